From an optimization exercise on the open Yosys and OpenROAD flow, aimed at small area, a short achievable clock period and few clock cycles; shortcuts taken in it are not production practice. Only simulation tests tie the RTL to the original design; equivalence was not proved. Order is by start time. A run may have started before the one above it ended, and the first run may already hold edits. The series may have gaps, and a smaller design here may also do less where the tests do not look. Power figures rest on the tool's default switching activity, not on a simulated workload.

$ cat run.sh
#!/bin/bash
# synth_recipe.tcl (not shown) runs the flow's synth.tcl, then flattens the netlist and writes it again
# the make line also repeats each setting of config.mk as NAME=value (left out here)
make -C /OpenROAD-flow-scripts/flow DESIGN_CONFIG=/design/flow/config.mk WORK_HOME=/design/flow/orfs CLKGATE_MAP_FILE= SYNTH_SCRIPT=/design/flow/synth_recipe.tcl finish
$ cat config.mk
export PLATFORM = sky130hd
export DESIGN_NAME = acu_check
export DESIGN_NICKNAME = acu_check
export VERILOG_FILES = /design/flow/design.v
export SDC_FILE = /design/flow/constraint.sdc
export NUM_CORES = 4
export LEC_CHECK = 0
export CAP_MARGIN = 20
export CORE_MARGIN = 2
export CORE_UTILIZATION = 25
export SLEW_MARGIN = 20
$ cat constraint.sdc
create_clock -name core_clock -period 11.0 [get_ports {clk}]
set_input_delay 2.2000 -clock core_clock [delete_from_list [all_inputs] [get_ports {clk}]]
set_output_delay 2.2000 -clock core_clock [all_outputs]
set_load 0.01 [all_outputs]
$ cat design.v
module acu_check (
    input  wire        clk,
    input  wire        rst,
    input  wire        req_valid,
    output wire        req_ready,
    input  wire [63:0] req_addr,
    input  wire [12:0] req_len,        
    input  wire [1:0]  req_kind,       
    input  wire [1:0]  req_dir,        
    input  wire [11:0] req_binding,
    input  wire [7:0]  req_vh,
    output reg         run_valid,
    input  wire        run_ready,
    output reg  [63:0] run_addr,
    output reg  [12:0] run_len,
    output reg         run_ok,
    output reg         run_last,
    output reg         run_viol,       
    output reg         run_split,      
    input  wire        reg_we,
    input  wire [12:0] reg_addr,
    input  wire [31:0] reg_wdata,
    output reg  [31:0] reg_rdata
);
    localparam NRULES = 16;
    reg              cfg_enable;
    reg  [2:0]       evt;              
    reg              fv_valid;
    reg  [1:0]       fv_dir;
    reg              fv_write;
    reg  [12:0]      fv_len;
    reg  [11:0]      fv_binding;
    reg  [63:0]      fv_addr;
    reg  [3:0]       fv_rule;
    reg  [7:0]       fv_vh;
    reg  [31:0]      viol_cnt;
    reg  [31:0]      split_cnt;
    reg  [31:0]      tail_cnt;
    reg  [2:0]       cnt_ovf;
    reg              rule_valid [0:NRULES-1];
    reg  [1:0]       rule_scope [0:NRULES-1];
    reg  [11:0]      rule_sid   [0:NRULES-1];
    reg  [1:0]       rule_dir   [0:NRULES-1];
    reg              rule_rd    [0:NRULES-1];
    reg              rule_wr    [0:NRULES-1];
    reg  [57:0]      rule_base  [0:NRULES-1];
    reg  [57:0]      rule_limit [0:NRULES-1];
    wire       rule_sel  = reg_addr[12] & (reg_addr[11:9] == 3'd0);
    wire [3:0] rule_idx  = reg_addr[8:5];
    wire [2:0] rule_word = reg_addr[4:2];
    reg  [4:0] rules_active;
    integer k;
    always @(*) begin
        rules_active = 5'd0;
        for (k = 0; k < NRULES; k = k + 1)
            rules_active = rules_active + {4'd0, rule_valid[k]};
    end
    always @(*) begin
        reg_rdata = 32'd0;
        if (rule_sel) begin
            case (rule_word)
                3'd0: reg_rdata = {13'd0, rule_wr[rule_idx], rule_rd[rule_idx], rule_dir[rule_idx],
                                   rule_sid[rule_idx], rule_scope[rule_idx], rule_valid[rule_idx]};
                3'd2: reg_rdata = rule_base[rule_idx][31:0];
                3'd3: reg_rdata = {6'd0, rule_base[rule_idx][57:32]};
                3'd4: reg_rdata = rule_limit[rule_idx][31:0];
                3'd5: reg_rdata = {6'd0, rule_limit[rule_idx][57:32]};
                default: reg_rdata = 32'd0;
            endcase
        end else if (reg_addr[12] == 1'b0) begin
            case (reg_addr[11:2])
                10'h000: reg_rdata = {31'd0, cfg_enable};
                10'h001: reg_rdata = {17'd0, fv_valid, 9'd0, rules_active};
                10'h002: reg_rdata = {29'd0, evt};
                10'h004: reg_rdata = {3'd0, fv_binding, fv_len, fv_write, fv_dir, fv_valid};
                10'h005: reg_rdata = fv_addr[31:0];
                10'h006: reg_rdata = fv_addr[63:32];
                10'h007: reg_rdata = {10'd0, 1'b0, fv_vh, 9'd0, fv_rule};
                10'h010: reg_rdata = viol_cnt;
                10'h011: reg_rdata = split_cnt;
                10'h012: reg_rdata = tail_cnt;
                10'h03F: reg_rdata = {29'd0, cnt_ovf};
                default: reg_rdata = 32'd0;
            endcase
        end
    end
    localparam S_IDLE  = 2'd0;
    localparam S_BLOCK = 2'd1;
    localparam S_FLUSH = 2'd2;
    reg  [1:0]  state;
    reg  [51:0] r_page;          
    reg  [12:0] r_start;         
    reg  [12:0] r_end;           
    reg  [1:0]  r_kind;
    reg  [1:0]  r_dir;
    reg  [11:0] r_binding;
    reg  [7:0]  r_vh;
    reg  [5:0]  r_blk;           
    reg  [5:0]  r_last_blk;
    reg         o_valid;
    reg  [12:0] o_start;
    reg  [12:0] o_len;
    reg         o_ok;
    reg         v_any;           
    reg         v_first_ok;      
    reg         v_any_ok;        
    reg  [12:0] v_first;         
    reg  [3:0]  v_rule;          
    reg  [12:0] v_forb;          
    assign req_ready = (state == S_IDLE);
    wire [57:0] blk = {r_page, r_blk};
    reg  [NRULES-1:0] hit;
    integer i;
    always @(*) begin
        for (i = 0; i < NRULES; i = i + 1) begin
            hit[i] = rule_valid[i]
                   && (rule_dir[i] == 2'd0 || rule_dir[i] == r_dir)
                   && (rule_scope[i] == 2'd0
                       || (rule_scope[i] == 2'd1 && rule_sid[i] == {4'd0, r_vh})
                       || (rule_scope[i] == 2'd2 && rule_sid[i] == r_binding))
                   && (rule_base[i] <= blk)
                   && (blk <= rule_limit[i]);
        end
    end
    reg         pick_hit;
    reg  [3:0]  pick;
    integer j;
    always @(*) begin
        pick_hit = 1'b0;
        pick     = 4'd0;
        for (j = NRULES - 1; j >= 0; j = j - 1) begin
            if (hit[j]) begin
                pick_hit = 1'b1;
                pick     = j[3:0];
            end
        end
    end
    reg blk_ok;
    always @(*) begin
        blk_ok = 1'b1;
        if (cfg_enable && pick_hit) begin
            case (r_kind)
                2'd0:        blk_ok = rule_rd[pick];
                2'd1, 2'd2:  blk_ok = rule_wr[pick];
                default:     blk_ok = rule_rd[pick] & rule_wr[pick];
            endcase
        end
    end
    wire [12:0] blk_lo    = {1'b0, r_blk, 6'd0};
    wire [12:0] blk_hi    = blk_lo + 13'd64;
    wire [12:0] blk_a     = (r_start > blk_lo) ? r_start : blk_lo;
    wire [12:0] blk_z     = (r_end < blk_hi) ? r_end : blk_hi;
    wire [12:0] blk_bytes = blk_z - blk_a;
    wire        blk_first = (r_blk == r_start[11:6]);
    wire        blk_final = (r_blk == r_last_blk);
    wire out_free = !run_valid || run_ready;
    wire need_emit = o_valid && (o_ok != blk_ok);
    wire advance   = (state == S_BLOCK) && (!need_emit || out_free);
    wire        fin_split = (r_kind == 2'd1) ? (v_any && v_any_ok)
                          : (r_kind == 2'd0) ? (v_any && v_first_ok)
                          : 1'b0;
    wire [12:0] fin_len   = (r_kind == 2'd1) ? v_forb
                          : (r_kind == 2'd0) ? (r_end - v_first)
                          : (r_end - r_start);
    always @(posedge clk) begin
        if (rst) begin
            state      <= S_IDLE;
            r_page     <= 52'd0;
            r_start    <= 13'd0;
            r_end      <= 13'd0;
            r_kind     <= 2'd0;
            r_dir      <= 2'd0;
            r_binding  <= 12'd0;
            r_vh       <= 8'd0;
            r_blk      <= 6'd0;
            r_last_blk <= 6'd0;
            o_valid    <= 1'b0;
            o_start    <= 13'd0;
            o_len      <= 13'd0;
            o_ok       <= 1'b0;
            v_any      <= 1'b0;
            v_first_ok <= 1'b0;
            v_any_ok   <= 1'b0;
            v_first    <= 13'd0;
            v_rule     <= 4'd0;
            v_forb     <= 13'd0;
            run_valid  <= 1'b0;
            run_addr   <= 64'd0;
            run_len    <= 13'd0;
            run_ok     <= 1'b0;
            run_last   <= 1'b0;
            run_viol   <= 1'b0;
            run_split  <= 1'b0;
        end else begin
            if (run_valid && run_ready)
                run_valid <= 1'b0;
            case (state)
                S_IDLE: begin
                    if (req_valid) begin
                        state      <= S_BLOCK;
                        r_page     <= req_addr[63:12];
                        r_start    <= {1'b0, req_addr[11:0]};
                        r_end      <= {1'b0, req_addr[11:0]} + req_len;
                        r_kind     <= req_kind;
                        r_dir      <= req_dir;
                        r_binding  <= req_binding;
                        r_vh       <= req_vh;
                        r_blk      <= req_addr[11:6];
                        r_last_blk <= ({1'b0, req_addr[11:0]} + req_len - 13'd1) >> 6;
                        o_valid    <= 1'b0;
                        v_any      <= 1'b0;
                        v_first_ok <= 1'b0;
                        v_any_ok   <= 1'b0;
                        v_first    <= 13'd0;
                        v_rule     <= 4'd0;
                        v_forb     <= 13'd0;
                    end
                end
                S_BLOCK: begin
                    if (advance) begin
                        if (need_emit) begin
                            run_valid <= 1'b1;
                            run_addr  <= {r_page, o_start[11:0]};
                            run_len   <= o_len;
                            run_ok    <= o_ok;
                            run_last  <= 1'b0;
                            run_viol  <= 1'b0;
                            run_split <= 1'b0;
                        end
                        if (o_valid && !need_emit) begin
                            o_len <= o_len + blk_bytes;
                        end else begin
                            o_valid <= 1'b1;
                            o_start <= blk_a;
                            o_len   <= blk_bytes;
                            o_ok    <= blk_ok;
                        end
                        if (blk_first)
                            v_first_ok <= blk_ok;
                        if (blk_ok) begin
                            v_any_ok <= 1'b1;
                        end else begin
                            v_forb <= v_forb + blk_bytes;
                            if (!v_any) begin
                                v_any   <= 1'b1;
                                v_first <= blk_a;
                                v_rule  <= pick;
                            end
                        end
                        if (blk_final)
                            state <= S_FLUSH;
                        else
                            r_blk <= r_blk + 6'd1;
                    end
                end
                S_FLUSH: begin
                    if (out_free) begin
                        run_valid <= 1'b1;
                        run_addr  <= {r_page, o_start[11:0]};
                        run_len   <= o_len;
                        run_ok    <= o_ok;
                        run_last  <= 1'b1;
                        run_viol  <= v_any;
                        run_split <= fin_split;
                        o_valid   <= 1'b0;
                        state     <= S_IDLE;
                    end
                end
                default: state <= S_IDLE;
            endcase
        end
    end
    wire finish = (state == S_FLUSH) && out_free;
    wire fin_viol = finish && v_any;
    always @(posedge clk) begin
        if (rst) begin
            cfg_enable <= 1'b1;
            evt        <= 3'd0;
            fv_valid   <= 1'b0;
            fv_dir     <= 2'd0;
            fv_write   <= 1'b0;
            fv_len     <= 13'd0;
            fv_binding <= 12'd0;
            fv_addr    <= 64'd0;
            fv_rule    <= 4'd0;
            fv_vh      <= 8'd0;
            viol_cnt   <= 32'd0;
            split_cnt  <= 32'd0;
            tail_cnt   <= 32'd0;
            cnt_ovf    <= 3'd0;
        end else begin
            if (reg_we && !reg_addr[12]) begin
                case (reg_addr[11:2])
                    10'h000: cfg_enable <= reg_wdata[0];
                    10'h002: evt        <= evt & ~reg_wdata[2:0];
                    10'h004: if (reg_wdata[0]) fv_valid <= 1'b0;
                    10'h03F: cnt_ovf    <= cnt_ovf & ~reg_wdata[2:0];
                    default: ;
                endcase
            end
            if (fin_viol) begin
                evt[0] <= 1'b1;
                if (viol_cnt == 32'hFFFF_FFFF)
                    cnt_ovf[0] <= 1'b1;
                else
                    viol_cnt <= viol_cnt + 32'd1;
                if (!fv_valid) begin
                    fv_valid   <= 1'b1;
                    fv_dir     <= r_dir;
                    fv_write   <= (r_kind != 2'd0);
                    fv_len     <= fin_len;
                    fv_binding <= r_binding;
                    fv_addr    <= {r_page, v_first[11:0]};
                    fv_rule    <= v_rule;
                    fv_vh      <= r_vh;
                    evt[1]     <= 1'b1;
                end
                if (fin_split) begin
                    evt[2] <= 1'b1;
                    if (split_cnt == 32'hFFFF_FFFF)
                        cnt_ovf[1] <= 1'b1;
                    else
                        split_cnt <= split_cnt + 32'd1;
                end
                if (r_kind == 2'd0) begin
                    if (tail_cnt == 32'hFFFF_FFFF)
                        cnt_ovf[2] <= 1'b1;
                    else
                        tail_cnt <= tail_cnt + 32'd1;
                end
            end
        end
    end
    integer n;
    always @(posedge clk) begin
        if (rst) begin
            for (n = 0; n < NRULES; n = n + 1) begin
                rule_valid[n] <= 1'b0;
                rule_scope[n] <= 2'd0;
                rule_sid[n]   <= 12'd0;
                rule_dir[n]   <= 2'd0;
                rule_rd[n]    <= 1'b0;
                rule_wr[n]    <= 1'b0;
                rule_base[n]  <= 58'd0;
                rule_limit[n] <= 58'd0;
            end
        end else if (reg_we && rule_sel) begin
            case (rule_word)
                3'd0: begin
                    rule_valid[rule_idx] <= reg_wdata[0];
                    rule_scope[rule_idx] <= reg_wdata[2:1];
                    rule_sid[rule_idx]   <= reg_wdata[14:3];
                    rule_dir[rule_idx]   <= reg_wdata[16:15];
                    rule_rd[rule_idx]    <= reg_wdata[17];
                    rule_wr[rule_idx]    <= reg_wdata[18];
                end
                3'd2: rule_base[rule_idx][31:0]   <= reg_wdata;
                3'd3: rule_base[rule_idx][57:32]  <= reg_wdata[25:0];
                3'd4: rule_limit[rule_idx][31:0]  <= reg_wdata;
                3'd5: rule_limit[rule_idx][57:32] <= reg_wdata[25:0];
                default: ;
            endcase
        end
    end
endmodule
==> results of run 1 <==
## Yosys cell counts, types with 32 or more instances
cell      count  area share
a221o_1      32      0.0019
ha_1       1944        0.14
o21a_1       44      0.0020
nand3_1     238      0.0071
a21oi_1     928       0.027
or3_1        42      0.0016
xor2_1      226       0.012
a221oi_1     61      0.0032
mux4_2      675       0.090
clkbuf_1    656       0.015
inv_1      1125       0.025
dfxtp_1     464       0.055
nand4_1     409       0.015
nand2b_1     45      0.0017
and2_1     2181       0.081
and3_1       47      0.0017
a211oi_1    120      0.0053
and4_1       42      0.0022
nor2b_1      71      0.0026
edfxtp_1   2160        0.38
buf_2        49      0.0015
o21bai_1     47      0.0021
o21ai_0     511       0.015
nor2_1      556       0.012
a31oi_1      36      0.0013
xnor2_1     240       0.012
nand2_1     915       0.020
mux2i_1     140      0.0083
a22oi_1     100      0.0044
nor4_1      118      0.0044
buf_1        90      0.0020
a21o_1      181      0.0080
nor3_1      133      0.0039
o211ai_1     75      0.0033
## power by group through the flow
stage	Clock [uW]	Combinational [uW]	Sequential, uW
global route	11300	6790	11800
global placement	0	6020	11900
detailed placement	0	6150	12000
floorplan	0	3770	11700
finish	10800	6350	11800
CTS	10900	6180	11700
## cell families after synthesis
kind of cell             Yosys count  share of synthesized area
flip-flops                      2624                      0.439
multiplexers                     821                     0.0987
XOR/XNOR                         466                     0.0242
AND/OR/NAND/NOR                 4873                      0.157
AO/OA/AOI/OAI                   2450                     0.0913
adder cells (fa/ha/maj)         1959                      0.146
buffers and inverters           1935                     0.0438
## critical path: cells and delay by family (launching register included)
family | cells | cell delay [ps]
AND/OR/NAND/NOR | 7 | 3130
AO/OA/AOI/OAI | 10 | 4000
adder cells (fa/ha/maj) | 1 | 500
flip-flops | 1 | 750
buffers and inverters | 2 | 910
## metal layers
| metal | track usage | up-vias | wire length [um] |
|---|---|---|---|
| met2 | 0.288 | 7644 | 292000 |
| met1 | 0.256 | 65432 | 272000 |
| met3 | 0.0489 | 1426 | 79600 |
| met5 | 0 | - | 176 |
| met4 | 0.117 | 26 | 49600 |
| li1 | - | 56062 | - |
## final cells by class
| class | instances | area share |
|---|---|---|
| multi-input combinational | 10569 | 0.454 |
| sequential | 2624 | 0.381 |
| tap | 8938 | 0.0574 |
| clock buffer | 416 | 0.0448 |
| timing repair buffer | 696 | 0.0313 |
| inverter | 1126 | 0.0217 |
| clock inverter | 165 | 0.00912 |
| antenna | 62 | 0.000797 |
## worst paths after layout
check                                 start           to  cells past startpoint  slack [ps]
worst max-delay path             r_page[46]     o_len[4]                     20        1480
worst min-delay path            fv_addr[22]  fv_addr[22]                      2         460
worst max register to register   r_page[46]     o_len[4]                     20        1480
worst min register to register  fv_addr[22]  fv_addr[22]                      2         460
## sequential cells by signal, summed over array words and instances, names as in the netlist, 32 cells and up
register / flops
rule_base: 928
rule_limit: 928
rule_sid: 192
fv_addr: 64
run_addr: 64
r_page: 52
rule_dir: 32
rule_scope: 32
split_cnt: 32
tail_cnt: 32
viol_cnt: 32
## metrics by stage
step | setup slack, ps | power (uW) | std cells | hold slack [ps] | area [sq um]
2_1_floorplan | 3240 | 15500 | 15128 | 431 | 169000
3_3_place_gp | 1810 | 18000 | 23947 | 442 | 184000
3_5_place_dp | 1780 | 18100 | 23949 | 448 | 184000
4_1_cts | 1760 | 28800 | 24530 | 457 | 194000
5_1_grt | 1460 | 29900 | 24540 | 476 | 195000
6_report | 1480 | 29000 | 24596 | 456 | 195000
==> metrics.md, run 1 <==
| Metric | Value |
|---|---|
| Status | `timing/DRC/antenna clean` |
| # Post-CTS Setup Buffers | `0` |
| Synth Warn # | `1` |
| Crit. End Element | `flop` |
| Vias in the first global route | `123881` |
| Clock skew | `60.8 ps` |
| Flops & latches, synth | `~2600` |
| Min-Delay Path Class | `flop to flop` |
| Switching share of power | `0.321` |
| Final nets | `17445` |
| Slew @ Worst Pin | `between 1000 and 1500 ps` |
| Internal Dissipation | `around 20000 uW` |
| Via density | `between 5 and 6` |
| Drc violations | `0` |
| Max-cap violation count | `0` |
| Detail Route Antenna Nets | `0` |
| Filler instances | `about 69000` |
| First-pass GRT wire length | `about 950000 um` |
| WL per Instance | `~28 um` |
| Tcrit/Tclk final | `0.865` |
| Gr ovfl total | `0` |
| Kind of critical path | `flop to flop` |
| Commonest non-fill, non-tap cells in the layout | `and2_1 (2181), edfxtp_1 (2160), ha_1 (1944)` |
| Pins over their slew limit | `0` |
| CTS Buf Count | `318` |
| Peak supply drop | `between 0.1 and 0.15 mV` |
| Setup Total Neg Slack | `0 ps` |
| Routed Wire Length | `approximately 700000 um` |
| Syn Nets | `17238` |
| Die area | `a little under 700000 sq um` |
| Synth Flop Type | `edfxtp_1` |
| Setup Viol. Count Final | `0` |
| Hold_buf cts | `0` |
| Slowest stage delay, CP | `about 1100 ps` |
| Pin count of the biggest net entering global routing | `95` |
| Leak | `0.0754 uW` |
| Asr flop ratio synth | `0` |
| Worst path cell trace | `inv_1 > ha_1 > nand4_1 > nor4_1 > nand4_1 > nor4_1 > a211o_1 > a221oi_2 > nor4_2 > nand2b_1 > a21boi_1 > o2111ai_1 > o311ai_2 > o22ai_4 > a21oi_2 > o21ai_2 > a31oi_4 > buf_4 > nor2_1 > a311oi_1` |
| Fmax | `about 110 MHz` |
| RePlAce Congestion | `a little over 1` |
| CTS tree | `done` |
| Boundary pin count | `between 200 and 300` |
| Commonest non-fill, non-tap cell in the layout | `and2_1` |
| RSZ-0062 raised after global routing | `false` |
| Slew HR | `0.160` |
| Initial Utilization | `0.251` |
| CP required | `11870 ps` |
| Chip Height | `around 830 um` |
| Pwr per Cell Area | `between 100 and 150 nW/um^2` |
| CP Launch Type | `flop` |
| Clock Latency Late Sink | `between 900 and 1000 ps` |
| Clock network power share | `0.374` |
| H-tree Lvls | `5` |
| CTS root buf | `clkbuf_16` |
| Syn-to-layout area delta | `15.2%` |
| Register area share after synthesis | `0.439` |
| Row Count | `301` |
| Clk buf depth | `4` |
| Cells after Synth | `15128` |
| Initial detailed-routing violation count | `roughly 19000` |
| Post-layout min period | `~9500 ps` |
| CORE AREA | `around 670000 sq um` |
| Pre-Repair DR Iteration Count | `9` |
| Clk slew on worst S/H paths | `approximately 60 ps` |
| CP Max Fanout | `28` |
| Psw | `9300 uW` |
| Combinational power share | `0.219` |
| Syn_area_per_cell | `11.2 sq um` |
| Sequential power share | `0.407` |
| Post-synthesis instance area | `about 170000 sq um` |
| Post-synth EDFFs | `roughly 2200` |
| Crit path DAT | `between 10000 and 15000 ps` |
| Fin util | `0.289` |
| GRT Total Usage | `0.195` |
| Post-CTS resize count | `0` |
| Multi-input combinational cell area | `88300 sq um` |
| Max stage delay cell, worst path | `nor4_1` |
| DP HPWL | `between 500000 and 600000 um` |
| Initial antenna violation count | `110` |
| Seq. cell area | `around 74000 sq um` |
| Clock sinks | `between 2000 and 3000` |
| Layout cell share with drive strength beyond 1 | `0.121` |
| Final hold vios | `0` |
| Die W | `around 830 um` |
| Unique masters post-synth | `approximately 120` |
| DR vias | `between 100k and 150k` |
| PortBufs | `~260` |
Testbench counts, summed over its fixed seeds: cycles 16,816.
==> run 2: changes to the inputs <==
==> design.v (replaced) <==
module acu_check (
    input  wire        clk,
    input  wire        rst,
    input  wire        req_valid,
    output wire        req_ready,
    input  wire [63:0] req_addr,
    input  wire [12:0] req_len,        
    input  wire [1:0]  req_kind,       
    input  wire [1:0]  req_dir,        
    input  wire [11:0] req_binding,
    input  wire [7:0]  req_vh,
    output reg         run_valid,
    input  wire        run_ready,
    output reg  [63:0] run_addr,
    output reg  [12:0] run_len,
    output reg         run_ok,
    output reg         run_last,
    output reg         run_viol,       
    output reg         run_split,      
    input  wire        reg_we,
    input  wire [12:0] reg_addr,
    input  wire [31:0] reg_wdata,
    output reg  [31:0] reg_rdata
);
    localparam NRULES = 16;
    reg              cfg_enable;
    reg  [2:0]       evt;              
    reg              fv_valid;
    reg  [1:0]       fv_dir;
    reg              fv_write;
    reg  [12:0]      fv_len;
    reg  [11:0]      fv_binding;
    reg  [63:0]      fv_addr;
    reg  [3:0]       fv_rule;
    reg  [7:0]       fv_vh;
    reg  [31:0]      viol_cnt;
    reg  [31:0]      split_cnt;
    reg  [31:0]      tail_cnt;
    reg  [2:0]       cnt_ovf;
    reg              rule_valid [0:NRULES-1];
    reg  [1:0]       rule_scope [0:NRULES-1];
    reg  [11:0]      rule_sid   [0:NRULES-1];
    reg  [1:0]       rule_dir   [0:NRULES-1];
    reg              rule_rd    [0:NRULES-1];
    reg              rule_wr    [0:NRULES-1];
    reg  [31:0]      rule_bl    [0:NRULES-1];    
    reg  [25:0]      rule_bh    [0:NRULES-1];    
    reg  [31:0]      rule_ll    [0:NRULES-1];    
    reg  [25:0]      rule_lh    [0:NRULES-1];    
    reg  [NRULES-1:0] wr_w0, wr_bl, wr_bh, wr_ll, wr_lh;
    wire       rule_sel  = reg_addr[12] & (reg_addr[11:9] == 3'd0);
    wire [3:0] rule_idx  = reg_addr[8:5];
    wire [2:0] rule_word = reg_addr[4:2];
    reg  [4:0] rules_active;
    integer k;
    always @(*) begin
        rules_active = 5'd0;
        for (k = 0; k < NRULES; k = k + 1)
            rules_active = rules_active + {4'd0, rule_valid[k]};
    end
    always @(*) begin
        reg_rdata = 32'd0;
        if (rule_sel) begin
            case (rule_word)
                3'd0: reg_rdata = {13'd0, rule_wr[rule_idx], rule_rd[rule_idx], rule_dir[rule_idx],
                                   rule_sid[rule_idx], rule_scope[rule_idx], 1'b0}
                                  & {32{wr_w0[rule_idx]}}
                                  | {31'd0, rule_valid[rule_idx]};
                3'd2: reg_rdata = rule_bl[rule_idx] & {32{wr_bl[rule_idx]}};
                3'd3: reg_rdata = {6'd0, rule_bh[rule_idx] & {26{wr_bh[rule_idx]}}};
                3'd4: reg_rdata = rule_ll[rule_idx] & {32{wr_ll[rule_idx]}};
                3'd5: reg_rdata = {6'd0, rule_lh[rule_idx] & {26{wr_lh[rule_idx]}}};
                default: reg_rdata = 32'd0;
            endcase
        end else if (reg_addr[12] == 1'b0) begin
            case (reg_addr[11:2])
                10'h000: reg_rdata = {31'd0, cfg_enable};
                10'h001: reg_rdata = {17'd0, fv_valid, 9'd0, rules_active};
                10'h002: reg_rdata = {29'd0, evt};
                10'h004: reg_rdata = {3'd0, fv_binding, fv_len, fv_write, fv_dir, fv_valid};
                10'h005: reg_rdata = fv_addr[31:0];
                10'h006: reg_rdata = fv_addr[63:32];
                10'h007: reg_rdata = {10'd0, 1'b0, fv_vh, 9'd0, fv_rule};
                10'h010: reg_rdata = viol_cnt;
                10'h011: reg_rdata = split_cnt;
                10'h012: reg_rdata = tail_cnt;
                10'h03F: reg_rdata = {29'd0, cnt_ovf};
                default: reg_rdata = 32'd0;
            endcase
        end
    end
    wire [25:0] p_hi = req_addr[63:38];      
    wire [25:0] p_lo = req_addr[37:12];
    wire        p_hi_z = (p_hi == 26'd0);
    wire        p_lo_z = (p_lo == 26'd0);
    reg  [NRULES-1:0] e_act;         
    reg  [NRULES-1:0] e_beq;         
    reg  [NRULES-1:0] e_leq;         
    reg        bh_lt, bh_eq, bl_lt, bl_eq, lh_gt, lh_eq, ll_gt, ll_eq;
    reg        b_le, l_ge, sc_ok, dir_ok;
    integer i;
    always @(*) begin
        for (i = 0; i < NRULES; i = i + 1) begin
            bh_lt = wr_bh[i] ? (rule_bh[i] < p_hi)        : !p_hi_z;
            bh_eq = wr_bh[i] ? (rule_bh[i] == p_hi)       : p_hi_z;
            bl_lt = wr_bl[i] ? (rule_bl[i][31:6] < p_lo)  : !p_lo_z;
            bl_eq = wr_bl[i] ? (rule_bl[i][31:6] == p_lo) : p_lo_z;
            lh_gt = wr_lh[i] ? (rule_lh[i] > p_hi)        : 1'b0;
            lh_eq = wr_lh[i] ? (rule_lh[i] == p_hi)       : p_hi_z;
            ll_gt = wr_ll[i] ? (rule_ll[i][31:6] > p_lo)  : 1'b0;
            ll_eq = wr_ll[i] ? (rule_ll[i][31:6] == p_lo) : p_lo_z;
            b_le  = bh_lt | (bh_eq & (bl_lt | bl_eq));
            l_ge  = lh_gt | (lh_eq & (ll_gt | ll_eq));
            sc_ok = (rule_scope[i] == 2'd0)
                  | ((rule_scope[i] == 2'd1) & (rule_sid[i] == {4'd0, req_vh}))
                  | ((rule_scope[i] == 2'd2) & (rule_sid[i] == req_binding));
            dir_ok = (rule_dir[i] == 2'd0) | (rule_dir[i] == req_dir);
            e_act[i] = cfg_enable & rule_valid[i] & sc_ok & dir_ok & b_le & l_ge;
            e_beq[i] = bh_eq & bl_eq & wr_bl[i];
            e_leq[i] = lh_eq & ll_eq;
        end
    end
    wire [12:0] e_end  = {1'b0, req_addr[11:0]} + req_len;    
    wire [12:0] e_endm = e_end - 13'd1;
    localparam K = 8;                
    reg               w_valid;
    reg  [NRULES-1:0] w_act;
    reg  [NRULES-1:0] w_beq;
    reg  [NRULES-1:0] w_leq;
    reg  [51:0]       w_page;
    reg  [11:0]       w_start;       
    reg  [12:0]       w_end;         
    reg  [5:0]        w_last;        
    reg  [1:0]        w_kind;
    reg  [1:0]        w_dir;
    reg  [11:0]       w_binding;
    reg  [7:0]        w_vh;
    reg  [5:0]        w_blk;         
    reg               w_cont;        
    reg  [11:0]       o_start;       
    reg               o_ok;          
    reg  [3:0]        o_rule;        
    reg               v_none;        
    reg               v_any;         
    reg               v_first_ok;    
    reg               v_any_ok;      
    reg  [11:0]       v_first;       
    reg  [3:0]        v_rule;        
    reg  [12:0]       v_forb;        
    reg  [5:0]        lo [0:NRULES-1];
    reg  [5:0]        hi [0:NRULES-1];
    reg  [NRULES-1:0] okr;
    reg  [6:0]        dlo, dhi;
    reg  [K-1:0]      cov [0:NRULES-1];
    reg  [NRULES-1:0] beyond;
    integer j, kk;
    always @(*) begin
        for (j = 0; j < NRULES; j = j + 1) begin
            lo[j] = w_beq[j] ? rule_bl[j][5:0] : 6'd0;
            hi[j] = w_leq[j] ? (rule_ll[j][5:0] & {6{wr_ll[j]}}) : 6'd63;
            case (w_kind)
                2'd0:       okr[j] = rule_rd[j];
                2'd1, 2'd2: okr[j] = rule_wr[j];
                default:    okr[j] = rule_rd[j] & rule_wr[j];
            endcase
            dlo = {1'b0, lo[j]} - {1'b0, w_blk};
            dhi = {1'b0, hi[j]} - {1'b0, w_blk};
            for (kk = 0; kk < K; kk = kk + 1)
                cov[j][kk] = w_act[j]
                           & (dlo[6] | ((dlo[5:3] == 3'd0) & (dlo[2:0] <= kk)))
                           & ~dhi[6] & ((dhi[5:3] != 3'd0) | (dhi[2:0] >= kk));
            beyond[j] = w_act[j] & ((~dlo[6] & (dlo[5:3] != 3'd0) & (lo[j] <= w_last))
                                  | (~dhi[6] & ((dhi[5:3] != 3'd0) | (dhi[2:0] == 3'd7)) & (hi[j] < w_last)));
        end
    end
    reg  [K-1:0] vb;
    reg  [3:0]   pick0;
    integer b2, r2;
    always @(*) begin
        for (b2 = 0; b2 < K; b2 = b2 + 1) begin
            vb[b2] = 1'b1;
            for (r2 = NRULES - 1; r2 >= 0; r2 = r2 - 1)
                if (cov[r2][b2]) vb[b2] = okr[r2];
        end
        pick0 = 4'd0;
        for (r2 = NRULES - 1; r2 >= 0; r2 = r2 - 1)
            if (cov[r2][0]) pick0 = r2[3:0];
    end
    wire [5:0]  d_last = w_last - w_blk;
    wire        v0     = vb[0];
    reg  [K-1:0] chg;
    reg  [2:0]   cpos;
    integer c2;
    always @(*) begin
        for (c2 = 0; c2 < K; c2 = c2 + 1)
            chg[c2] = (c2 != 0) && (c2 <= d_last) && (vb[c2] != v0);
        cpos = 0;
        for (c2 = K - 1; c2 >= 1; c2 = c2 - 1)
            if (chg[c2]) cpos = c2;
    end
    wire        early   = w_cont & (v0 != o_ok);         
    wire        any_chg = |chg;
    wire        w_final = (d_last < K) | ~(|beyond);     
    wire        emit    = early | any_chg | w_final;
    wire        last_run = ~early & ~any_chg;            
    wire        r_ok    = w_cont ? o_ok : v0;
    wire [3:0]  r_rule  = w_cont ? o_rule : pick0;
    wire [5:0]  r_eblk  = early ? w_blk : (w_blk + {3'd0, cpos});
    wire [12:0] r_endb  = last_run ? w_end : {1'b0, r_eblk, 6'd0};
    wire [12:0] r_len   = r_endb - {1'b0, o_start};
    wire out_free = ~run_valid | run_ready;
    wire go       = w_valid & (~emit | out_free);
    wire done     = go & emit & last_run;
    assign req_ready = ~w_valid | done;
    wire        s_new_forb = ~v_any & ~r_ok;
    wire        s_any      = v_any | ~r_ok;
    wire        s_any_ok   = v_any_ok | r_ok;
    wire        s_first_ok = v_none ? r_ok : v_first_ok;
    wire [11:0] s_first    = s_new_forb ? o_start : v_first;
    wire [3:0]  s_rule     = s_new_forb ? r_rule : v_rule;
    wire [12:0] s_forb     = v_forb + (r_ok ? 13'd0 : r_len);
    wire        f_split    = (w_kind == 2'd1) ? (s_any & s_any_ok)
                           : (w_kind == 2'd0) ? (s_any & s_first_ok)
                           : 1'b0;
    wire [12:0] f_flen     = (w_kind == 2'd1) ? s_forb
                           : (w_kind == 2'd0) ? (w_end - {1'b0, s_first})
                           : (w_end - {1'b0, w_start});
    always @(posedge clk) begin
        if (req_ready) begin
            w_page    <= req_addr[63:12];
            w_start   <= req_addr[11:0];
            w_end     <= e_end;
            w_last    <= e_endm[11:6];
            w_kind    <= req_kind;
            w_dir     <= req_dir;
            w_binding <= req_binding;
            w_vh      <= req_vh;
            w_act     <= e_act;
            w_beq     <= e_beq;
            w_leq     <= e_leq;
        end
    end
    always @(posedge clk) begin
        if (rst) begin
            w_valid    <= 1'b0;
            w_blk      <= 6'd0;
            w_cont     <= 1'b0;
            o_start    <= 12'd0;
            o_ok       <= 1'b0;
            o_rule     <= 4'd0;
            v_none     <= 1'b1;
            v_any      <= 1'b0;
            v_first_ok <= 1'b0;
            v_any_ok   <= 1'b0;
            v_first    <= 12'd0;
            v_rule     <= 4'd0;
            v_forb     <= 13'd0;
            run_valid  <= 1'b0;
            run_addr   <= 64'd0;
            run_len    <= 13'd0;
            run_ok     <= 1'b0;
            run_last   <= 1'b0;
            run_viol   <= 1'b0;
            run_split  <= 1'b0;
        end else begin
            if (run_valid && run_ready)
                run_valid <= 1'b0;
            if (go) begin
                if (emit) begin
                    run_valid  <= 1'b1;
                    run_addr   <= {w_page, o_start};
                    run_len    <= r_len;
                    run_ok     <= r_ok;
                    run_last   <= last_run;
                    run_viol   <= s_any;
                    run_split  <= f_split;
                    v_none     <= 1'b0;
                    v_any      <= s_any;
                    v_any_ok   <= s_any_ok;
                    v_first_ok <= s_first_ok;
                    v_first    <= s_first;
                    v_rule     <= s_rule;
                    v_forb     <= s_forb;
                    o_start    <= {r_eblk, 6'd0};
                    w_cont     <= 1'b0;
                    w_blk      <= r_eblk;
                end else begin
                    w_cont     <= 1'b1;
                    o_ok       <= r_ok;
                    o_rule     <= r_rule;
                    w_blk      <= w_blk + K[5:0];
                end
            end
            if (done)
                w_valid <= 1'b0;
            if (req_ready) begin
                w_valid    <= req_valid;
                w_blk      <= req_addr[11:6];
                w_cont     <= 1'b0;
                o_start    <= req_addr[11:0];
                v_none     <= 1'b1;
                v_any      <= 1'b0;
                v_first_ok <= 1'b0;
                v_any_ok   <= 1'b0;
                v_forb     <= 13'd0;
            end
        end
    end
    wire fin_viol = done & s_any;
    always @(posedge clk) begin
        if (rst) begin
            cfg_enable <= 1'b1;
            evt        <= 3'd0;
            fv_valid   <= 1'b0;
            fv_dir     <= 2'd0;
            fv_write   <= 1'b0;
            fv_len     <= 13'd0;
            fv_binding <= 12'd0;
            fv_addr    <= 64'd0;
            fv_rule    <= 4'd0;
            fv_vh      <= 8'd0;
            viol_cnt   <= 32'd0;
            split_cnt  <= 32'd0;
            tail_cnt   <= 32'd0;
            cnt_ovf    <= 3'd0;
        end else begin
            if (reg_we && !reg_addr[12]) begin
                case (reg_addr[11:2])
                    10'h000: cfg_enable <= reg_wdata[0];
                    10'h002: evt        <= evt & ~reg_wdata[2:0];
                    10'h004: if (reg_wdata[0]) fv_valid <= 1'b0;
                    10'h03F: cnt_ovf    <= cnt_ovf & ~reg_wdata[2:0];
                    default: ;
                endcase
            end
            if (fin_viol) begin
                evt[0] <= 1'b1;
                if (viol_cnt == 32'hFFFF_FFFF)
                    cnt_ovf[0] <= 1'b1;
                else
                    viol_cnt <= viol_cnt + 32'd1;
                if (!fv_valid) begin
                    fv_valid   <= 1'b1;
                    fv_dir     <= w_dir;
                    fv_write   <= (w_kind != 2'd0);
                    fv_len     <= f_flen;
                    fv_binding <= w_binding;
                    fv_addr    <= {w_page, s_first};
                    fv_rule    <= s_rule;
                    fv_vh      <= w_vh;
                    evt[1]     <= 1'b1;
                end
                if (f_split) begin
                    evt[2] <= 1'b1;
                    if (split_cnt == 32'hFFFF_FFFF)
                        cnt_ovf[1] <= 1'b1;
                    else
                        split_cnt <= split_cnt + 32'd1;
                end
                if (w_kind == 2'd0) begin
                    if (tail_cnt == 32'hFFFF_FFFF)
                        cnt_ovf[2] <= 1'b1;
                    else
                        tail_cnt <= tail_cnt + 32'd1;
                end
            end
        end
    end
    integer n;
    always @(posedge clk) begin
        if (rst) begin
            for (n = 0; n < NRULES; n = n + 1)
                rule_valid[n] <= 1'b0;
            wr_w0 <= {NRULES{1'b0}};
            wr_bl <= {NRULES{1'b0}};
            wr_bh <= {NRULES{1'b0}};
            wr_ll <= {NRULES{1'b0}};
            wr_lh <= {NRULES{1'b0}};
        end else if (reg_we && rule_sel) begin
            case (rule_word)
                3'd0: begin
                    rule_valid[rule_idx] <= reg_wdata[0];
                    wr_w0[rule_idx]      <= 1'b1;
                end
                3'd2: wr_bl[rule_idx] <= 1'b1;
                3'd3: wr_bh[rule_idx] <= 1'b1;
                3'd4: wr_ll[rule_idx] <= 1'b1;
                3'd5: wr_lh[rule_idx] <= 1'b1;
                default: ;
            endcase
        end
    end
    always @(posedge clk) begin
        if (reg_we && rule_sel) begin
            case (rule_word)
                3'd0: begin
                    rule_scope[rule_idx] <= reg_wdata[2:1];
                    rule_sid[rule_idx]   <= reg_wdata[14:3];
                    rule_dir[rule_idx]   <= reg_wdata[16:15];
                    rule_rd[rule_idx]    <= reg_wdata[17];
                    rule_wr[rule_idx]    <= reg_wdata[18];
                end
                3'd2: rule_bl[rule_idx] <= reg_wdata;
                3'd3: rule_bh[rule_idx] <= reg_wdata[25:0];
                3'd4: rule_ll[rule_idx] <= reg_wdata;
                3'd5: rule_lh[rule_idx] <= reg_wdata[25:0];
                default: ;
            endcase
        end
    end
endmodule
==> metrics.md, run 2 <==
| Metric | Value |
|---|---|
| Pins over their slew limit | `0 (unchanged)` |
| Top post-synthesis cells by area | `edfxtp_1 (41%), ha_1 (16%), mux4_2 (8.4%)` |
| Clk buf depth | `4 (unchanged)` |
| Most numerous cell in the Yosys netlist | `edfxtp_1` |
| Post-CTS resize count | `0 (unchanged)` |
| Post-synth EDFFs | `2315 (+7.2%)` |
| Syn Nets | `16072 (-6.8%)` |
| Worst R2R Path Depth | `37 (+85%)` |
| Clock network power share | `0.374 (about the same)` |
| Clock skew | `64.8 ps (+4.05 ps)` |
| # Post-CTS Setup Buffers | `0 (unchanged)` |
| Flops & latches, synth | `2743 (+4.5%)` |
| Psw | `9300 uW (about the same)` |
| Largest family of logic cells by synthesized area | `adder cells` |
| CORE AREA | `676000 sq um (+0.44%)` |
| CP Launch Type | `flop` |
| CTS Buf Count | `320 (+0.63%)` |
| Layout cell share with drive strength beyond 1 | `0.133 (+0.0118)` |
| WL per Instance | `30.6 um (+8.5%)` |
| Chip Height | `827 um (+0.14%)` |
| R2R Path End | `v_forb[12]` |
| Dpl cell area | `186000 sq um (+1.1%)` |
| Register area share after synthesis | `0.461 (+0.0220)` |
| Fmax | `98.1 MHz (-6.7%)` |
| Leak | `0.0715 uW (-5.1%)` |
| Worst r2r src | `w_leq[12]` |
| Clk slew on worst S/H paths | `60 ps (about the same)` |
| R2R setup slack | `1020 ps (-460 ps)` |
| Setup Viol. Count Final | `0 (unchanged)` |
| Kind of critical path | `flop to output pin` |
| Initial Utilization | `0.251 (-0.000421)` |
| Tcrit/Tclk final | `0.927 (+0.0617)` |
| GRT Total Usage | `0.202 (+0.00750)` |
| Asr flop ratio synth | `0 (unchanged)` |
| Sequential power share | `0.390 (-0.017)` |
| Pwr per Cell Area | `150 nW/um^2 (+0.96%)` |
| Gr ovfl total | `0 (unchanged)` |
| Min-Delay Path Class | `flop to flop` |
| Row Count | `302 (+0.33%)` |
| Die W | `827 um (+0.14%)` |
| Post-synthesis instance area | `169000 sq um (+0.28%)` |
| CP required | `8800 ps (-3070 ps)` |
| Compound-Gate Fraction of Synth Area | `0.122 (+0.0303)` |
| Internal Dissipation | `20300 uW (+3.0%)` |
| Detail Route Antenna Nets | `0 (unchanged)` |
| Pin count of the biggest net entering global routing | `192 (+100%)` |
| Status | `timing/DRC/antenna clean` |
| Unique masters post-synth | `112 (-2.6%)` |
| Commonest non-fill, non-tap cells in the layout | `edfxtp_1 (2315), ha_1 (2099), a21oi_1 (876)` |
| Syn_area_per_cell | `12.3 sq um (+10%)` |
| Clock Latency Late Sink | `980 ps (about the same)` |
| Setup Total Neg Slack | `0 ps (unchanged)` |
| Post-synthesis simple-gate area fraction | `0.112 (-0.0451)` |
| Peak supply drop | `0.126 mV (-2.6%)` |
| First-pass GRT wire length | `986000 um (+3.4%)` |
| CP Max Fanout | `11 (-61%)` |
| Via density | `5.56 (+4.7%)` |
| Combinational power share | `0.236 (+0.017)` |
| Final hold vios | `0 (unchanged)` |
| Worst path cell trace | `a21boi_0 > ha_1 > fa_1 > nand2b_1 > a21oi_1 > xnor2_1 > nor2_1 > nand2_1 > o21ai_0 > a211oi_1 > buf_4 > a2111oi_0 > nand4_1 > o41ai_1 > o211ai_1 > nor4_4 > a21o_4 > clkdlybuf4s50_1` |
| Setup crit end | `req_ready` |
| Initial antenna violation count | `106 (-3.6%)` |
| Slew HR | `0.108 (-0.0523)` |
| Final worst slack | `804 ps (-679 ps)` |
| Post-layout min period | `10200 ps (+679 ps)` |
| Commonest non-fill, non-tap cell in the layout | `edfxtp_1` |
| Post-synth top cells | `edfxtp_1 (2315), ha_1 (2099), a21oi_1 (877)` |
| Cells after Synth | `13776 (-8.9%)` |
| RSZ-0062 raised after global routing | `false` |
| Vias in the first global route | `124656 (+0.63%)` |
| Max-cap violation count | `0 (unchanged)` |
| Post-synthesis mux area share | `0.102 (+0.00311)` |
| Synth Flop Type | `edfxtp_1` |
| CTS root buf | `clkbuf_16` |
| DP HPWL | `556000 um (+7.7%)` |
| Drc violations | `0 (unchanged)` |
| Switching share of power | `0.315 (-0.00643)` |
| Xor-xnor portion of the synthesized cell area | `0.0247 (+0.000502)` |
| Adder-cell area share of the yosys netlist | `0.161 (+0.0148)` |
| Syn-to-layout area delta | `16.1%` |
| Design area | `197000 sq um (+1.0%)` |
| Synth Warn # | `4 (+3)` |
| PortBufs | `263 (unchanged)` |
| Final nets | `16684 (-4.4%)` |
| Clock sinks | `2743 (+4.5%)` |
| Crit. End Element | `output pin` |
| Crit path DAT | `8000 ps (-2380 ps)` |
| Fin util | `0.291 (+0.00172)` |
| CTS tree | `done` |
| Slew @ Worst Pin | `1330 ps (+75.9 ps)` |
| Boundary pin count | `266 (unchanged)` |
| Routed Wire Length | `723000 um (+4.3%)` |
| Synth top area share | `0.410 (+0.0264)` |
| Max stage delay cell, worst path | `o41ai_1` |
| DR vias | `131548 (+0.73%)` |
| Worst Setup SP | `wr_ll[0]` |
| Biggest regs | `rule_bl: 512 flops, rule_ll: 512 flops` |
| Pre-Repair DR Iteration Count | `6 (-3)` |
| H-tree Lvls | `5 (unchanged)` |
| RePlAce Congestion | `0.998 (-1.4%)` |
| Yosys top cell by area | `edfxtp_1` |
| Die area | `684000 sq um (+0.28%)` |
| Initial detailed-routing violation count | `18032 (-2.6%)` |
| Pre-CTS WS | `1230 ps (-550 ps)` |
| Hold_buf cts | `0 (unchanged)` |
| Slowest stage delay, CP | `1040 ps (-20 ps)` |
## run 2: cell count changes after synthesis, sizes merged, moves of 167 or more
| cell | before | now |
|---|---|---|
| and2 | 2186 | 134 |
| nor2b | 71 | 422 |
| nand2 | 916 | 651 |
| nor2 | 557 | 731 |
| a21o | 182 | 349 |
| o21a | 44 | 348 |
| inv | 1126 | 352 |
| nand2b | 45 | 303 |
| clkbuf | 656 | 319 |
## run 2: stage by stage
| step | power (uW) | std cells | hold WS, ps |
|---|---|---|---|
| floorplan | 15900 | 13776 | 431 |
| CTS | 29400 | 23611 | 456 |
| global placement | 18400 | 23023 | 442 |
| detailed placement | 18500 | 23027 | 448 |
| finish | 29600 | 23654 | 459 |
| global route | 30500 | 23624 | 472 |
## run 2: worst min-delay path by stage
stage / startpoint / end / slack [ps] / cells after the start
floorplan: fv_len[0] / fv_len[0] / 430 / 2
global placement: v_any_ok / v_any_ok / 440 / 2
detailed placement: fv_rule[3] / fv_rule[3] / 450 / 2
CTS: fv_rule[3] / fv_rule[3] / 460 / 2
global route: fv_binding[9] / fv_binding[9] / 470 / 2
finish: fv_vh[4] / fv_vh[4] / 460 / 2
## run 2: cell families after synthesis
kind of cell	Yosys count
and+or+nand+nor	3561
AOI/OAI and AO/OA	3127
DFF	2743
adders and majority gates	2146
muxes	923
buffers and inverters	799
xor gates and xnor gates	477
## run 2: layer usage
metal | wire [um] | up-vias | global-route usage
met5 | 250 | - | 0
met4 | 49900 | 40 | 0.116
met3 | 80100 | 1523 | 0.0495
met2 | 310000 | 7732 | 0.307
met1 | 283000 | 66587 | 0.263
li1 | - | 55666 | -
## run 2: final cells by class
class	instances	area, sq um
fill	68697	479000
multi-input combinational	10234	88900
sequential	2743	78100
tap	8968	11200
clock buffer	400	8670
timing repair buffer	735	6420
clock inverter	184	1950
inverter	354	1330
antenna	36	90.1
## run 2: critical path: cells and delay by family, from the launching register on
family / cells / cell delay [ps]
adders and majority gates: 2 / 700
buffers and inverters: 2 / 810
AOI/OAI and AO/OA: 8 / 3260
and+or+nand+nor: 5 / 1320
DFF: 1 / 770
xor gates and xnor gates: 1 / 120
## run 2: power groups by stage
stage / sequential [uW] / clock, uW / combinational [uW]
2_1_floorplan: 11700 / 0 / 4240
3_3_place_gp: 11700 / 0 / 6660
3_5_place_dp: 11700 / 0 / 6750
4_1_cts: 11500 / 11100 / 6780
5_1_grt: 11500 / 11500 / 7440
6_report: 11500 / 11100 / 6960
Testbench counts for the RTL of run 2, summed over its fixed seeds: cycles 2,778.
==> run 3: changes to the inputs <==
--- a/design.v
+++ b/design.v
@@ -54,38 +54,42 @@
     reg  [4:0] rules_active;
-    integer k;
+    reg  [31:0] rd_rule, rd_ctl;
+    reg  [4:0]  wsel;            
+    reg         rs;
+    integer r;
     always @(*) begin
-        rules_active = 5'd0;
-        for (k = 0; k < NRULES; k = k + 1)
-            rules_active = rules_active + {4'd0, rule_valid[k]};
-    end
-    always @(*) begin
-        reg_rdata = 32'd0;
-        if (rule_sel) begin
-            case (rule_word)
-                3'd0: reg_rdata = {13'd0, rule_wr[rule_idx], rule_rd[rule_idx], rule_dir[rule_idx],
-                                   rule_sid[rule_idx], rule_scope[rule_idx], 1'b0}
-                                  & {32{wr_w0[rule_idx]}}
-                                  | {31'd0, rule_valid[rule_idx]};
-                3'd2: reg_rdata = rule_bl[rule_idx] & {32{wr_bl[rule_idx]}};
-                3'd3: reg_rdata = {6'd0, rule_bh[rule_idx] & {26{wr_bh[rule_idx]}}};
-                3'd4: reg_rdata = rule_ll[rule_idx] & {32{wr_ll[rule_idx]}};
-                3'd5: reg_rdata = {6'd0, rule_lh[rule_idx] & {26{wr_lh[rule_idx]}}};
-                default: reg_rdata = 32'd0;
-            endcase
-        end else if (reg_addr[12] == 1'b0) begin
+        wsel[0] = rule_sel & (rule_word == 3'd0);
+        wsel[1] = rule_sel & (rule_word == 3'd2);
+        wsel[2] = rule_sel & (rule_word == 3'd3);
+        wsel[3] = rule_sel & (rule_word == 3'd4);
+        wsel[4] = rule_sel & (rule_word == 3'd5);
+        rd_rule = 32'd0;
+        for (r = 0; r < NRULES; r = r + 1) begin
+            rs = (rule_idx == r);
+            rd_rule = rd_rule
+                | ({32{rs & wsel[0] & wr_w0[r]}} & {13'd0, rule_wr[r], rule_rd[r], rule_dir[r],
+                                                    rule_sid[r], rule_scope[r], 1'b0})
+                | ({32{rs & wsel[0]}}            & {31'd0, rule_valid[r]})
+                | ({32{rs & wsel[1] & wr_bl[r]}} & rule_bl[r])
+                | ({32{rs & wsel[2] & wr_bh[r]}} & {6'd0, rule_bh[r]})
+                | ({32{rs & wsel[3] & wr_ll[r]}} & rule_ll[r])
+                | ({32{rs & wsel[4] & wr_lh[r]}} & {6'd0, rule_lh[r]});
+        end
+        rd_ctl = 32'd0;
+        if (reg_addr[12] == 1'b0) begin
             case (reg_addr[11:2])
-                10'h000: reg_rdata = {31'd0, cfg_enable};
-                10'h001: reg_rdata = {17'd0, fv_valid, 9'd0, rules_active};
-                10'h002: reg_rdata = {29'd0, evt};
-                10'h004: reg_rdata = {3'd0, fv_binding, fv_len, fv_write, fv_dir, fv_valid};
-                10'h005: reg_rdata = fv_addr[31:0];
-                10'h006: reg_rdata = fv_addr[63:32];
-                10'h007: reg_rdata = {10'd0, 1'b0, fv_vh, 9'd0, fv_rule};
-                10'h010: reg_rdata = viol_cnt;
-                10'h011: reg_rdata = split_cnt;
-                10'h012: reg_rdata = tail_cnt;
-                10'h03F: reg_rdata = {29'd0, cnt_ovf};
-                default: reg_rdata = 32'd0;
+                10'h000: rd_ctl = {31'd0, cfg_enable};
+                10'h001: rd_ctl = {17'd0, fv_valid, 9'd0, rules_active};
+                10'h002: rd_ctl = {29'd0, evt};
+                10'h004: rd_ctl = {3'd0, fv_binding, fv_len, fv_write, fv_dir, fv_valid};
+                10'h005: rd_ctl = fv_addr[31:0];
+                10'h006: rd_ctl = fv_addr[63:32];
+                10'h007: rd_ctl = {10'd0, 1'b0, fv_vh, 9'd0, fv_rule};
+                10'h010: rd_ctl = viol_cnt;
+                10'h011: rd_ctl = split_cnt;
+                10'h012: rd_ctl = tail_cnt;
+                10'h03F: rd_ctl = {29'd0, cnt_ovf};
+                default: rd_ctl = 32'd0;
             endcase
         end
+        reg_rdata = rd_rule | rd_ctl;
     end
@@ -124,3 +128,14 @@
     wire [12:0] e_endm = e_end - 13'd1;
-    localparam K = 8;                
+    reg               r_valid;
+    reg  [NRULES-1:0] r_act;
+    reg  [NRULES-1:0] r_beq;
+    reg  [NRULES-1:0] r_leq;
+    reg  [51:0]       r_page;
+    reg  [11:0]       r_start;
+    reg  [12:0]       r_end;
+    reg  [5:0]        r_last;
+    reg  [1:0]        r_kind;
+    reg  [1:0]        r_dir;
+    reg  [11:0]       r_binding;
+    reg  [7:0]        r_vh;
     reg               w_valid;
@@ -137,2 +152,4 @@
     reg  [7:0]        w_vh;
+    reg  [7:0]        w_vb;          
+    reg  [7:0]        w_gm;          
     reg  [5:0]        w_blk;         
@@ -141,3 +158,2 @@
     reg               o_ok;          
-    reg  [3:0]        o_rule;        
     reg               v_none;        
@@ -149,63 +165,40 @@
     reg  [12:0]       v_forb;        
-    reg  [5:0]        lo [0:NRULES-1];
-    reg  [5:0]        hi [0:NRULES-1];
-    reg  [NRULES-1:0] okr;
-    reg  [6:0]        dlo, dhi;
-    reg  [K-1:0]      cov [0:NRULES-1];
-    reg  [NRULES-1:0] beyond;
-    integer j, kk;
-    always @(*) begin
-        for (j = 0; j < NRULES; j = j + 1) begin
-            lo[j] = w_beq[j] ? rule_bl[j][5:0] : 6'd0;
-            hi[j] = w_leq[j] ? (rule_ll[j][5:0] & {6{wr_ll[j]}}) : 6'd63;
-            case (w_kind)
-                2'd0:       okr[j] = rule_rd[j];
-                2'd1, 2'd2: okr[j] = rule_wr[j];
-                default:    okr[j] = rule_rd[j] & rule_wr[j];
-            endcase
-            dlo = {1'b0, lo[j]} - {1'b0, w_blk};
-            dhi = {1'b0, hi[j]} - {1'b0, w_blk};
-            for (kk = 0; kk < K; kk = kk + 1)
-                cov[j][kk] = w_act[j]
-                           & (dlo[6] | ((dlo[5:3] == 3'd0) & (dlo[2:0] <= kk)))
-                           & ~dhi[6] & ((dhi[5:3] != 3'd0) | (dhi[2:0] >= kk));
-            beyond[j] = w_act[j] & ((~dlo[6] & (dlo[5:3] != 3'd0) & (lo[j] <= w_last))
-                                  | (~dhi[6] & ((dhi[5:3] != 3'd0) | (dhi[2:0] == 3'd7)) & (hi[j] < w_last)));
-        end
-    end
-    reg  [K-1:0] vb;
-    reg  [3:0]   pick0;
-    integer b2, r2;
-    always @(*) begin
-        for (b2 = 0; b2 < K; b2 = b2 + 1) begin
-            vb[b2] = 1'b1;
-            for (r2 = NRULES - 1; r2 >= 0; r2 = r2 - 1)
-                if (cov[r2][b2]) vb[b2] = okr[r2];
-        end
-        pick0 = 4'd0;
-        for (r2 = NRULES - 1; r2 >= 0; r2 = r2 - 1)
-            if (cov[r2][0]) pick0 = r2[3:0];
-    end
-    wire [5:0]  d_last = w_last - w_blk;
-    wire        v0     = vb[0];
-    reg  [K-1:0] chg;
+    wire [2:0]        wg     = w_blk[5:3];       
+    wire [2:0]        wb     = w_blk[2:0];       
+    wire [2:0]        lastg  = w_last[5:3];
+    wire [2:0]        lastb  = w_last[2:0];
+    reg  [7:0]   inr;
+    reg  [7:0]   chg;            
     reg  [2:0]   cpos;
+    reg  [7:0]   gm_after;
+    reg  [2:0]   gnext;
     integer c2;
     always @(*) begin
-        for (c2 = 0; c2 < K; c2 = c2 + 1)
-            chg[c2] = (c2 != 0) && (c2 <= d_last) && (vb[c2] != v0);
-        cpos = 0;
-        for (c2 = K - 1; c2 >= 1; c2 = c2 - 1)
+        for (c2 = 0; c2 < 8; c2 = c2 + 1)
+            inr[c2] = (c2 >= wb) && ((wg != lastg) || (c2 <= lastb));
+        chg[0] = 1'b0;
+        for (c2 = 1; c2 < 8; c2 = c2 + 1)
+            chg[c2] = inr[c2 - 1] & inr[c2] & (w_vb[c2] != w_vb[c2 - 1]);
+        cpos = 3'd0;
+        for (c2 = 7; c2 >= 1; c2 = c2 - 1)
             if (chg[c2]) cpos = c2;
+        for (c2 = 0; c2 < 8; c2 = c2 + 1)
+            gm_after[c2] = w_gm[c2] && (c2 > wg);
+        gnext = 3'd0;
+        for (c2 = 7; c2 >= 0; c2 = c2 - 1)
+            if (gm_after[c2]) gnext = c2;
     end
-    wire        early   = w_cont & (v0 != o_ok);         
+    wire        vfirst  = w_vb[wb];                      
+    wire        early   = w_cont & (w_vb[0] != o_ok);    
     wire        any_chg = |chg;
-    wire        w_final = (d_last < K) | ~(|beyond);     
+    wire        w_final = (wg == lastg) | ~(|gm_after);  
     wire        emit    = early | any_chg | w_final;
     wire        last_run = ~early & ~any_chg;            
-    wire        r_ok    = w_cont ? o_ok : v0;
-    wire [3:0]  r_rule  = w_cont ? o_rule : pick0;
-    wire [5:0]  r_eblk  = early ? w_blk : (w_blk + {3'd0, cpos});
-    wire [12:0] r_endb  = last_run ? w_end : {1'b0, r_eblk, 6'd0};
-    wire [12:0] r_len   = r_endb - {1'b0, o_start};
+    wire        r_ok    = w_cont ? o_ok : vfirst;
+    wire [5:0]  r_eblk  = early ? w_blk : {wg, cpos};
+    wire [12:0] len_fin = w_end - {1'b0, o_start};
+    wire [12:0] len_e   = {1'b0, w_blk, 6'd0} - {1'b0, o_start};
+    wire [12:0] len_g   = {1'b0, wg, 9'd0} - {1'b0, o_start};
+    wire [12:0] len_c   = len_g + {4'd0, cpos, 6'd0};
+    wire [12:0] r_len   = last_run ? len_fin : early ? len_e : len_c;
     wire out_free = ~run_valid | run_ready;
@@ -213,3 +206,80 @@
     wire done     = go & emit & last_run;
-    assign req_ready = ~w_valid | done;
+    wire take     = r_valid & (~w_valid | done);         
+    assign req_ready = ~r_valid | take;
+    wire [NRULES-1:0] s_act  = take ? r_act  : w_act;
+    wire [NRULES-1:0] s_beq  = take ? r_beq  : w_beq;
+    wire [NRULES-1:0] s_leq  = take ? r_leq  : w_leq;
+    wire [1:0]        s_kind = take ? r_kind : w_kind;
+    wire [2:0]        s_grp  = take ? r_start[11:9] : gnext;
+    reg  [5:0]        slo, shi;
+    reg               sok, lo_lt, lo_eq, hi_gt, hi_eq;
+    reg  [7:0]        cov;
+    reg  [7:0]        vb;
+    integer j, kk;
+    always @(*) begin
+        vb = 8'hFF;
+        for (j = NRULES - 1; j >= 0; j = j - 1) begin
+            slo = s_beq[j] ? rule_bl[j][5:0] : 6'd0;
+            shi = s_leq[j] ? (rule_ll[j][5:0] & {6{wr_ll[j]}}) : 6'd63;
+            case (s_kind)
+                2'd0:       sok = rule_rd[j];
+                2'd1, 2'd2: sok = rule_wr[j];
+                default:    sok = rule_rd[j] & rule_wr[j];
+            endcase
+            lo_lt = slo[5:3] < s_grp;
+            lo_eq = slo[5:3] == s_grp;
+            hi_gt = shi[5:3] > s_grp;
+            hi_eq = shi[5:3] == s_grp;
+            for (kk = 0; kk < 8; kk = kk + 1) begin
+                cov[kk] = s_act[j]
+                        & (lo_lt | (lo_eq & (slo[2:0] <= kk)))
+                        & (hi_gt | (hi_eq & (shi[2:0] >= kk)));
+                if (cov[kk]) vb[kk] = sok;
+            end
+        end
+    end
+    reg  [5:0]        rlo [0:NRULES-1];
+    reg  [5:0]        rhi [0:NRULES-1];
+    reg  [5:0]        rhi1;
+    reg  [NRULES-1:0] rok;
+    reg  [NRULES:0]   forb_above;    
+    reg               edge_ok;
+    reg  [7:0]        gm;
+    integer g;
+    always @(*) begin
+        for (g = 0; g < NRULES; g = g + 1) begin
+            rlo[g] = r_beq[g] ? rule_bl[g][5:0] : 6'd0;
+            rhi[g] = r_leq[g] ? (rule_ll[g][5:0] & {6{wr_ll[g]}}) : 6'd63;
+            case (r_kind)
+                2'd0:       rok[g] = rule_rd[g];
+                2'd1, 2'd2: rok[g] = rule_wr[g];
+                default:    rok[g] = rule_rd[g] & rule_wr[g];
+            endcase
+        end
+        forb_above[NRULES] = 1'b0;
+        for (g = NRULES - 1; g >= 0; g = g - 1)
+            forb_above[g] = forb_above[g+1] | (r_act[g] & ~rok[g]);
+        gm = 8'd0;
+        for (g = 0; g < NRULES; g = g + 1) begin
+            edge_ok = r_act[g] & (~rok[g] | forb_above[g+1]);
+            rhi1 = rhi[g] + 6'd1;
+            if (edge_ok && rlo[g] <= r_last)
+                gm = gm | (8'd1 << rlo[g][5:3]);
+            if (edge_ok && rhi[g] < r_last)
+                gm = gm | (8'd1 << rhi1[5:3]);
+        end
+    end
+    reg  [5:0]        plo, phi;
+    reg  [3:0]        pick;
+    wire [5:0]        pblk = o_start[11:6];
+    integer p;
+    always @(*) begin
+        pick = 4'd0;
+        for (p = NRULES - 1; p >= 0; p = p - 1) begin
+            plo = w_beq[p] ? rule_bl[p][5:0] : 6'd0;
+            phi = w_leq[p] ? (rule_ll[p][5:0] & {6{wr_ll[p]}}) : 6'd63;
+            if (w_act[p] && plo <= pblk && pblk <= phi)
+                pick = p[3:0];
+        end
+    end
     wire        s_new_forb = ~v_any & ~r_ok;
@@ -219,4 +289,7 @@
     wire [11:0] s_first    = s_new_forb ? o_start : v_first;
-    wire [3:0]  s_rule     = s_new_forb ? r_rule : v_rule;
-    wire [12:0] s_forb     = v_forb + (r_ok ? 13'd0 : r_len);
+    wire [3:0]  s_rule     = s_new_forb ? pick : v_rule;
+    wire [12:0] sf_fin     = v_forb + len_fin;
+    wire [12:0] sf_e       = v_forb + len_e;
+    wire [12:0] sf_c       = (v_forb + len_g) + {4'd0, cpos, 6'd0};
+    wire [12:0] s_forb     = r_ok ? v_forb : last_run ? sf_fin : early ? sf_e : sf_c;
     wire        f_split    = (w_kind == 2'd1) ? (s_any & s_any_ok)
@@ -224,4 +297,6 @@
                            : 1'b0;
-    wire [12:0] f_flen     = (w_kind == 2'd1) ? s_forb
-                           : (w_kind == 2'd0) ? (w_end - {1'b0, s_first})
+    wire [12:0] f_forb     = r_ok ? v_forb : sf_fin;
+    wire [12:0] f_tail     = s_new_forb ? len_fin : (w_end - {1'b0, v_first});
+    wire [12:0] f_flen     = (w_kind == 2'd1) ? f_forb
+                           : (w_kind == 2'd0) ? f_tail
                            : (w_end - {1'b0, w_start});
@@ -229,13 +304,27 @@
         if (req_ready) begin
-            w_page    <= req_addr[63:12];
-            w_start   <= req_addr[11:0];
-            w_end     <= e_end;
-            w_last    <= e_endm[11:6];
-            w_kind    <= req_kind;
-            w_dir     <= req_dir;
-            w_binding <= req_binding;
-            w_vh      <= req_vh;
-            w_act     <= e_act;
-            w_beq     <= e_beq;
-            w_leq     <= e_leq;
+            r_page    <= req_addr[63:12];
+            r_start   <= req_addr[11:0];
+            r_end     <= e_end;
+            r_last    <= e_endm[11:6];
+            r_kind    <= req_kind;
+            r_dir     <= req_dir;
+            r_binding <= req_binding;
+            r_vh      <= req_vh;
+            r_act     <= e_act;
+            r_beq     <= e_beq;
+            r_leq     <= e_leq;
+        end
+        if (take) begin
+            w_page    <= r_page;
+            w_start   <= r_start;
+            w_end     <= r_end;
+            w_last    <= r_last;
+            w_kind    <= r_kind;
+            w_dir     <= r_dir;
+            w_binding <= r_binding;
+            w_vh      <= r_vh;
+            w_act     <= r_act;
+            w_beq     <= r_beq;
+            w_leq     <= r_leq;
+            w_gm      <= gm;
         end
@@ -243,9 +332,31 @@
     always @(posedge clk) begin
-        if (rst) begin
-            w_valid    <= 1'b0;
-            w_blk      <= 6'd0;
+        if (go) begin
+            if (emit) begin
+                run_addr   <= {w_page, o_start};
+                run_len    <= r_len;
+                run_ok     <= r_ok;
+                run_last   <= last_run;
+                run_viol   <= s_any;
+                run_split  <= f_split;
+                v_none     <= 1'b0;
+                v_any      <= s_any;
+                v_any_ok   <= s_any_ok;
+                v_first_ok <= s_first_ok;
+                v_first    <= s_first;
+                v_rule     <= s_rule;
+                v_forb     <= s_forb;
+                o_start    <= {r_eblk, 6'd0};
+                w_cont     <= 1'b0;
+                w_blk      <= r_eblk;
+            end else begin
+                w_cont     <= 1'b1;
+                o_ok       <= r_ok;
+                w_blk      <= {gnext, 3'd0};
+                w_vb       <= vb;
+            end
+        end
+        if (take) begin
+            w_blk      <= r_start[11:6];
             w_cont     <= 1'b0;
-            o_start    <= 12'd0;
-            o_ok       <= 1'b0;
-            o_rule     <= 4'd0;
+            o_start    <= r_start;
             v_none     <= 1'b1;
@@ -254,12 +365,11 @@
             v_any_ok   <= 1'b0;
-            v_first    <= 12'd0;
-            v_rule     <= 4'd0;
             v_forb     <= 13'd0;
-            run_valid  <= 1'b0;
-            run_addr   <= 64'd0;
-            run_len    <= 13'd0;
-            run_ok     <= 1'b0;
-            run_last   <= 1'b0;
-            run_viol   <= 1'b0;
-            run_split  <= 1'b0;
+            w_vb       <= vb;
+        end
+    end
+    always @(posedge clk) begin
+        if (rst) begin
+            r_valid   <= 1'b0;
+            w_valid   <= 1'b0;
+            run_valid <= 1'b0;
         end else begin
@@ -267,41 +377,10 @@
                 run_valid <= 1'b0;
-            if (go) begin
-                if (emit) begin
-                    run_valid  <= 1'b1;
-                    run_addr   <= {w_page, o_start};
-                    run_len    <= r_len;
-                    run_ok     <= r_ok;
-                    run_last   <= last_run;
-                    run_viol   <= s_any;
-                    run_split  <= f_split;
-                    v_none     <= 1'b0;
-                    v_any      <= s_any;
-                    v_any_ok   <= s_any_ok;
-                    v_first_ok <= s_first_ok;
-                    v_first    <= s_first;
-                    v_rule     <= s_rule;
-                    v_forb     <= s_forb;
-                    o_start    <= {r_eblk, 6'd0};
-                    w_cont     <= 1'b0;
-                    w_blk      <= r_eblk;
-                end else begin
-                    w_cont     <= 1'b1;
-                    o_ok       <= r_ok;
-                    o_rule     <= r_rule;
-                    w_blk      <= w_blk + K[5:0];
-                end
-            end
+            if (go && emit)
+                run_valid <= 1'b1;
             if (done)
                 w_valid <= 1'b0;
-            if (req_ready) begin
-                w_valid    <= req_valid;
-                w_blk      <= req_addr[11:6];
-                w_cont     <= 1'b0;
-                o_start    <= req_addr[11:0];
-                v_none     <= 1'b1;
-                v_any      <= 1'b0;
-                v_first_ok <= 1'b0;
-                v_any_ok   <= 1'b0;
-                v_forb     <= 13'd0;
-            end
+            if (take)
+                w_valid <= 1'b1;
+            if (req_ready)
+                r_valid <= req_valid;
         end
@@ -378,2 +457,3 @@
             wr_lh <= {NRULES{1'b0}};
+            rules_active <= 5'd0;
         end else if (reg_we && rule_sel) begin
@@ -383,2 +463,6 @@
                     wr_w0[rule_idx]      <= 1'b1;
+                    if (reg_wdata[0] && !rule_valid[rule_idx])
+                        rules_active <= rules_active + 5'd1;
+                    else if (!reg_wdata[0] && rule_valid[rule_idx])
+                        rules_active <= rules_active - 5'd1;
                 end
--- a/config.mk
+++ b/config.mk
@@ -9,3 +9,4 @@
 export CORE_MARGIN = 2
-export CORE_UTILIZATION = 25
+export CORE_UTILIZATION = 35
+export SETUP_SLACK_MARGIN = 4.0
 export SLEW_MARGIN = 20
==> metrics.md, run 3 <==
| Metric | Value |
|---|---|
| Status | `failed layout checks` |
| Failing Checks | `max-capacitance violations, max-slew violations` |
| CTS root buf | `clkbuf_16` |
| Syn Nets | `18112 (+13%)` |
| PortBufs | `263 (unchanged)` |
| CP Launch Type | `input pin` |
| Fmax | `128 MHz (+30%)` |
| Min-delay src | `r_page[24]` |
| Peak supply drop | `0.153 mV (+22%)` |
| Worst path cell trace | `buf_12 > nor4_2 > buf_4 > nand2_8 > nor2_4 > buf_12 > buf_12 > buf_12 > and3_4 > buf_12 > a222oi_1 > nand4_1 > nor3_2 > nand3_2 > buf_6` |
| Cells after Synth | `15705 (+14%)` |
| Unique masters post-synth | `107 (-4.5%)` |
| Final hold vios | `0 (unchanged)` |
| First-pass GRT wire length | `1790000 um (+82%)` |
| Setup Total Neg Slack | `0 ps (unchanged)` |
| Clock network power share | `0.411 (+0.037)` |
| Max stage delay cell, worst path | `a222oi_1` |
| Routed Wire Length | `1470000 um (+100%)` |
| Switching share of power | `0.321 (+0.00670)` |
| Kind of critical path | `input pin to output pin` |
| Dpl cell area | `192000 sq um (+3.6%)` |
| Die W | `712 um (-14%)` |
| Slowest stage delay, CP | `860 ps (-180 ps)` |
| Yosys top cell by area | `edfxtp_1` |
| Leak | `0.0818 uW (+14%)` |
| Tcrit/Tclk final | `0.713 (-0.214)` |
| Worst r2r src | `r_kind[0]` |
| Cell with the most instances on the worst path | `buf_12` |
| Die area | `507000 sq um (-26%)` |
| Post-synthesis instance area | `175000 sq um (+3.5%)` |
| Asr flop ratio synth | `0 (unchanged)` |
| Sequential power share | `0.388 (-0.002)` |
| WL per Instance | `60.7 um (+98%)` |
| DR vias | `175556 (+33%)` |
| CP required | `8800 ps (about the same)` |
| Slew @ Worst Pin | `1530 ps (+201 ps)` |
| Pwr per Cell Area | `150 nW/um^2 (-0.46%)` |
| Buf+Inv Stages, Crit Path | `7 (+5)` |
| Post-synth EDFFs | `2551 (+10%)` |
| Via density | `7.24 (+30%)` |
| Post-layout min period | `7840 ps (-2360 ps)` |
| Post-synth top cells | `edfxtp_1 (2551), ha_1 (2240), nand2_1 (1101)` |
| Vias in the first global route | `151124 (+21%)` |
| CTS tree | `done` |
| Clock skew | `103 ps (+38.0 ps)` |
| Flops & latches, synth | `2915 (+6.3%)` |
| Synth Warn # | `3 (-1)` |
| Synth Flop Type | `edfxtp_1` |
| Slew HR | `-0.0318 (-0.140)` |
| Crit. End Element | `output pin` |
| Initial detailed-routing violation count | `33547 (+86%)` |
| Pins over their slew limit | `2 (+2)` |
| Detail Route Antenna Nets | `0 (unchanged)` |
| Combinational power share | `0.201 (-0.035)` |
| Max-cap violation count | `2 (+2)` |
| Pin count of the biggest net entering global routing | `100 (-48%)` |
| CP Max Fanout | `9 (-2)` |
| Initial Utilization | `0.351 (+0.0999)` |
| RSZ-0062 raised after global routing | `true` |
| Setup Viol. Count Final | `0 (unchanged)` |
| Commonest non-fill, non-tap cells in the layout | `edfxtp_1 (2551), ha_1 (2236), nand2_1 (1082)` |
| Crit path max-delay family | `simple AND/OR/NAND/NOR gates` |
| Design area | `216000 sq um (+9.9%)` |
| Commonest non-fill, non-tap cell in the layout | `edfxtp_1` |
| Initial antenna violation count | `274 (+160%)` |
| Syn-to-layout area delta | `23.2%` |
| Crit path DAT | `5640 ps (-2360 ps)` |
| Top post-synthesis cells by area | `edfxtp_1 (44%), ha_1 (16%), dfxtp_1 (4.2%)` |
| RePlAce Congestion | `1.16 (+16%)` |
| Biggest regs | `rule_bl: 512 flops, rule_ll: 512 flops` |
| Final nets | `19444 (+17%)` |
| CTS Buf Count | `358 (+12%)` |
| Row Count | `260 (-14%)` |
| Clock Latency Late Sink | `1110 ps (+130 ps)` |
| Min-Delay Path Class | `flop to flop` |
| Worst Setup SP | `reg_addr[4]` |
| Most numerous cell in the Yosys netlist | `edfxtp_1` |
| Register area share after synthesis | `0.478 (+0.0173)` |
| GRT Total Usage | `0.557 (+0.355)` |
| Chip Height | `712 um (-14%)` |
| Gr ovfl total | `0 (unchanged)` |
| Synth top area share | `0.437 (+0.0263)` |
| Pre-Repair DR Iteration Count | `11 (+5)` |
| Clk slew on worst S/H paths | `70 ps (about the same)` |
| DP HPWL | `1130000 um (+100%)` |
| CORE AREA | `500000 sq um (-26%)` |
| Boundary pin count | `266 (unchanged)` |
| Syn_area_per_cell | `11.2 sq um (-9.2%)` |
| Internal Dissipation | `21900 uW (+8.3%)` |
| Clock sinks | `2915 (+6.3%)` |
| Psw | `10400 uW (+12%)` |
| H-tree Lvls | `5 (unchanged)` |
| Layout cell share with drive strength beyond 1 | `0.168 (+0.0347)` |
| Clk buf depth | `4 (unchanged)` |
| Drc violations | `0 (unchanged)` |
==> run 3: cell count changes in the layout (fill, tap and decap cells not counted), moves of 179 or more <==
cell and change:
mux4_2 -617, buf_4 +484, diode_2 +208, nand3_1 +220, a22oi_1 +435, edfxtp_1 +236
buf_12 +179, nand2_1 +435, a22o_1 +220
==> run 3: final cells by class <==
cell class                      count  area [sq um]
Clock buffer                      416          9340
Multi-Input combinational cell  11819         93300
Antenna cell                      244           611
Timing Repair inverter              1          11.3
Clock inverter                    236          3230
Sequential cell                  2915         83900
Fill cell                       47412        284000
Inverter                          373          1490
Timing Repair Buffer             1569         16000
Tap cell                         6681          8360
==> run 3: kinds of logic after synthesis <==
| logic type | after synthesis | share of synthesized area |
|---|---|---|
| AO/OA/AOI/OAI | 4259 | 0.167 |
| adder cells (fa/ha/maj) | 2256 | 0.162 |
| flip-flops | 2915 | 0.478 |
| AND/OR/NAND/NOR | 4651 | 0.138 |
| multiplexers | 104 | 0.00709 |
| XOR/XNOR | 544 | 0.0272 |
| buffers and inverters | 976 | 0.0212 |
==> run 3: layer usage <==
layer	up-vias	part of all wire	global-route usage
met3	4964	0.16	0.314
met5	-	0.0018	0.0285
li1	64385	-	-
met4	110	0.12	0.535
met2	17497	0.37	0.719
met1	88600	0.35	0.630
==> run 3: repair_timing <==
item                       in CTS  in global routing
resized for setup            1084                256
hold buffers                    0                  0
gates cloned                   16                  3
setup buffers                 353                 92
pin swaps                     231                146
setup endpoints to repair      71                 55
==> run 3: through the flow <==
step	hold slack [ps]	utilization	instances	power, uW	setup WS (ps)
2_1_floorplan	400	-	15705	16000	4030
3_3_place_gp	401	0.384	22873	18800	859
3_5_place_dp	405	0.385	22886	18900	903
4_1_cts	386	0.426	23907	31900	3280
5_1_grt	380	0.431	24065	32900	3370
6_report	410	0.432	24254	32300	3160
==> run 3: path summary, 6_finish.rpt <==
| path | endpoint | slack [ps] | depth (start not counted) |
|---|---|---|---|
| worst max register to register | w_gm[6] | 4020 | 17 |
| worst min-delay path | w_page[24] | 410 | 0 |
| worst max-delay path | reg_rdata[8] | 3160 | 15 |
| worst min register to register | w_page[24] | 410 | 0 |
==> run 3: power groups by stage <==
stage	clock network (uW)	registers, uW	logic, uW
finish	13300	12500	6500
global placement	0	12700	6090
detailed placement	0	12800	6100
global route	13500	12500	6770
CTS	13200	12500	6210
floorplan	0	12700	3310
Testbench counts for the RTL of run 3, summed over its fixed seeds: cycles 2,648.
==> run 4: changes to the inputs <==
--- a/design.v
+++ b/design.v
@@ -95,2 +95,22 @@
     end
+    function [1:0] cmp26;
+        input [25:0] a;
+        input [25:0] b;
+        reg   [31:0] lt, eq;
+        integer t, w;
+        begin
+            lt = 32'd0;
+            eq = {32{1'b1}};
+            for (t = 0; t < 26; t = t + 1) begin
+                lt[t] = ~a[t] & b[t];
+                eq[t] = ~(a[t] ^ b[t]);
+            end
+            for (w = 1; w < 32; w = w * 2)
+                for (t = 0; t < 32; t = t + 2 * w) begin
+                    lt[t] = lt[t+w] | (eq[t+w] & lt[t]);
+                    eq[t] = eq[t+w] & eq[t];
+                end
+            cmp26 = {lt[0], eq[0]};
+        end
+    endfunction
     wire [25:0] p_hi = req_addr[63:38];      
@@ -103,2 +123,3 @@
     reg        bh_lt, bh_eq, bl_lt, bl_eq, lh_gt, lh_eq, ll_gt, ll_eq;
+    reg  [1:0] c_bh, c_bl, c_lh, c_ll;
     reg        b_le, l_ge, sc_ok, dir_ok;
@@ -107,10 +128,14 @@
         for (i = 0; i < NRULES; i = i + 1) begin
-            bh_lt = wr_bh[i] ? (rule_bh[i] < p_hi)        : !p_hi_z;
-            bh_eq = wr_bh[i] ? (rule_bh[i] == p_hi)       : p_hi_z;
-            bl_lt = wr_bl[i] ? (rule_bl[i][31:6] < p_lo)  : !p_lo_z;
-            bl_eq = wr_bl[i] ? (rule_bl[i][31:6] == p_lo) : p_lo_z;
-            lh_gt = wr_lh[i] ? (rule_lh[i] > p_hi)        : 1'b0;
-            lh_eq = wr_lh[i] ? (rule_lh[i] == p_hi)       : p_hi_z;
-            ll_gt = wr_ll[i] ? (rule_ll[i][31:6] > p_lo)  : 1'b0;
-            ll_eq = wr_ll[i] ? (rule_ll[i][31:6] == p_lo) : p_lo_z;
+            c_bh  = cmp26(rule_bh[i], p_hi);
+            c_bl  = cmp26(rule_bl[i][31:6], p_lo);
+            c_lh  = cmp26(p_hi, rule_lh[i]);
+            c_ll  = cmp26(p_lo, rule_ll[i][31:6]);
+            bh_lt = wr_bh[i] ? c_bh[1] : !p_hi_z;
+            bh_eq = wr_bh[i] ? c_bh[0] : p_hi_z;
+            bl_lt = wr_bl[i] ? c_bl[1] : !p_lo_z;
+            bl_eq = wr_bl[i] ? c_bl[0] : p_lo_z;
+            lh_gt = wr_lh[i] ? c_lh[1] : 1'b0;
+            lh_eq = wr_lh[i] ? c_lh[0] : p_hi_z;
+            ll_gt = wr_ll[i] ? c_ll[1] : 1'b0;
+            ll_eq = wr_ll[i] ? c_ll[0] : p_lo_z;
             b_le  = bh_lt | (bh_eq & (bl_lt | bl_eq));
@@ -128,14 +153,3 @@
     wire [12:0] e_endm = e_end - 13'd1;
-    reg               r_valid;
-    reg  [NRULES-1:0] r_act;
-    reg  [NRULES-1:0] r_beq;
-    reg  [NRULES-1:0] r_leq;
-    reg  [51:0]       r_page;
-    reg  [11:0]       r_start;
-    reg  [12:0]       r_end;
-    reg  [5:0]        r_last;
-    reg  [1:0]        r_kind;
-    reg  [1:0]        r_dir;
-    reg  [11:0]       r_binding;
-    reg  [7:0]        r_vh;
+    wire [5:0]  e_last = e_endm[11:6];
     reg               w_valid;
@@ -206,9 +220,9 @@
     wire done     = go & emit & last_run;
-    wire take     = r_valid & (~w_valid | done);         
-    assign req_ready = ~r_valid | take;
-    wire [NRULES-1:0] s_act  = take ? r_act  : w_act;
-    wire [NRULES-1:0] s_beq  = take ? r_beq  : w_beq;
-    wire [NRULES-1:0] s_leq  = take ? r_leq  : w_leq;
-    wire [1:0]        s_kind = take ? r_kind : w_kind;
-    wire [2:0]        s_grp  = take ? r_start[11:9] : gnext;
+    assign req_ready = ~w_valid | done;
+    wire take     = req_valid & req_ready;
+    wire [NRULES-1:0] s_act  = req_ready ? e_act  : w_act;
+    wire [NRULES-1:0] s_beq  = req_ready ? e_beq  : w_beq;
+    wire [NRULES-1:0] s_leq  = req_ready ? e_leq  : w_leq;
+    wire [1:0]        s_kind = req_ready ? req_kind : w_kind;
+    wire [2:0]        s_grp  = req_ready ? req_addr[11:9] : gnext;
     reg  [5:0]        slo, shi;
@@ -250,5 +264,5 @@
         for (g = 0; g < NRULES; g = g + 1) begin
-            rlo[g] = r_beq[g] ? rule_bl[g][5:0] : 6'd0;
-            rhi[g] = r_leq[g] ? (rule_ll[g][5:0] & {6{wr_ll[g]}}) : 6'd63;
-            case (r_kind)
+            rlo[g] = e_beq[g] ? rule_bl[g][5:0] : 6'd0;
+            rhi[g] = e_leq[g] ? (rule_ll[g][5:0] & {6{wr_ll[g]}}) : 6'd63;
+            case (req_kind)
                 2'd0:       rok[g] = rule_rd[g];
@@ -260,10 +274,10 @@
         for (g = NRULES - 1; g >= 0; g = g - 1)
-            forb_above[g] = forb_above[g+1] | (r_act[g] & ~rok[g]);
+            forb_above[g] = forb_above[g+1] | (e_act[g] & ~rok[g]);
         gm = 8'd0;
         for (g = 0; g < NRULES; g = g + 1) begin
-            edge_ok = r_act[g] & (~rok[g] | forb_above[g+1]);
+            edge_ok = e_act[g] & (~rok[g] | forb_above[g+1]);
             rhi1 = rhi[g] + 6'd1;
-            if (edge_ok && rlo[g] <= r_last)
+            if (edge_ok && rlo[g] <= e_last)
                 gm = gm | (8'd1 << rlo[g][5:3]);
-            if (edge_ok && rhi[g] < r_last)
+            if (edge_ok && rhi[g] < e_last)
                 gm = gm | (8'd1 << rhi1[5:3]);
@@ -304,26 +318,13 @@
         if (req_ready) begin
-            r_page    <= req_addr[63:12];
-            r_start   <= req_addr[11:0];
-            r_end     <= e_end;
-            r_last    <= e_endm[11:6];
-            r_kind    <= req_kind;
-            r_dir     <= req_dir;
-            r_binding <= req_binding;
-            r_vh      <= req_vh;
-            r_act     <= e_act;
-            r_beq     <= e_beq;
-            r_leq     <= e_leq;
-        end
-        if (take) begin
-            w_page    <= r_page;
-            w_start   <= r_start;
-            w_end     <= r_end;
-            w_last    <= r_last;
-            w_kind    <= r_kind;
-            w_dir     <= r_dir;
-            w_binding <= r_binding;
-            w_vh      <= r_vh;
-            w_act     <= r_act;
-            w_beq     <= r_beq;
-            w_leq     <= r_leq;
+            w_page    <= req_addr[63:12];
+            w_start   <= req_addr[11:0];
+            w_end     <= e_end;
+            w_last    <= e_last;
+            w_kind    <= req_kind;
+            w_dir     <= req_dir;
+            w_binding <= req_binding;
+            w_vh      <= req_vh;
+            w_act     <= e_act;
+            w_beq     <= e_beq;
+            w_leq     <= e_leq;
             w_gm      <= gm;
@@ -357,6 +358,6 @@
         end
-        if (take) begin
-            w_blk      <= r_start[11:6];
+        if (req_ready) begin
+            w_blk      <= req_addr[11:6];
             w_cont     <= 1'b0;
-            o_start    <= r_start;
+            o_start    <= req_addr[11:0];
             v_none     <= 1'b1;
@@ -371,3 +372,2 @@
         if (rst) begin
-            r_valid   <= 1'b0;
             w_valid   <= 1'b0;
@@ -381,6 +381,4 @@
                 w_valid <= 1'b0;
-            if (take)
-                w_valid <= 1'b1;
             if (req_ready)
-                r_valid <= req_valid;
+                w_valid <= req_valid;
         end
==> metrics.md, run 4 <==
| Metric | Value |
|---|---|
| Status | `timing/DRC/antenna clean` |
| Clock sinks | `2759 (-5.4%)` |
| Buf+Inv Stages, Crit Path | `5 (-2)` |
| Largest family of logic cells by synthesized area | `compound AO/OA/AOI/OAI gates` |
| Final nets | `20903 (+7.5%)` |
| First-pass GRT wire length | `1660000 um (-7.7%)` |
| Flops & latches, synth | `2759 (-5.4%)` |
| Die area | `501000 sq um (-1.1%)` |
| Tcrit/Tclk final | `0.759 (+0.0463)` |
| Crit path DAT | `6150 ps (+510 ps)` |
| Via density | `6.79 (-6.2%)` |
| Sequential power share | `0.360 (-0.028)` |
| Xor-xnor portion of the synthesized cell area | `0.0267 (-0.000455)` |
| Clk slew on worst S/H paths | `60 ps (about the same)` |
| Kind of critical path | `input pin to output pin` |
| Clock network power share | `0.364 (-0.047)` |
| Syn-to-layout area delta | `28.0%` |
| Top post-synthesis cells by area | `edfxtp_1 (41%), ha_1 (16%), dfxtp_1 (4.2%)` |
| Fmax | `120 MHz (-6.1%)` |
| Pin count of the biggest net entering global routing | `87 (-13%)` |
| Detail Route Antenna Nets | `0 (unchanged)` |
| DR vias | `172267 (-1.9%)` |
| Pwr per Cell Area | `153 nW/um^2 (+2.3%)` |
| Clk buf depth | `4 (unchanged)` |
| Clock Latency Late Sink | `1080 ps (-30 ps)` |
| GRT Total Usage | `0.509 (-0.0485)` |
| Slew HR | `0.0279 (+0.0596)` |
| Switching share of power | `0.346 (+0.0246)` |
| Drc violations | `0 (unchanged)` |
| CP required | `8800 ps (about the same)` |
| DP HPWL | `1030000 um (-9.1%)` |
| Max stage delay cell, worst path | `nand4_1` |
| Commonest non-fill, non-tap cell in the layout | `edfxtp_1` |
| Slowest stage delay, CP | `720 ps (-140 ps)` |
| Crit path max-delay family | `simple AND/OR/NAND/NOR gates` |
| Internal Dissipation | `22200 uW (+1.3%)` |
| Cells after Synth | `16420 (+4.6%)` |
| Post-synth EDFFs | `2396 (-6.1%)` |
| CP Launch Type | `input pin` |
| Max-cap violation count | `0 (-2)` |
| Yosys top cell by area | `edfxtp_1` |
| Compound-Gate Fraction of Synth Area | `0.168 (+0.000473)` |
| Row Count | `258 (-0.77%)` |
| Register area share after synthesis | `0.456 (-0.0217)` |
| Pre-Repair DR Iteration Count | `10 (-1)` |
| Unique masters post-synth | `102 (-4.7%)` |
| Crit. End Element | `output pin` |
| Post-synthesis instance area | `174000 sq um (-1.1%)` |
| Clock skew | `114 ps (+10.9 ps)` |
| CTS root buf | `clkbuf_16` |
| Chip Height | `708 um (-0.54%)` |
| Fin util | `0.450 (+0.0178)` |
| Post-layout min period | `8350 ps (+509 ps)` |
| Most numerous cell in the Yosys netlist | `edfxtp_1` |
| Adder-cell area share of the yosys netlist | `0.163 (+0.00181)` |
| Leak | `0.0870 uW (+6.3%)` |
| Peak supply drop | `0.222 mV (+45%)` |
| Syn_area_per_cell | `10.6 sq um (-5.4%)` |
| Psw | `11800 uW (+13%)` |
| Post-synthesis mux area share | `0.00982 (+0.00273)` |
| Layout cell share with drive strength beyond 1 | `0.215 (+0.0470)` |
| Min-Delay Path Class | `flop to flop` |
| Vias in the first global route | `155895 (+3.2%)` |
| Commonest non-fill, non-tap cells in the layout | `edfxtp_1 (2396), ha_1 (2184), buf_4 (1564)` |
| Final hold vios | `0 (unchanged)` |
| Slew @ Worst Pin | `1440 ps (-88.5 ps)` |
| Synth Warn # | `3 (unchanged)` |
| CORE AREA | `494000 sq um (-1.3%)` |
| Setup Viol. Count Final | `0 (unchanged)` |
| Initial Utilization | `0.351 (+0.000753)` |
| WL per Instance | `52.2 um (-14%)` |
| CTS Buf Count | `347 (-3.1%)` |
| Setup Total Neg Slack | `0 ps (unchanged)` |
| H-tree Lvls | `5 (unchanged)` |
| RSZ-0062 raised after global routing | `true` |
| Gr ovfl total | `0 (unchanged)` |
| Combinational power share | `0.276 (+0.075)` |
| Die W | `708 um (-0.54%)` |
| Biggest regs | `rule_bl: 512 flops, rule_ll: 512 flops` |
| Worst path cell trace | `buf_12 > clkinvlp_4 > ha_4 > buf_12 > and3_4 > and3_4 > buf_6 > a22oi_2 > nand2_4 > a221oi_4 > nand4_1 > nor4_2 > nand2_2 > buf_6` |
| RePlAce Congestion | `1.12 (-3.6%)` |
| Post-synth top cells | `edfxtp_1 (2396), ha_1 (2240), nand2_1 (1299)` |
| Initial antenna violation count | `182 (-34%)` |
| Filler instances | `46883 (-1.1%)` |
| Pins over their slew limit | `0 (-2)` |
| Initial detailed-routing violation count | `29516 (-12%)` |
| CP Max Fanout | `4 (-5)` |
| PortBufs | `263 (unchanged)` |
| Synth top area share | `0.415 (-0.0221)` |
| Boundary pin count | `266 (unchanged)` |
| Syn Nets | `18827 (+3.9%)` |
| Routed Wire Length | `1320000 um (-10%)` |
| Post-synthesis simple-gate area fraction | `0.137 (-0.000714)` |
| Asr flop ratio synth | `0 (unchanged)` |
| Synth Flop Type | `edfxtp_1` |
| Hold_buf cts | `0 (unchanged)` |
| CTS tree | `done` |
run 4: worst register-to-register path: stages (launching register included):
cell and delay, ps:
edfxtp_1 500, xnor2_1 210, nand3_2 270, o41ai_2 460, and3_1 300, a41oi_4 150, bufinv_16 370, buf_6 300
nor2_1 160, a21oi_1 260, inv_1 150, ha_1 210, buf_4 210, nor2b_2 140, buf_4 310, a22o_1 740
mux2i_2 270, o211ai_1 410, a2111oi_2 130, buf_4 190, o41ai_4 830
run 4: metrics by stage:
stage                     setup slack (ps)  hold slack (ps)  instances  area [sq um]  total power (uW)
after global routing                  2890              471      25296        222000             34900
final                                 2650              452      25377        222000             34000
after global placement                 446              436      23884        194000             20900
after CTS                             2930              452      25066        217000             33500
after detailed placement               325              438      23892        194000             20900
after floorplan                       3160              426      16420        174000             17000
run 4: final cells by class:
type,count,area [sq um],area share
multi-input cells,11857,95800,0.431
flip-flops and latches,2759,79200,0.357
repair buffers,2346,22500,0.101
clock inverters,212,2390,0.0108
diodes,95,238,0.00107
clock buffers,423,9310,0.0419
well taps,6500,8130,0.0366
inverters,1185,4620,0.0208
run 4: final timing paths:
check / startpoint / end / slack (ps) / cells after the start
worst max register to register: w_blk[3] / w_vb[4] / 4100 / 20
worst min register to register: fv_vh[7] / fv_vh[7] / 450 / 2
worst max-delay path: reg_addr[6] / reg_rdata[10] / 2650 / 14
worst min-delay path: fv_vh[7] / fv_vh[7] / 450 / 2
run 4: power by group through the flow:
| stage | Clock [uW] | Combinational [uW] | Sequential (uW) |
|---|---|---|---|
| after floorplan | 0 | 4670 | 12300 |
| after global placement | 0 | 8460 | 12400 |
| after detailed placement | 0 | 8490 | 12500 |
| after CTS | 12300 | 8950 | 12200 |
| after global routing | 12700 | 9960 | 12300 |
| final | 12400 | 9380 | 12200 |
run 4: repair_timing:
| item | CTS | global route |
|---|---|---|
| setup buffers | 530 | 209 |
| pin swaps | 404 | 321 |
| cloned | 9 | 3 |
| setup endpoints to repair | 48 | 49 |
| gates resized for setup | 1816 | 603 |
| endpoints found under the hold margin | 0 | 0 |
run 4: cell families after synthesis:
group           after synthesis
flops                      2759
xor+xnor                    530
simple gates               4718
fa+ha+maj                  2257
mux                         143
buf+inv                    1806
compound gates             4207
run 4: per-layer routing:
layer | share of wire | global-route usage | vias up
met5 | 0.0011 | 0.00779 | -
met4 | 0.13 | 0.524 | 62
met3 | 0.13 | 0.191 | 4295
met2 | 0.39 | 0.709 | 13962
met1 | 0.35 | 0.580 | 86341
li1 | - | - | 67607
Testbench counts for the RTL of run 4, summed over its fixed seeds: cycles 2,640.
==> run 5: changes to the inputs <==
==> design.v: back to that of run 3 <==
--- a/config.mk
+++ b/config.mk
@@ -7,6 +7,6 @@
 export LEC_CHECK = 0
-export CAP_MARGIN = 20
+export CAP_MARGIN = 30
 export CORE_MARGIN = 2
-export CORE_UTILIZATION = 35
-export SETUP_SLACK_MARGIN = 4.0
-export SLEW_MARGIN = 20
+export CORE_UTILIZATION = 30
+export SETUP_SLACK_MARGIN = 3.0
+export SLEW_MARGIN = 30
==> metrics.md, run 5 <==
| Metric | Value |
|---|---|
| Syn-to-layout area delta | `21.4%` |
| Pre-Repair DR Iteration Count | `10 (unchanged)` |
| Routed Wire Length | `1550000 um (+17%)` |
| Pin count of the biggest net entering global routing | `93 (+6.9%)` |
| Post-synthesis instance area | `175000 sq um (+1.1%)` |
| Kind of critical path | `input pin to flop` |
| Asr flop ratio synth | `0 (unchanged)` |
| Unique masters post-synth | `107 (+4.9%)` |
| Pre-CTS WS | `1320 ps (+1000 ps)` |
| Syn_area_per_cell | `11.2 sq um (+5.7%)` |
| Worst r2r src | `w_blk[5]` |
| Worst R2R Path Depth | `23 (+15%)` |
| Setup Total Neg Slack | `0 ps (unchanged)` |
| Final hold slack | `414 ps (-38.3 ps)` |
| CP Max Fanout | `4 (unchanged)` |
| Crit. End Element | `flop` |
| Leak | `0.0802 uW (-7.8%)` |
| Final worst slack | `2590 ps (-63.2 ps)` |
| Biggest regs | `rule_bl: 512 flops, rule_ll: 512 flops` |
| Setup Viol. Count Final | `0 (unchanged)` |
| Commonest non-fill, non-tap cell in the layout | `edfxtp_1` |
| Clock sinks | `2915 (+5.7%)` |
| Multi-input combinational cell area | `91200 sq um (-4.8%)` |
| Post-layout min period | `8410 ps (+63.2 ps)` |
| Hold_buf cts | `0 (unchanged)` |
| Row Count | `280 (+8.5%)` |
| Final nets | `19328 (-7.5%)` |
| Fmax | `119 MHz (-0.75%)` |
| Post-synth EDFFs | `2551 (+6.5%)` |
| Final hold vios | `0 (unchanged)` |
| CP required | `11690 ps (+2890 ps)` |
| CTS tree | `done` |
| Yosys top cell by area | `edfxtp_1` |
| Final std cells w/o fill | `25215 (-0.64%)` |
| Sequential power share | `0.391 (+0.031)` |
| CTS Buf Count | `368 (+6.1%)` |
| Synth Flop Type | `edfxtp_1` |
| Chip Height | `769 um (+8.5%)` |
| Initial antenna violation count | `336 (+85%)` |
| Die W | `769 um (+8.5%)` |
| Synth Warn # | `3 (unchanged)` |
| Syn Nets | `18112 (-3.8%)` |
| Status | `timing/DRC/antenna clean` |
| Most numerous cell in the Yosys netlist | `edfxtp_1` |
| Pins over their slew limit | `0 (unchanged)` |
| Crit path DAT | `9100 ps (+2950 ps)` |
| Detail Route Antenna Nets | `0 (unchanged)` |
| Boundary pin count | `266 (unchanged)` |
| Gr ovfl total | `0 (unchanged)` |
| Clk buf depth | `4 (unchanged)` |
| Synth top area share | `0.437 (+0.0221)` |
| Top post-synthesis cells by area | `edfxtp_1 (44%), ha_1 (16%), dfxtp_1 (4.2%)` |
| DR vias | `175185 (+1.7%)` |
| Min-Delay Path Class | `flop to flop` |
| DP HPWL | `1220000 um (+18%)` |
| Filler instances | `57393 (+22%)` |
| Min-delay src | `r_binding[8]` |
| Commonest non-fill, non-tap cells in the layout | `edfxtp_1 (2551), ha_1 (2234), nand2_1 (1090)` |
| Die area | `591000 sq um (+18%)` |
| Layout cell share with drive strength beyond 1 | `0.143 (-0.0714)` |
| Internal Dissipation | `21500 uW (-3.1%)` |
| Seq. cell area | `83900 sq um (+5.9%)` |
| Slew HR | `0.0883 (+0.0605)` |
| CTS root buf | `clkbuf_16` |
| H-tree Lvls | `5 (unchanged)` |
| R2R setup slack | `3370 ps (-730 ps)` |
| R2R Path End | `w_vb[1]` |
| Max-cap violation count | `0 (unchanged)` |
| Tcrit/Tclk final | `0.765 (+0.00575)` |
| Flops & latches, synth | `2915 (+5.7%)` |
| WL per Instance | `61.6 um (+18%)` |
| Clk slew on worst S/H paths | `60 ps (about the same)` |
| RePlAce Congestion | `1.15 (+3.2%)` |
| First-pass GRT wire length | `1880000 um (+14%)` |
| Switching share of power | `0.330 (-0.0165)` |
| Pwr per Cell Area | `151 nW/um^2 (-1.4%)` |
| CORE AREA | `582000 sq um (+18%)` |
| Register area share after synthesis | `0.478 (+0.0217)` |
| Via density | `6.95 (+2.3%)` |
| CP Launch Type | `input pin` |
| Worst Hold Depth | `0 (-2)` |
| Slew @ Worst Pin | `1350 ps (-89.7 ps)` |
| Clock network power share | `0.401 (+0.037)` |
| Peak supply drop | `0.145 mV (-35%)` |
| Initial detailed-routing violation count | `32429 (+9.9%)` |
| Overall power | `32100 uW (-5.5%)` |
| Clock skew | `134 ps (+20.0 ps)` |
| Combinational power share | `0.207 (-0.069)` |
| GRT Total Usage | `0.505 (-0.00364)` |
| Cells after Synth | `15705 (-4.4%)` |
| Initial Utilization | `0.301 (-0.0499)` |
| PortBufs | `263 (unchanged)` |
| RSZ-0062 raised after global routing | `true` |
| Psw | `10600 uW (-10%)` |
| Drc violations | `0 (unchanged)` |
| Post-synth top cells | `edfxtp_1 (2551), ha_1 (2240), nand2_1 (1101)` |
| Cells after DPL | `24079 (+0.78%)` |
| Vias in the first global route | `151446 (-2.9%)` |
| Clock Latency Late Sink | `1120 ps (+40 ps)` |
| Hold path endpoint | `w_binding[8]` |
run 5: cell count changes in the layout (fill, tap and decap cells not counted), sizes merged, moves of 82 or more:
cell	before	now
buf	2188	1228
inv	1168	382
o21a	218	496
nor2b	158	380
nand2	1300	1102
edfxtp	2396	2551
diode	95	227
a21o	206	329
a22oi	514	633
nand2b	124	231
xor2	272	360
a211oi	195	113
run 5: cell type report:
cell class              count  area share
flip-flops and latches   2915       0.394
multi-input cells       11816       0.428
repair buffers           1447      0.0660
clock buffers             450      0.0457
inverters                 373     0.00663
clock inverters           232      0.0112
well taps                7755      0.0456
diodes                    227     0.00267
run 5: logic make-up after synthesis:
family	share of synthesized area
AO/OA/AOI/OAI	0.167
adder cells (fa/ha/maj)	0.162
flip-flops	0.478
buffers and inverters	0.0212
XOR/XNOR	0.0272
multiplexers	0.00709
AND/OR/NAND/NOR	0.138
run 5: power groups by stage:
stage	clock (uW)	sequential, uW	combinational [uW]
2_1_floorplan	0	12700	3310
3_3_place_gp	0	12800	6460
3_5_place_dp	0	12800	6440
4_1_cts	12800	12600	6490
5_1_grt	13200	12600	6970
6_report	12900	12600	6670
run 5: critical path: stages:
cell and delay [ps]:
clkdlybuf4s50_1 800, clkinv_1 950, ha_1 720, nand3_1 100, nor3_1 610, nand3_1 730
nand2_1 720, a2111oi_2 140, buf_4 270, o21ai_0 380, a21boi_0 250, buf_4 270
a211oi_1 820
run 5: repair_timing:
item                       CTS  global route
setup buffers              164            41
gates resized for setup    390           106
gates cloned                 9             2
pin swaps                   93            53
setup endpoints to repair   39            37
run 5: worst max-delay path by stage:
stage                            start            end
after floorplan              run_ready   w_binding[0]
after global placement     reg_addr[6]   reg_rdata[6]
after detailed placement   reg_addr[6]  reg_rdata[27]
after CTS                  reg_addr[9]   reg_rdata[6]
after global routing         run_ready        w_vb[3]
final                     req_addr[18]       r_act[9]
run 5: stage by stage:
| step | cell area [sq um] | util |
|---|---|---|
| 6_report | 213000 | 0.366 |
| 5_1_grt | 212000 | 0.365 |
| 4_1_cts | 211000 | 0.363 |
| 3_5_place_dp | 195000 | 0.336 |
| 3_3_place_gp | 194000 | 0.334 |
| 2_1_floorplan | 175000 | - |
run 5: per-layer routing:
metal	routed length (um)	GRT usage	share of wire	vias up
met2	580000	0.657	0.37	16428
met1	588000	0.610	0.38	90099
li1	-	-	-	64145
met5	3760	0.0475	0.0024	-
met4	148000	0.385	0.095	132
met3	234000	0.274	0.15	4381
Testbench counts for the RTL of run 5, summed over its fixed seeds: cycles 2,648.
==> run 6: changes to the inputs <==
==> design.v: back to that of run 4 <==
--- a/config.mk
+++ b/config.mk
@@ -9,3 +9,4 @@
 export CORE_MARGIN = 2
-export CORE_UTILIZATION = 30
+export CORE_UTILIZATION = 35
+export CTS_BUF_LIST = sky130_fd_sc_hd__clkbuf_8
 export SETUP_SLACK_MARGIN = 3.0
==> metrics.md, run 6 <==
| Metric | Value |
|---|---|
| Status | `timing/DRC/antenna clean` |
| Commonest non-fill, non-tap cells in the layout | `edfxtp_1 (2396), ha_1 (2230), buf_4 (1442)` |
| Pin count of the biggest net entering global routing | `126 (+35%)` |
| Cells after Synth | `16420 (+4.6%)` |
| Final std cells w/o fill | `25351 (+0.54%)` |
| Register area share after synthesis | `0.456 (-0.0217)` |
| Overall power | `31900 uW (-0.69%)` |
| Crit. End Element | `output pin` |
| Setup Viol. Count Final | `0 (unchanged)` |
| Setup crit end | `reg_rdata[18]` |
| Chip Height | `708 um (-7.9%)` |
| Design area | `211000 sq um (-0.71%)` |
| Post-synth EDFFs | `2396 (-6.1%)` |
| Initial detailed-routing violation count | `29718 (-8.4%)` |
| Kind of critical path | `input pin to output pin` |
| Initial Utilization | `0.351 (+0.0499)` |
| Peak supply drop | `0.328 mV (+130%)` |
| Boundary pin count | `266 (unchanged)` |
| Via density | `6.83 (-1.6%)` |
| Vias in the first global route | `155943 (+3.0%)` |
| Routed Wire Length | `1350000 um (-13%)` |
| Final nets | `20667 (+6.9%)` |
| Crit path DAT | `6180 ps (-2920 ps)` |
| Post-synthesis instance area | `174000 sq um (-1.1%)` |
| RSZ-0062 raised after global routing | `true` |
| Clk buf depth | `4 (unchanged)` |
| R2R Path End | `w_vb[7]` |
| Setup Total Neg Slack | `0 ps (unchanged)` |
| CORE AREA | `494000 sq um (-15%)` |
| Cells after DPL | `23952 (-0.53%)` |
| CP required | `8800 ps (-2890 ps)` |
| Max-cap violation count | `0 (unchanged)` |
| Drc violations | `0 (unchanged)` |
| Initial antenna violation count | `217 (-35%)` |
| Worst r2r src | `w_blk[2]` |
| Detail Route Antenna Nets | `0 (unchanged)` |
| Filler instances | `47957 (-16%)` |
| Dpl cell area | `195000 sq um (-0.16%)` |
| Syn_area_per_cell | `10.6 sq um (-5.4%)` |
| Pins over their slew limit | `0 (unchanged)` |
| Synth Flop Type | `edfxtp_1` |
| Commonest non-fill, non-tap cell in the layout | `edfxtp_1` |
| Clock Latency Late Sink | `1340 ps (+220 ps)` |
| CTS tree | `done` |
| Leak | `0.0834 uW (+3.9%)` |
| Pwr per Cell Area | `151 nW/um^2 (about the same)` |
| CTS Buf Count | `544 (+48%)` |
| Clk slew on worst S/H paths | `60 ps (about the same)` |
| WL per Instance | `53.2 um (-14%)` |
| Post-layout min period | `8380 ps (-34.5 ps)` |
| Asr flop ratio synth | `0 (unchanged)` |
| Unique masters post-synth | `102 (-4.7%)` |
| Most numerous cell in the Yosys netlist | `edfxtp_1` |
| Die area | `501000 sq um (-15%)` |
| DP HPWL | `1060000 um (-13%)` |
| Pre-Repair DR Iteration Count | `7 (-3)` |
| Worst R2R Path Depth | `22 (-4.3%)` |
| Die W | `708 um (-7.9%)` |
| Post-synth top cells | `edfxtp_1 (2396), ha_1 (2240), nand2_1 (1299)` |
| Yosys top cell by area | `edfxtp_1` |
| Row Count | `258 (-7.9%)` |
| Gr ovfl total | `0 (unchanged)` |
| Clock skew | `87.0 ps (-46.9 ps)` |
| Synth Warn # | `3 (unchanged)` |
| Worst Setup SP | `reg_addr[2]` |
| RePlAce Congestion | `1.13 (-2.0%)` |
| Top post-synthesis cells by area | `edfxtp_1 (41%), ha_1 (16%), dfxtp_1 (4.2%)` |
| Flops & latches, synth | `2759 (-5.4%)` |
| Syn-to-layout area delta | `21.8%` |
| CTS root buf | `clkbuf_8` |
| Clock sinks | `2759 (-5.4%)` |
| GRT Total Usage | `0.518 (+0.0132)` |
| Syn Nets | `18827 (+3.9%)` |
| Min-Delay Path Class | `flop to flop` |
| CP Launch Type | `input pin` |
| Biggest regs | `rule_bl: 512 flops, rule_ll: 512 flops` |
| DR vias | `173240 (-1.1%)` |
| Final hold vios | `0 (unchanged)` |
| Slew @ Worst Pin | `1220 ps (-130 ps)` |
| PortBufs | `263 (unchanged)` |
| Synth top area share | `0.415 (-0.0221)` |
| First-pass GRT wire length | `1680000 um (-11%)` |
| R2R setup slack | `3160 ps (-210 ps)` |
| CP Max Fanout | `27 (+23)` |
| Tcrit/Tclk final | `0.762 (-0.00314)` |
| Final hold slack | `458 ps (+44.3 ps)` |
| Slew HR | `0.185 (+0.0962)` |
| Fmax | `119 MHz (+0.41%)` |
| Layout cell share with drive strength beyond 1 | `0.169 (+0.0256)` |
| H-tree Lvls | `6 (+1)` |
## run 6: cell count changes after synthesis, moves of 81 or more
cell,previous run,this run
a22oi_1,633,514
nand2_1,1101,1299
nand2b_1,231,124
o21a_1,496,218
xor2_1,360,272
a21o_1,329,206
a211oi_1,112,193
nor2b_1,379,158
edfxtp_1,2551,2396
inv_1,373,1185
## run 6: how the worst min path moves through the flow
| stage | to | startpoint | cells past startpoint | slack [ps] |
|---|---|---|---|---|
| 2_1_floorplan | run_addr[12] | w_page[0] | 0 | 430 |
| 3_3_place_gp | wr_w0[8] | wr_w0[8] | 2 | 440 |
| 3_5_place_dp | fv_addr[52] | fv_addr[52] | 2 | 450 |
| 4_1_cts | fv_addr[52] | fv_addr[52] | 2 | 460 |
| 5_1_grt | fv_dir[1] | fv_dir[1] | 2 | 480 |
| 6_report | fv_addr[58] | fv_addr[58] | 2 | 460 |
## run 6: what timing repair did
| item | CTS | global route |
|---|---|---|
| setup endpoints to repair | 47 | 41 |
| hold buffers | 0 | 0 |
| cloned | 4 | 1 |
| gates resized for setup | 544 | 222 |
| pin swaps | 113 | 85 |
| setup buffers | 176 | 71 |
## run 6: through the flow
stage	worst slack [ps]	util
after floorplan	2740	-
after CTS	2850	0.424
after detailed placement	672	0.395
after global placement	488	0.394
after global routing	2830	0.427
final	2620	0.428
## run 6: layer usage
layer	track usage	up-vias	routed length, um
met2	0.717	14783	533000
met1	0.597	86724	476000
met5	0	-	450
met4	0.541	48	174000
met3	0.189	4396	165000
li1	-	67289	-
## run 6: layout make-up
| cell class | instances | area [sq um] | area share |
|---|---|---|---|
| antenna | 168 | 420 | 0.00199 |
| clock buffer | 564 | 7760 | 0.0367 |
| clock inverter | 405 | 2720 | 0.0129 |
| inverter | 1185 | 4550 | 0.0215 |
| multi-input combinational | 11856 | 91500 | 0.433 |
| sequential | 2759 | 79200 | 0.375 |
| tap | 6500 | 8130 | 0.0385 |
| timing repair buffer | 1914 | 17100 | 0.0808 |
## run 6: cell families after synthesis
kind of cell / count (synthesis) / synth area share
simple gates: 4718 / 0.137
compound gates: 4207 / 0.168
flops: 2759 / 0.456
fa+ha+maj: 2257 / 0.163
buf+inv: 1806 / 0.0391
xor+xnor: 530 / 0.0267
mux: 143 / 0.00982
## run 6: worst max-delay path, cell delays in order
cell       delay [ps]
buf_6             330
nand2b_4          320
buf_12            150
nor4_2             60
buf_12            230
a22oi_2           490
nand4_1           450
nor4_2            420
buf_4             250
o2111ai_4         170
buf_8             260
or4_4             540
buf_2             170
## run 6: power breakdown
part	internal [uW]	leakage, uW	total [uW]	switching [uW]
Combinational	3030	0.0528	8790	5760
Sequential	11900	0.0247	12200	369
Clock	5350	0.00591	10900	5530
Testbench counts for the RTL of run 6, summed over its fixed seeds: cycles 2,640.

==> separate check: timing with driven ports <==
Ports are ideal in the flow. The routed layouts listed here were re-timed in OpenROAD.
Step 1 (the two cells are an assumption about what drives the block):
set clk [get_ports {clk}]
set_driving_cell -lib_cell sky130_fd_sc_hd__clkbuf_16 $clk
set_driving_cell -lib_cell sky130_fd_sc_hd__buf_2 [delete_from_list [all_inputs] $clk]
Step 2 adds t to the input delays and takes it off the output delays; t is the mean of the earliest and latest rising clock arrival at the registers after step 1. Input paths then give back, and output paths get back, about the clock's delay inside the block.
a / b / c = ideal / step 1 / step 2; a / b = the first two.
run | shift t [ns] | slack for setup (ns) | worst setup path after step 2 | latest minus earliest clock arrival (ns) | worst register clock-pin slew, ns
run 1 | 1.073 | 1.482 / 1.482 / 1.482 | register to register | 0.079 / 0.079 | 0.07 / 0.07
run 2 | 1.074 | 0.804 / 0.675 / 0.782 | input to output | 0.067 / 0.067 | 0.08 / 0.08
run 3 | 1.187 | 3.161 / 2.987 / 2.336 | input to register | 0.123 / 0.123 | 0.08 / 0.08
run 4 | 1.185 | 2.652 / 2.579 / 2.413 | input to register | 0.159 / 0.159 | 0.08 / 0.08
run 5 | 1.211 | 2.588 / 2.671 / 1.493 | input to register | 0.143 / 0.143 | 0.07 / 0.07
run 6 | 1.450 | 2.623 / 2.574 / 1.315 | input to register | 0.120 / 0.120 | 0.08 / 0.08
For run 6, which loses most, drivers alone change the setup slack by -0.049 ns; drivers and shift together by -1.308 ns.
